From an optimization exercise on the open Yosys and OpenROAD flow, aimed at a short achievable clock period and few clock cycles per item; shortcuts taken in it are not production practice.
The RTL was checked by simulation tests, not by an equivalence proof against the original design.
Runs are listed by start time; runs that overlapped did not see each other's results, and the first one shown may already differ from the original design.
Some runs may be left out. An edit can pass the tests and still lose a function that they never use.
Power is estimated from default activity; no workload was simulated.

==> flow/run.sh <==
#!/bin/bash
# synth_recipe.tcl (not shown) runs the flow's synth.tcl, then flattens the netlist and writes it again
# the make line also repeats each setting of config.mk as NAME=value (left out here)
make -C /OpenROAD-flow-scripts/flow DESIGN_CONFIG=/design/flow/config.mk WORK_HOME=/design/flow/orfs CLKGATE_MAP_FILE= SYNTH_SCRIPT=/design/flow/synth_recipe.tcl finish
==> flow/config.mk <==
export PLATFORM = sky130hd
export DESIGN_NAME = slice_decoder
export DESIGN_NICKNAME = slice_decoder
export VERILOG_FILES = /design/flow/design.v
export SDC_FILE = /design/flow/constraint.sdc
export NUM_CORES = 4
export LEC_CHECK = 0
export ABC_CLOCK_PERIOD_IN_PS = 2200
export CAP_MARGIN = 20
export CORE_MARGIN = 2
export CORE_UTILIZATION = 25
export SETUP_SLACK_MARGIN = 2.5
export SLEW_MARGIN = 20
==> flow/constraint.sdc <==
create_clock -name core_clock -period 5.0 [get_ports {clk}]
set_input_delay 1.0000 -clock core_clock [delete_from_list [all_inputs] [get_ports {clk}]]
set_output_delay 1.0000 -clock core_clock [all_outputs]
set_load 0.01 [all_outputs]
==> flow/design.v <==
module slice_decoder (
    input  wire         clk,
    input  wire         rst,
    input  wire [127:0] in_units,
    input  wire [3:0]   in_avail,    
    output wire [3:0]   in_take,     
    input  wire         anchor_en,
    input  wire [31:0]  anchor_prev,
    output reg          dict_en0,
    output reg  [14:0]  dict_addr0,
    input  wire [31:0]  dict_rdata0,
    output reg          dict_en1,
    output reg  [14:0]  dict_addr1,
    input  wire [31:0]  dict_rdata1,
    output wire [1:0]   out_cnt,
    output wire [31:0]  out_word0,
    output wire [31:0]  out_word1,
    input  wire         out_ready
);
    localparam UB = 24;          
    localparam QD = 16;          
    wire flush = rst | anchor_en;
    integer i, k;
    reg         acc;             
    reg [127:0] stg;
    reg [3:0]   scnt;
    assign in_take = in_avail & {4{acc}};
    reg [15:0] ub [0:UB-1];
    reg [4:0]  fill;
    reg [5:0]  fge;              
    reg [15:0] mv [0:UB+4];
    always @(*) begin
        for (i = 0; i < UB + 5; i = i + 1) begin
            mv[i] = 16'd0;
            for (k = 0; k < 8; k = k + 1)
                if (i >= k && fill == i - k) mv[i] = stg[16*k +: 16];
            if (i < UB && fill > i) mv[i] = ub[i];
        end
    end
    wire [4:0] fs = fill + {1'b0, scnt};
    reg [6:0]  lrem;             
    reg        lz, l1;           
    reg        ok;               
    wire [15:0] u0 = ub[0];
    wire [15:0] u1 = ub[1];
    wire [15:0] u2 = ub[2];
    wire [15:0] u3 = ub[3];
    wire [15:0] u4 = ub[4];
    wire u0_hdr = u0[15] | u0[14];   
    wire u1_hdr = u1[15] | u1[14];
    wire ok_l = ok & ~lz;
    wire ok_h = ok & lz & fge[1];
    wire c_l4  = ok_l & ~l1 & fge[4];                        
    wire c_l2  = ok_l & ~c_l4 & fge[2];                      
    wire c_hh  = ok_h & u0_hdr & fge[2] & u1_hdr;            
    wire c_hl  = ok_h & u0_hdr & fge[2] & ~u1_hdr;           
    wire c_h1  = ok_h & u0_hdr & ~fge[2];                    
    wire c_L5  = ok_h & ~u0_hdr & (u0[5:0] != 6'd0) & fge[5];    
    wire c_L3  = ok_h & ~u0_hdr & ~c_L5 & fge[3];            
    wire c_L1  = ok_h & ~u0_hdr & ~fge[3];                   
    wire [5:0] c_oh;
    assign c_oh[1] = c_h1 | c_L1;
    assign c_oh[2] = c_l2 | c_hh | c_hl;
    assign c_oh[3] = c_L3;
    assign c_oh[4] = c_l4;
    assign c_oh[5] = c_L5;
    assign c_oh[0] = ~(|c_oh[5:1]);
    wire e0 = c_l4 | c_l2 | c_hh | c_hl | c_h1 | c_L5 | c_L3;   
    wire e1 = c_l4 | c_hh | c_L5;                           
    wire op_hdr = c_hh | c_hl | c_h1;                       
    wire [6:0] lrem_nx =
        c_l4 ? lrem - 7'd2 :
        c_l2 ? lrem - 7'd1 :
        c_hl ? {1'b0, u1[5:0]} + 7'd1 :
        c_L5 ? {1'b0, u0[5:0]} - 7'd1 :
        c_L3 ? {1'b0, u0[5:0]} :
        c_L1 ? {1'b0, u0[5:0]} + 7'd1 : lrem;
    reg        p1e0, p1e1, p1h;
    reg [31:0] p1v0, p1v1;
    reg        p2e0, p2e1;
    reg        p2d0, p2d1;       
    reg        p2r0, p2r1;       
    reg        p2z0, p2z1;       
    reg [31:0] p2v0, p2v1;
    reg [13:0] p2m0, p2m1;       
    reg [QD-1:0] qr;             
    reg [QD-1:0] qz;             
    reg [31:0]   qv [0:QD-1];    
    reg [13:0]   qm [0:QD-1];    
    reg [4:0]    qcnt;
    reg          h0v, h1v;       
    reg [4:0]    occ;            
    wire        in_r0 = p2r0, in_r1 = p2r1;
    wire        in_z0 = p2z0, in_z1 = p2z1;
    wire [31:0] in_v0 = p2d0 ? dict_rdata0 : p2v0;
    wire [31:0] in_v1 = p2d1 ? dict_rdata1 : p2v1;
    wire [13:0] in_m0 = p2m0, in_m1 = p2m1;
    wire [4:0]  qa = qcnt + {3'd0, p2e0} + {3'd0, p2e1};
    reg [13:0] rcnt;             
    reg        rge2, req1;       
    reg [31:0] last;
    reg [1:0]  ocnt;
    reg        oe;               
    reg [31:0] ow0, ow1;
    assign out_cnt   = ocnt;
    assign out_word0 = ow0;
    assign out_word1 = ow1;
    wire adv = out_ready | oe;
    wire h0r = qr[0], h1r = qr[1];
    wire h0z = qz[0];
    wire [31:0] h0 = qv[0];
    wire [31:0] h1 = qv[1];
    wire x_rr  = rge2;                                   
    wire x_r1  = ~rge2 & req1;                           
    wire x_n   = ~rge2 & ~req1 & h0v;                    
    wire x_r1h = x_r1 & h0v;
    wire x_nr2 = x_n & h0r & ~h0z;                       
    wire x_nr1 = x_n & h0r & h0z;                        
    wire x_nw  = x_n & ~h0r;                             
    wire x_n2  = (x_nr1 | x_nw) & h1v;                   
    wire en2 = x_rr | x_r1h | x_nr2 | x_n2;
    wire en1 = (x_r1 & ~h0v) | ((x_nr1 | x_nw) & ~h1v);
    wire pop1 = x_r1h | x_nr2 | ((x_nr1 | x_nw) & ~h1v);
    wire pop2 = x_n2;
    wire [31:0] w0 = x_nw ? h0 : last;
    wire w1_h0 = (x_r1h & ~h0r) | (x_nw & ~(h1v & ~h1r));
    wire w1_h1 = x_n2 & ~h1r;
    wire [31:0] w1 = w1_h1 ? h1 : w1_h0 ? h0 : last;
    wire [13:0] rm2 = rcnt - 14'd2;
    wire        rc_h0c = x_r1h & h0r;            
    wire        rc_h0m = x_nr2;                  
    wire        rc_h1c = x_n2 & h1r;             
    wire [13:0] rcnt_nx = x_rr ? rm2 :
                          rc_h0c ? h0[13:0] :
                          rc_h0m ? qm[0] :
                          rc_h1c ? h1[13:0] : 14'd0;
    wire pa1 = adv & pop1;
    wire pa2 = adv & pop2;
    wire pa0 = ~pa1 & ~pa2;
    reg [15:0] ub_nx [0:UB-1];
    reg [4:0]  fill_nx;
    reg [5:0]  fge_nx;
    always @(*) begin
        for (i = 0; i < UB; i = i + 1) begin
            ub_nx[i] = 16'd0;
            for (k = 0; k < 6; k = k + 1)
                ub_nx[i] = ub_nx[i] | ({16{c_oh[k]}} & mv[i + k]);
        end
        fill_nx = 5'd0;
        fge_nx  = 6'd0;
        for (k = 0; k < 6; k = k + 1) begin
            fill_nx = fill_nx | ({5{c_oh[k]}} & (fs - k[4:0]));
            for (i = 1; i < 6; i = i + 1)
                fge_nx[i] = fge_nx[i] | (c_oh[k] & ({1'b0, fs} >= i + k));
        end
        fge_nx[0] = 1'b1;
    end
    reg acc_nx;
    always @(*) begin
        acc_nx = 1'b0;
        for (k = 0; k < 6; k = k + 1)
            acc_nx = acc_nx | (c_oh[k] & ({1'b0, fs} + (acc ? 6'd8 : 6'd0) <= 6'd16 + k));
    end
    reg [QD-1:0] qr_nx, qz_nx;
    reg [31:0]   qv_nx [0:QD-1];
    reg [13:0]   qm_nx [0:QD-1];
    reg [4:0]    qcnt_nx;
    reg          h0v_nx, h1v_nx;
    reg          sh, w0s, w1s;
    integer p;
    always @(*) begin
        for (i = 0; i < QD; i = i + 1) begin
            qr_nx[i] = 1'b0; qz_nx[i] = 1'b0; qv_nx[i] = 32'd0; qm_nx[i] = 14'd0;
            for (p = 0; p < 3; p = p + 1) begin
                sh  = (p == 0 ? pa0 : p == 1 ? pa1 : pa2) & (i + p < qcnt) & (i + p < QD);
                w0s = (p == 0 ? pa0 : p == 1 ? pa1 : pa2) & (i + p == qcnt);
                w1s = (p == 0 ? pa0 : p == 1 ? pa1 : pa2) & (i + p > qcnt);
                if (i + p < QD) begin
                    qr_nx[i] = qr_nx[i] | (sh & qr[(i + p) % QD]);
                    qz_nx[i] = qz_nx[i] | (sh & qz[(i + p) % QD]);
                    qv_nx[i] = qv_nx[i] | ({32{sh}} & qv[(i + p) % QD]);
                    qm_nx[i] = qm_nx[i] | ({14{sh}} & qm[(i + p) % QD]);
                end
                qr_nx[i] = qr_nx[i] | (w0s & in_r0) | (w1s & in_r1);
                qz_nx[i] = qz_nx[i] | (w0s & in_z0) | (w1s & in_z1);
                qv_nx[i] = qv_nx[i] | ({32{w0s}} & in_v0) | ({32{w1s}} & in_v1);
                qm_nx[i] = qm_nx[i] | ({14{w0s}} & in_m0) | ({14{w1s}} & in_m1);
            end
        end
        qcnt_nx = pa2 ? qa - 5'd2 : pa1 ? qa - 5'd1 : qa;
        h0v_nx  = pa2 ? qa >= 5'd3 : pa1 ? qa >= 5'd2 : qa >= 5'd1;
        h1v_nx  = pa2 ? qa >= 5'd4 : pa1 ? qa >= 5'd3 : qa >= 5'd2;
    end
    wire [1:0] ne = {1'b0, e0} + {1'b0, e1};
    wire [5:0] occ_e = {1'b0, occ} + {4'd0, ne};
    wire ok_nx = pa2 ? occ_e <= QD :
                 pa1 ? occ_e <= QD - 1 : occ_e <= QD - 2;
    always @(posedge clk) begin
        stg <= in_units;
        for (i = 0; i < UB; i = i + 1)
            ub[i] <= ub_nx[i];
        p1v0 <= c_l4 | c_l2 ? {u1, u0} : op_hdr ? {16'd0, u0} : {u2, u1};
        p1v1 <= c_l4 ? {u3, u2} : c_hh ? {16'd0, u1} : {u4, u3};
        p1h  <= op_hdr;
        dict_addr0 <= u0[14:0];
        dict_addr1 <= u1[14:0];
        p2v0 <= p1v0;
        p2v1 <= p1v1;
        p2d0 <= p1h & p1v0[15];
        p2d1 <= p1h & p1v1[15];
        p2r0 <= p1h & ~p1v0[15] & p1v0[14];
        p2r1 <= p1h & ~p1v1[15] & p1v1[14];
        p2z0 <= p1v0[13:0] == 14'd0;
        p2z1 <= p1v1[13:0] == 14'd0;
        p2m0 <= p1v0[13:0] - 14'd1;
        p2m1 <= p1v1[13:0] - 14'd1;
        for (i = 0; i < QD; i = i + 1) begin
            qv[i] <= qv_nx[i];
            qm[i] <= qm_nx[i];
        end
        qr <= qr_nx;
        qz <= qz_nx;
        if (flush) begin
            acc  <= 1'b1;
            scnt <= 4'd0;
            fill <= 5'd0;
            fge  <= 6'b000001;
            lrem <= 7'd0;
            lz   <= 1'b1;
            l1   <= 1'b0;
            ok   <= 1'b1;
            p1e0 <= 1'b0;
            p1e1 <= 1'b0;
            p2e0 <= 1'b0;
            p2e1 <= 1'b0;
            dict_en0 <= 1'b0;
            dict_en1 <= 1'b0;
            qcnt <= 5'd0;
            h0v  <= 1'b0;
            h1v  <= 1'b0;
            occ  <= 5'd0;
            rcnt <= 14'd0;
            rge2 <= 1'b0;
            req1 <= 1'b0;
            ocnt <= 2'd0;
            oe   <= 1'b1;
            last <= rst ? 32'd0 : anchor_prev;
        end else begin
            scnt <= in_take;
            acc  <= acc_nx;
            fill <= fill_nx;
            fge  <= fge_nx;
            lrem <= lrem_nx;
            lz   <= lrem_nx == 7'd0;
            l1   <= lrem_nx == 7'd1;
            ok   <= ok_nx;
            p1e0 <= e0;
            p1e1 <= e1;
            p2e0 <= p1e0;
            p2e1 <= p1e1;
            dict_en0 <= op_hdr & u0[15];
            dict_en1 <= c_hh & u1[15];
            qcnt <= qcnt_nx;
            h0v  <= h0v_nx;
            h1v  <= h1v_nx;
            occ  <= occ_e[4:0] - {3'd0, pa2, pa1};
            if (adv) begin
                ocnt <= {en2, en1};
                oe   <= ~en2 & ~en1;
                ow0  <= w0;
                ow1  <= w1;
                rcnt <= rcnt_nx;
                rge2 <= rcnt_nx[13:1] != 13'd0;
                req1 <= rcnt_nx == 14'd1;
                if (en2) last <= w1;
                else if (en1) last <= w0;
            end
        end
    end
endmodule
==> Flow_metrics.wiki, run 1 <==
{| class="wikitable"
! Metric !! Value
|-
| Result of the run || stopped before the end
|-
| Halt point of the flow || 5_1_grt
|-
| First error message || [ERROR GRT-0232] Routing congestion too high. Check the congestion heatmap in the GUI.
|-
| Largest area contributor in the netlist || sky130_fd_sc_hd__dfxtp_1
|-
| Most numerous cell types in the synthesized netlist || sky130_fd_sc_hd__dfxtp_1, sky130_fd_sc_hd__nand2_1, sky130_fd_sc_hd__clkbuf_1
|-
| Synth top area share || 30.5%
|-
| Maximum buffer depth of the clock tree || 4
|-
| YS warnings || 8
|-
| Clock buffers created by TritonCTS || a little under 200
|-
| Buffers on Ports || 333
|-
| Post-synthesis register bit count || 1,631
|-
| Cell count after placement || between 15,000 and 20,000
|-
| Multiplexer share of the synthesized area || roughly 3.8%
|-
| Average instance area after synthesis || approximately 8 um^2
|-
| # clock sinks || around 1,600
|-
| Largest family of logic cells by synthesized area || compound AO/OA/AOI/OAI gates
|-
| Net count after synthesis || around 13,000
|-
| Number of rows in the core area || 233
|-
| Post-synthesis share of cell area spent on and, or, nand and nor gates || around 14%
|-
| Total global routing track utilization || a little under two fifths
|-
| Leading post-synthesis cells by cell area || sky130_fd_sc_hd__dfxtp_1, sky130_fd_sc_hd__a222oi_1, sky130_fd_sc_hd__o221ai_1
|-
| Total standard cell area after synthesis || between 100,000 and 150,000 um^2
|-
| Instance count of the mapped netlist || 12,300
|-
| Post-synthesis compound-gate area fraction || roughly two fifths
|-
| Number of flops mapped to enable cells by yosys || 96
|-
| Final HPWL DP || 460,000 um
|-
| Sum of overflow across all layers after global routing || 1
|-
| Adder-cell share of the synthesized area || less than 1%
|-
| Register area share after synthesis || roughly 33%
|-
| Top_reg_cell synth || sky130_fd_sc_hd__dfxtp_1
|-
| Async SR Flop Fraction || 0%
|-
| Die width || approximately 640 um
|-
| Most numerous cell in the Yosys netlist || sky130_fd_sc_hd__dfxtp_1
|-
| CTS root buf || sky130_fd_sc_hd__clkbuf_16
|-
| Xor/xnor cell area share of the yosys netlist || less than 1%
|-
| Die outline height || ~640 um
|-
| Distinct cell type count of the synthesized netlist || approximately 100
|-
| Maximum number of pins on one net before global-route repair || 100
|-
| Deepest level of the CTS H-tree || 4
|-
| Number of top-level design ports || 334
|-
| Initial standard-cell utilization of the core || 25.1%
|-
| Final estimated routing congestion in global placement || around 1.1
|}
==> per-layer routing <==
metal | track usage [%] | GRT overflow
met4 | 31.4 | 0
met5 | 17.8 | 0
met3 | 26.6 | 1
met1 | 42.0 | 0
met2 | 48.1 | 0
==> timing repair <==
| action | in CTS |
|---|---|
| pin swaps | 722 |
| setup endpoints to repair | 1405 |
| cloned | 154 |
| hold buffers | 0 |
| setup buffers | 1106 |
| resized for setup | 2775 |
==> cells by family after synthesis <==
group,Yosys count
simple gates,3112
mux,366
fa+ha+maj,41
flops,1631
xor+xnor,59
buf+inv,1792
compound gates,5280
==> per-stage QoR <==
stage | instance area [um^2] | worst slack, ns | hold WS [ns]
floorplan | 104000 | 1.92 | 0.310
global placement | 114000 | 0.979 | 0.312
detailed placement | 114000 | 0.907 | 0.312
CTS | 145000 | 1.95 | 0.257
==> worst max path at each step <==
stage                  to  slack (ns)  cells past startpoint
4_1_cts          ub[9][0]        1.95                     13
3_5_place_dp   ub[11][10]        0.91                     10
3_3_place_gp    qm[14][0]        0.98                      9
2_1_floorplan      occ[4]        1.92                     14
==> power by group through the flow <==
stage	Sequential, W	Combinational, W	Clock [W]
4_1_cts	0.0240	0.0342	0.0152
3_5_place_dp	0.0242	0.0261	0
3_3_place_gp	0.0242	0.0259	0
2_1_floorplan	0.0210	0.0163	0
Testbench counts, summed over its fixed seeds: cycles 59,764, words 119,345.
==> inputs of run 2 (changes only) <==
==> flow/design.v (replaced) <==
module slice_decoder (
    input  wire         clk,
    input  wire         rst,
    input  wire [127:0] in_units,
    input  wire [3:0]   in_avail,    
    output wire [3:0]   in_take,     
    input  wire         anchor_en,
    input  wire [31:0]  anchor_prev,
    output reg          dict_en0,
    output reg  [14:0]  dict_addr0,
    input  wire [31:0]  dict_rdata0,
    output reg          dict_en1,
    output reg  [14:0]  dict_addr1,
    input  wire [31:0]  dict_rdata1,
    output wire [1:0]   out_cnt,
    output wire [31:0]  out_word0,
    output wire [31:0]  out_word1,
    input  wire         out_ready
);
    localparam UB = 17;          
    localparam FA = 9;           
    localparam QD = 16;          
    wire flush = rst | anchor_en;
    integer i, k, t;
    reg [17:0] ub [0:UB-1];
    reg [UB:0] foh;              
    reg [UB-1:0] fgt;            
    reg        acc;              
    assign in_take = in_avail & {4{acc}};
    reg [8:0] toh;
    always @(*) begin
        for (t = 0; t < 9; t = t + 1)
            toh[t] = in_take == t;
    end
    reg [17:0] iu [0:7];
    reg [17:0] mv [0:UB+4];
    always @(*) begin
        for (k = 0; k < 8; k = k + 1)
            iu[k] = {in_units[16*k +: 6] != 6'd0,
                     in_units[16*k + 15] | in_units[16*k + 14],
                     in_units[16*k +: 16]};
        for (i = 0; i < UB + 5; i = i + 1) begin
            mv[i] = 18'd0;
            if (i < UB)
                mv[i] = {18{fgt[i]}} & ub[i];
            for (k = 0; k < 8; k = k + 1)
                if (i >= k && i - k <= FA)
                    mv[i] = mv[i] | ({18{foh[i - k]}} & iu[k]);
        end
    end
    reg [UB+5:0] aoh, agt;
    always @(*) begin
        for (i = 0; i < UB + 6; i = i + 1) begin
            aoh[i] = 1'b0;
            agt[i] = 1'b0;
            for (t = 0; t < 9; t = t + 1) begin
                if (i >= t && i - t <= UB)
                    aoh[i] = aoh[i] | (toh[t] & foh[i - t]);
                if (i < t)
                    agt[i] = agt[i] | toh[t];
                else if (i - t < UB)
                    agt[i] = agt[i] | (toh[t] & fgt[i - t]);
            end
        end
    end
    reg [6:0]  lrem;             
    reg        lz, l1;           
    reg        ok;               
    wire [15:0] u0 = ub[0][15:0];
    wire [15:0] u1 = ub[1][15:0];
    wire [15:0] u2 = ub[2][15:0];
    wire [15:0] u3 = ub[3][15:0];
    wire [15:0] u4 = ub[4][15:0];
    wire u0_hdr = ub[0][16];         
    wire u1_hdr = ub[1][16];
    wire u0_nz  = ub[0][17];         
    wire ok_l = ok & ~lz;
    wire ok_h = ok & lz & fgt[0];
    wire c_l4  = ok_l & ~l1 & fgt[3];                        
    wire c_l2  = ok_l & ~c_l4 & fgt[1];                      
    wire c_hh  = ok_h & u0_hdr & fgt[1] & u1_hdr;            
    wire c_hl  = ok_h & u0_hdr & fgt[1] & ~u1_hdr;           
    wire c_h1  = ok_h & u0_hdr & ~fgt[1];                    
    wire c_L5  = ok_h & ~u0_hdr & u0_nz & fgt[4];    
    wire c_L3  = ok_h & ~u0_hdr & ~c_L5 & fgt[2];            
    wire c_L1  = ok_h & ~u0_hdr & ~fgt[2];                   
    wire [5:0] c_oh;
    assign c_oh[1] = c_h1 | c_L1;
    assign c_oh[2] = c_l2 | c_hh | c_hl;
    assign c_oh[3] = c_L3;
    assign c_oh[4] = c_l4;
    assign c_oh[5] = c_L5;
    assign c_oh[0] = ~(|c_oh[5:1]);
    wire e0 = c_l4 | c_l2 | c_hh | c_hl | c_h1 | c_L5 | c_L3;   
    wire e1 = c_l4 | c_hh | c_L5;                           
    wire op_hdr = c_hh | c_hl | c_h1;                       
    wire [6:0] lrem_nx =
        c_l4 ? lrem - 7'd2 :
        c_l2 ? lrem - 7'd1 :
        c_hl ? {1'b0, u1[5:0]} + 7'd1 :
        c_L5 ? {1'b0, u0[5:0]} - 7'd1 :
        c_L3 ? {1'b0, u0[5:0]} :
        c_L1 ? {1'b0, u0[5:0]} + 7'd1 : lrem;
    reg [17:0] ub_nx [0:UB-1];
    reg [UB:0] foh_nx;
    reg [UB-1:0] fgt_nx;
    always @(*) begin
        for (i = 0; i < UB; i = i + 1) begin
            ub_nx[i] = 18'd0;
            fgt_nx[i] = 1'b0;
            for (k = 0; k < 6; k = k + 1) begin
                ub_nx[i] = ub_nx[i] | ({18{c_oh[k]}} & mv[i + k]);
                fgt_nx[i] = fgt_nx[i] | (c_oh[k] & agt[i + k]);
            end
        end
        for (i = 0; i <= UB; i = i + 1) begin
            foh_nx[i] = 1'b0;
            for (k = 0; k < 6; k = k + 1)
                foh_nx[i] = foh_nx[i] | (c_oh[k] & aoh[i + k]);
        end
    end
    reg        p1e0, p1e1, p1h;
    reg [31:0] p1v0, p1v1;
    reg        p2e0, p2e1;
    reg        p2d0, p2d1;       
    reg        p2r0, p2r1;       
    reg        p2z0, p2z1;       
    reg [31:0] p2v0, p2v1;
    reg [QD-1:0] qr;             
    reg [QD-1:0] qz;             
    reg [31:0]   qv [0:QD-1];    
    reg [QD:0]   qoh;            
    reg [QD-1:0] qwp, qrp;       
    reg [QD-1:0] qgt;            
    reg [4:0]    occ;            
    wire [31:0] in_v0 = p2d0 ? dict_rdata0 : p2v0;
    wire [31:0] in_v1 = p2d1 ? dict_rdata1 : p2v1;
    wire [1:0] pn = {1'b0, p2e0} + {1'b0, p2e1};
    reg [QD+2:0] qaoh, qagt;
    always @(*) begin
        for (i = 0; i < QD + 3; i = i + 1) begin
            qaoh[i] = (pn == 2'd0 && i <= QD && qoh[i]) ||
                      (pn == 2'd1 && i >= 1 && i - 1 <= QD && qoh[i - 1]) ||
                      (pn == 2'd2 && i >= 2 && i - 2 <= QD && qoh[i - 2]);
            qagt[i] = (pn == 2'd0 && i < QD && qgt[i]) ||
                      (pn == 2'd1 && (i < 1 || (i - 1 < QD && qgt[i - 1]))) ||
                      (pn == 2'd2 && (i < 2 || (i - 2 < QD && qgt[i - 2])));
        end
    end
    reg [13:0] rcnt;             
    reg        rge2, req1;       
    reg [31:0] last;
    reg [1:0]  ocnt;
    reg        oe;               
    reg [31:0] ow0, ow1;
    assign out_cnt   = ocnt;
    assign out_word0 = ow0;
    assign out_word1 = ow1;
    wire adv = out_ready | oe;
    reg        h0r, h1r, h0z;
    reg [31:0] h0, h1;
    always @(*) begin
        h0r = 1'b0; h1r = 1'b0; h0z = 1'b0; h0 = 32'd0; h1 = 32'd0;
        for (i = 0; i < QD; i = i + 1) begin
            h0r = h0r | (qrp[i] & qr[i]);
            h0z = h0z | (qrp[i] & qz[i]);
            h0  = h0  | ({32{qrp[i]}} & qv[i]);
            h1r = h1r | (qrp[i] & qr[(i + 1) % QD]);
            h1  = h1  | ({32{qrp[i]}} & qv[(i + 1) % QD]);
        end
    end
    wire h0v = qgt[0], h1v = qgt[1];
    wire [13:0] h0c = h0[13:0], h1c = h1[13:0];
    wire x_rr  = rge2;                                   
    wire x_r1  = ~rge2 & req1;                           
    wire x_n   = ~rge2 & ~req1 & h0v;                    
    wire x_r1h = x_r1 & h0v;
    wire x_nr2 = x_n & h0r & ~h0z;                       
    wire x_nr1 = x_n & h0r & h0z;                        
    wire x_nw  = x_n & ~h0r;                             
    wire x_n2  = (x_nr1 | x_nw) & h1v;                   
    wire en2 = x_rr | x_r1h | x_nr2 | x_n2;
    wire en1 = (x_r1 & ~h0v) | ((x_nr1 | x_nw) & ~h1v);
    wire pop1 = x_r1h | x_nr2 | ((x_nr1 | x_nw) & ~h1v);
    wire pop2 = x_n2;
    wire [31:0] w0 = x_nw ? h0 : last;
    wire w1_h0 = (x_r1h & ~h0r) | (x_nw & ~(h1v & ~h1r));
    wire w1_h1 = x_n2 & ~h1r;
    wire [31:0] w1 = w1_h1 ? h1 : w1_h0 ? h0 : last;
    wire rc_rr  = x_rr;                      
    wire rc_h0c = x_r1h & h0r;               
    wire rc_h0m = x_nr2;                     
    wire rc_h1c = x_n2 & h1r;                
    wire [13:0] rcnt_nx = rc_rr  ? rcnt - 14'd2 :
                          rc_h0c ? h0c :
                          rc_h0m ? h0c - 14'd1 :
                          rc_h1c ? h1c : 14'd0;
    wire h0c_hi = h0c[13:2] != 12'd0;
    wire h1c_hi = h1c[13:2] != 12'd0;
    wire rge2_nx = rc_rr  ? rcnt[13:2] != 12'd0 :
                   rc_h0c ? h0c_hi | h0c[1] :
                   rc_h0m ? h0c_hi | (h0c[1] & h0c[0]) :
                   rc_h1c ? h1c_hi | h1c[1] : 1'b0;
    wire req1_nx = rc_rr  ? rcnt[13:2] == 12'd0 && rcnt[1:0] == 2'd3 :
                   rc_h0c ? ~h0c_hi & h0c[1:0] == 2'd1 :
                   rc_h0m ? ~h0c_hi & h0c[1:0] == 2'd2 :
                   rc_h1c ? ~h1c_hi & h1c[1:0] == 2'd1 : 1'b0;
    wire pa1 = adv & pop1;
    wire pa2 = adv & pop2;
    wire pa0 = ~pa1 & ~pa2;
    reg [QD:0]   qoh_nx;
    reg [QD-1:0] qgt_nx;
    wire [QD-1:0] qwp1 = {qwp[QD-2:0], qwp[QD-1]};
    wire [QD-1:0] qwp2 = {qwp[QD-3:0], qwp[QD-1:QD-2]};
    wire [QD-1:0] qw0 = qwp & {QD{p2e0}};           
    wire [QD-1:0] qw1 = qwp1 & {QD{p2e1}};          
    always @(*) begin
        for (i = 0; i <= QD; i = i + 1)
            qoh_nx[i] = (pa0 & qaoh[i]) | (pa1 & qaoh[i + 1]) | (pa2 & qaoh[i + 2]);
        for (i = 0; i < QD; i = i + 1)
            qgt_nx[i] = (pa0 & qagt[i]) | (pa1 & qagt[i + 1]) | (pa2 & qagt[i + 2]);
    end
    wire [1:0] ne = {1'b0, e0} + {1'b0, e1};
    wire ole4 = occ <= QD - 4, ole3 = occ <= QD - 3, ole2 = occ <= QD - 2,
         ole1 = occ <= QD - 1, ole0 = occ <= QD;
    wire ok_p0 = e1 ? ole4 : e0 ? ole3 : ole2;
    wire ok_p1 = e1 ? ole3 : e0 ? ole2 : ole1;
    wire ok_p2 = e1 ? ole2 : e0 ? ole1 : ole0;
    wire ok_nx = pa2 ? ok_p2 : pa1 ? ok_p1 : ok_p0;
    wire [4:0] occ_m2 = occ - 5'd2, occ_m1 = occ - 5'd1,
               occ_p1 = occ + 5'd1, occ_p2 = occ + 5'd2;
    wire [4:0] occ_q0 = e1 ? occ_p2 : e0 ? occ_p1 : occ;      
    wire [4:0] occ_q1 = e1 ? occ_p1 : e0 ? occ : occ_m1;      
    wire [4:0] occ_q2 = e1 ? occ : e0 ? occ_m1 : occ_m2;      
    always @(posedge clk) begin
        for (i = 0; i < UB; i = i + 1)
            ub[i] <= ub_nx[i];
        p1v0 <= c_l4 | c_l2 ? {u1, u0} : op_hdr ? {16'd0, u0} : {u2, u1};
        p1v1 <= c_l4 ? {u3, u2} : c_hh ? {16'd0, u1} : {u4, u3};
        p1h  <= op_hdr;
        dict_addr0 <= u0[14:0];
        dict_addr1 <= u1[14:0];
        p2v0 <= p1v0;
        p2v1 <= p1v1;
        p2d0 <= p1h & p1v0[15];
        p2d1 <= p1h & p1v1[15];
        p2r0 <= p1h & ~p1v0[15] & p1v0[14];
        p2r1 <= p1h & ~p1v1[15] & p1v1[14];
        p2z0 <= p1v0[13:0] == 14'd0;
        p2z1 <= p1v1[13:0] == 14'd0;
        for (i = 0; i < QD; i = i + 1) begin
            if (qw0[i]) begin
                qv[i] <= in_v0; qr[i] <= p2r0; qz[i] <= p2z0;
            end
            if (qw1[i]) begin
                qv[i] <= in_v1; qr[i] <= p2r1; qz[i] <= p2z1;
            end
        end
        if (flush) begin
            foh  <= {{UB{1'b0}}, 1'b1};
            fgt  <= {UB{1'b0}};
            acc  <= 1'b1;
            lrem <= 7'd0;
            lz   <= 1'b1;
            l1   <= 1'b0;
            ok   <= 1'b1;
            p1e0 <= 1'b0;
            p1e1 <= 1'b0;
            p2e0 <= 1'b0;
            p2e1 <= 1'b0;
            dict_en0 <= 1'b0;
            dict_en1 <= 1'b0;
            qoh  <= {{QD{1'b0}}, 1'b1};
            qwp  <= {{(QD-1){1'b0}}, 1'b1};
            qrp  <= {{(QD-1){1'b0}}, 1'b1};
            qgt  <= {QD{1'b0}};
            occ  <= 5'd0;
            rcnt <= 14'd0;
            rge2 <= 1'b0;
            req1 <= 1'b0;
            ocnt <= 2'd0;
            oe   <= 1'b1;
            last <= rst ? 32'd0 : anchor_prev;
        end else begin
            foh  <= foh_nx;
            fgt  <= fgt_nx;
            acc  <= ~fgt_nx[FA];
            lrem <= lrem_nx;
            lz   <= lrem_nx == 7'd0;
            l1   <= lrem_nx == 7'd1;
            ok   <= ok_nx;
            p1e0 <= e0;
            p1e1 <= e1;
            p2e0 <= p1e0;
            p2e1 <= p1e1;
            dict_en0 <= op_hdr & u0[15];
            dict_en1 <= c_hh & u1[15];
            qoh  <= qoh_nx;
            qwp  <= p2e1 ? qwp2 : p2e0 ? qwp1 : qwp;
            qrp  <= pa2 ? {qrp[QD-3:0], qrp[QD-1:QD-2]} :
                    pa1 ? {qrp[QD-2:0], qrp[QD-1]} : qrp;
            qgt  <= qgt_nx;
            occ  <= pa2 ? occ_q2 : pa1 ? occ_q1 : occ_q0;
            if (adv) begin
                ocnt <= {en2, en1};
                oe   <= ~en2 & ~en1;
                ow0  <= w0;
                ow1  <= w1;
                rcnt <= rcnt_nx;
                rge2 <= rge2_nx;
                req1 <= req1_nx;
                if (en2) last <= w1;
                else if (en1) last <= w0;
            end
        end
    end
endmodule
--- a/flow/config.mk
+++ b/flow/config.mk
@@ -7,7 +7,10 @@
 export LEC_CHECK = 0
 export ABC_CLOCK_PERIOD_IN_PS = 2200
 export CAP_MARGIN = 20
+export CELL_PAD_IN_SITES_DETAIL_PLACEMENT = 1
+export CELL_PAD_IN_SITES_GLOBAL_PLACEMENT = 1
 export CORE_MARGIN = 2
-export CORE_UTILIZATION = 25
-export SETUP_SLACK_MARGIN = 2.5
+export CORE_UTILIZATION = 20
+export PLACE_DENSITY = 0.45
+export SETUP_SLACK_MARGIN = 2.6
 export SLEW_MARGIN = 20
==> Flow_metrics.wiki, run 2 <==
{| class="wikitable"
! Metric !! Value
|-
| Final worst path period need || 3.14 ns
|-
| Top_reg_cell synth || sky130_fd_sc_hd__edfxtp_1
|-
| Number of rows in the core area || between 200 and 250
|-
| Most common library cell in the layout ignoring fill and taps || sky130_fd_sc_hd__nor2_1
|-
| Synth top area share || between 20% and 30%
|-
| Max reg flops || 512
|-
| Worst Hold Depth || 0
|-
| # clock sinks || approximately 1,200
|-
| DRT Wirelength || 447,000 um
|-
| Tightest slew margin relative to the limit || 32.2%
|-
| Register area share after synthesis || between 40 and 50%
|-
| Buffers on Ports || 333
|-
| Total global routing track utilization || a little under a quarter
|-
| DRC viols || 0
|-
| Core area || 346,000 um^2
|-
| Sink of the worst hold path || p2v1[24]
|-
| Number of DRC violations after detailed-routing iteration 0 || 10,100
|-
| Clock latency at the later pin of the worst-skew pair || 0.91 ns
|-
| Max Clk Rate || about 320 MHz
|-
| Max_cap viols || 0
|-
| Leading post-synthesis cells by cell area || sky130_fd_sc_hd__edfxtp_1, sky130_fd_sc_hd__dfxtp_1, sky130_fd_sc_hd__a22oi_1
|-
| TritonRoute pass-1 iters || 10
|-
| Most frequent cells in the layout || sky130_fd_sc_hd__nor2_1, sky130_fd_sc_hd__a22oi_1, sky130_fd_sc_hd__a21oi_1
|-
| Met3 layer wire length in the routed design || about 31,000 um
|-
| Via count of the first global-routing pass || between 70,000 and 80,000
|-
| Reg2Reg Depth || 9
|-
| Area Growth Syn to Fin || 35.5%
|-
| Required time at the worst-slack endpoint || between 5 and 6 ns
|-
| Source of the worst hold timing path || p1v1[24]
|-
| PwrDens || around 300 nW/um^2
|-
| Number of top-level design ports || 334
|-
| Average instance area after synthesis || 8.87 um^2
|-
| Setup Crit Path Kind || reg2reg
|-
| Post-synthesis register bit count || 1,235
|-
| Deepest level of the CTS H-tree || 4
|-
| Critical path capture point type || flop
|-
| Transition time at the pin with the least slew margin || 1.02 ns
|-
| Maximum buffer depth of the clock tree || 4
|-
| Number of antenna violations at the first check in global routing || 44
|-
| Residual antenna-violating net count after detailed routing || 0
|-
| Net count after synthesis || 8,086
|-
| Largest area contributor in the netlist || sky130_fd_sc_hd__edfxtp_1
|-
| Max Slew Vio Count || 0
|-
| Top reg by flops || qv
|-
| Most numerous cell in the Yosys netlist || sky130_fd_sc_hd__nor2_1
|-
| Layout Cell Area excl Fill || 94,200 um^2
|-
| Hold-fix buffers, CTS || 0
|-
| Setup repair after global routing missed its margin || yes
|-
| Fin. Hold Viols || 0
|-
| Die outline height || 594 um
|-
| Wire length of the first global-routing pass || about 610,000 um
|-
| Result of the run || complete, no violations
|-
| Worst Clk Skew || between 0.06 and 0.07 ns
|-
| Finish-stage setup viols || 0
|-
| Distinct cell type count of the synthesized netlist || 78
|-
| Maximum number of pins on one net before global-route repair || 129
|-
| Worst reg2reg startpoint || qrp[0]
|-
| Share of the cycle needed by the critical path after routing || a little over three fifths
|-
| CTS clock-pin slew for the worst setup and hold paths || approximately 0.06 ns
|-
| Maximum fanout along the worst path || 4
|-
| Layout cell share with drive strength beyond 1 || between 20% and 30%
|-
| YS warnings || 21
|-
| Wl on met1 || about 180,000 um
|-
| Type of the worst min-delay path || reg2reg
|-
| Async SR Flop Fraction || 0%
|-
| CTS root buf || sky130_fd_sc_hd__clkbuf_16
|-
| Initial standard-cell utilization of the core || 20.1%
|-
| Clock buffers created by TritonCTS || ~170
|-
| Count of fill cells added during filler insertion || about 39,000
|-
| Post-layout utilization of the core || 27.2%
|-
| Sum of overflow across all layers after global routing || 0
|-
| Die width || a little under 600 um
|-
| Number of flops mapped to enable cells by yosys || 640
|-
| Critical Path AT || approximately 4 ns
|-
| Vias per Instance || between 5 and 6
|-
| Total length of routed met2 wires || roughly 210,000 um
|-
| Instance count of the mapped netlist || 7,833
|-
| Reg-to-reg setup timing slack || approximately 1.9 ns
|-
| Highest metal layer used by the detailed router || met5
|-
| Vias after detailed routing || 74,600
|-
| Post-detailed-route wirelength per cell || roughly 34 um
|-
| Most numerous cell types in the synthesized netlist || sky130_fd_sc_hd__nor2_1, sky130_fd_sc_hd__a22oi_1, sky130_fd_sc_hd__clkbuf_1
|-
| Setup TNS || 0 ns
|-
| Clock tree from TritonCTS || done
|-
| Peak supply drop || between 0.0002 and 0.00025 V
|-
| Net count reported at finish || 8,476
|-
| Static leakage power || 33.4 nW
|-
| Placed inst area || 79,100 um^2
|-
| Total standard cell area after synthesis || 69,500 um^2
|-
| Critical R2R Capture || rcnt[13]
|-
| DIE AREA || ~350,000 um^2
|-
| Crit start category || flop
|-
| Largest registers || qv: 512 flops, ub: 306 flops
|-
| Final HPWL DP || roughly 250,000 um
|-
| Final estimated routing congestion in global placement || between 0.8 and 0.9
|}
==> run 2: cell types whose count changed after synthesis, sizes merged, moves of 235 or more <==
| cell | delta |
|---|---|
| dfxtp | -940 |
| a222oi | -655 |
| nand2 | -646 |
| o221ai | -575 |
| edfxtp | +544 |
| a22oi | +502 |
| clkbuf | -443 |
| o21ai | -440 |
| nor2 | +312 |
| o22ai | -235 |
==> run 2: layout make-up <==
| cell class | count | area, um^2 | area share [%] |
|---|---|---|---|
| Tap cell | 4578 | 5730 | 6.08 |
| Inverter | 29 | 118 | 0.125 |
| Clock buffer | 228 | 4730 | 5.02 |
| Timing Repair Buffer | 1209 | 12700 | 13.4 |
| Antenna cell | 25 | 62.6 | 0.0664 |
| Clock inverter | 82 | 896 | 0.951 |
| Sequential cell | 1235 | 31300 | 33.3 |
| Multi-Input combinational cell | 5576 | 38700 | 41.0 |
==> run 2: repair_timing <==
item | 4_1_cts | 5_1_grt
gates cloned | 41 | 22
resized for setup | 971 | 470
setup buffers | 311 | 224
pin swaps | 139 | 243
setup endpoints to repair | 1241 | 576
==> run 2: report_power, final <==
part           internal, W  switching [W]  total (W)  leakage (nW)
registers           0.0114       0.000549     0.0119          10.8
logic              0.00151        0.00276    0.00427          19.9
clock network      0.00752        0.00532     0.0128          2.75
==> run 2: kinds of logic (layout without fill, tap and decap cells) <==
kind of cell,Yosys count,in the layout,share of synthesized area (%)
XOR/XNOR,22,22,0.277
buffers and inverters,1039,1548,5.69
flip-flops,1235,1235,44.8
adder cells (fa/ha/maj),21,21,0.378
AND/OR/NAND/NOR,2135,2152,13.0
multiplexers,235,235,3.57
other,0,25,0
AO/OA/AOI/OAI,3146,3146,32.3
==> run 2: critical path: stages (launching register included) <==
cell                      delay (ns)
sky130_fd_sc_hd__dfxtp_4        0.38
sky130_fd_sc_hd__buf_12         0.15
sky130_fd_sc_hd__a22oi_2        0.16
sky130_fd_sc_hd__nand2_1        0.13
sky130_fd_sc_hd__or4_4          0.57
sky130_fd_sc_hd__or4_4          0.54
sky130_fd_sc_hd__or3_4          0.36
sky130_fd_sc_hd__or4b_4         0.50
sky130_fd_sc_hd__a31oi_4        0.17
sky130_fd_sc_hd__nor2_1         0.05
==> run 2: metrics by stage <==
step | power (W) | setup WS (ns) | cells | hold WS (ns)
after floorplan | 0.0140 | 2.04 | 7833 | 0.310
after global placement | 0.0159 | 0.938 | 12000 | 0.316
after detailed placement | 0.0159 | 0.976 | 12000 | 0.316
after CTS | 0.0290 | 1.86 | 12700 | 0.270
after global routing | 0.0299 | 1.80 | 13000 | 0.280
final | 0.0291 | 1.86 | 13000 | 0.277
==> run 2: worst max path at each step <==
stage	start	endpoint	slack (ns)	cells after the start
final	qrp[0]	rcnt[13]	1.86	9
after global routing	qrp[0]	rcnt[13]	1.80	9
after CTS	qrp[3]	last[18]	1.86	13
after detailed placement	in_avail[2]	fgt[13]	0.98	7
after global placement	in_avail[3]	foh[11]	0.94	10
after floorplan	in_avail[2]	fgt[4]	2.04	12
==> run 2: routing by layer <==
layer / vias up / track usage, %
met5: - / 0
met4: 20 / 10.6
met3: 799 / 3.31
met2: 3795 / 39.6
met1: 38500 / 30.3
li1: 31500 / -
Testbench counts for the RTL of run 2, summed over its fixed seeds: cycles 59,756, words 119,345.
==> inputs of run 3 (changes only) <==
--- a/flow/design.v
+++ b/flow/design.v
@@ -17,9 +17,9 @@
     output wire [31:0]  out_word1,
     input  wire         out_ready
 );
-    localparam UB = 17;          
-    localparam FA = 9;           
-    localparam QD = 16;          
+    localparam UB = 21;          
+    localparam FA = 13;          
+    localparam QD = 12;          
     wire flush = rst | anchor_en;
     integer i, k, t;
     reg [17:0] ub [0:UB-1];
@@ -27,25 +27,22 @@
     reg [UB-1:0] fgt;            
     reg        acc;              
     assign in_take = in_avail & {4{acc}};
+    reg [17:0] stg [0:7];
+    reg [3:0]  tkq;              
     reg [8:0] toh;
     always @(*) begin
         for (t = 0; t < 9; t = t + 1)
-            toh[t] = in_take == t;
+            toh[t] = tkq == t;
     end
-    reg [17:0] iu [0:7];
     reg [17:0] mv [0:UB+4];
     always @(*) begin
-        for (k = 0; k < 8; k = k + 1)
-            iu[k] = {in_units[16*k +: 6] != 6'd0,
-                     in_units[16*k + 15] | in_units[16*k + 14],
-                     in_units[16*k +: 16]};
         for (i = 0; i < UB + 5; i = i + 1) begin
             mv[i] = 18'd0;
             if (i < UB)
                 mv[i] = {18{fgt[i]}} & ub[i];
             for (k = 0; k < 8; k = k + 1)
                 if (i >= k && i - k <= FA)
-                    mv[i] = mv[i] | ({18{foh[i - k]}} & iu[k]);
+                    mv[i] = mv[i] | ({18{foh[i - k]}} & stg[k]);
         end
     end
     reg [UB+5:0] aoh, agt;
@@ -125,9 +122,11 @@
     reg        p2d0, p2d1;       
     reg        p2r0, p2r1;       
     reg        p2z0, p2z1;       
+    reg        p2h0, p2h1;       
     reg [31:0] p2v0, p2v1;
     reg [QD-1:0] qr;             
     reg [QD-1:0] qz;             
+    reg [QD-1:0] qh;             
     reg [31:0]   qv [0:QD-1];    
     reg [QD:0]   qoh;            
     reg [QD-1:0] qwp, qrp;       
@@ -158,17 +157,40 @@
     assign out_word1 = ow1;
     wire adv = out_ready | oe;
     reg        h0r, h1r, h0z;
+    reg        h0h, h1h;
     reg [31:0] h0, h1;
+    reg [3:0]  er, ez;           
     always @(*) begin
-        h0r = 1'b0; h1r = 1'b0; h0z = 1'b0; h0 = 32'd0; h1 = 32'd0;
+        h0h = 1'b0; h1h = 1'b0; h0 = 32'd0; h1 = 32'd0;
+        er = 4'd0; ez = 4'd0;
         for (i = 0; i < QD; i = i + 1) begin
-            h0r = h0r | (qrp[i] & qr[i]);
-            h0z = h0z | (qrp[i] & qz[i]);
+            h0h = h0h | (qrp[i] & qh[i]);
+            h1h = h1h | (qrp[i] & qh[(i + 1) % QD]);
             h0  = h0  | ({32{qrp[i]}} & qv[i]);
-            h1r = h1r | (qrp[i] & qr[(i + 1) % QD]);
             h1  = h1  | ({32{qrp[i]}} & qv[(i + 1) % QD]);
+            for (k = 0; k < 4; k = k + 1) begin
+                er[k] = er[k] | (qrp[i] & qr[(i + k) % QD]);
+                ez[k] = ez[k] | (qrp[i] & qz[(i + k) % QD]);
+            end
         end
     end
+    reg [3:0] fr, fz;
+    always @(*) begin
+        fr = 4'd0; fz = 4'd0;
+        for (k = 0; k < 4; k = k + 1)
+            for (i = 0; i <= QD; i = i + 1) begin
+                if (k < i) begin
+                    fr[k] = fr[k] | (qoh[i] & er[k]);
+                    fz[k] = fz[k] | (qoh[i] & ez[k]);
+                end else if (k == i) begin
+                    fr[k] = fr[k] | (qoh[i] & p2r0);
+                    fz[k] = fz[k] | (qoh[i] & p2z0);
+                end else if (k == i + 1) begin
+                    fr[k] = fr[k] | (qoh[i] & p2r1);
+                    fz[k] = fz[k] | (qoh[i] & p2z1);
+                end
+            end
+    end
     wire h0v = qgt[0], h1v = qgt[1];
     wire [13:0] h0c = h0[13:0], h1c = h1[13:0];
     wire x_rr  = rge2;                                   
@@ -193,10 +215,10 @@
     wire rc_h1c = x_n2 & h1r;                
     wire [13:0] rcnt_nx = rc_rr  ? rcnt - 14'd2 :
                           rc_h0c ? h0c :
-                          rc_h0m ? h0c - 14'd1 :
+                          rc_h0m ? h0[27:14] :
                           rc_h1c ? h1c : 14'd0;
-    wire h0c_hi = h0c[13:2] != 12'd0;
-    wire h1c_hi = h1c[13:2] != 12'd0;
+    wire h0c_hi = h0h;
+    wire h1c_hi = h1h;
     wire rge2_nx = rc_rr  ? rcnt[13:2] != 12'd0 :
                    rc_h0c ? h0c_hi | h0c[1] :
                    rc_h0m ? h0c_hi | (h0c[1] & h0c[0]) :
@@ -235,31 +257,38 @@
     always @(posedge clk) begin
         for (i = 0; i < UB; i = i + 1)
             ub[i] <= ub_nx[i];
+        for (k = 0; k < 8; k = k + 1)
+            stg[k] <= {in_units[16*k +: 6] != 6'd0,
+                       in_units[16*k + 15] | in_units[16*k + 14],
+                       in_units[16*k +: 16]};
         p1v0 <= c_l4 | c_l2 ? {u1, u0} : op_hdr ? {16'd0, u0} : {u2, u1};
         p1v1 <= c_l4 ? {u3, u2} : c_hh ? {16'd0, u1} : {u4, u3};
         p1h  <= op_hdr;
         dict_addr0 <= u0[14:0];
         dict_addr1 <= u1[14:0];
-        p2v0 <= p1v0;
-        p2v1 <= p1v1;
+        p2v0 <= p1h & ~p1v0[15] ? {4'd0, p1v0[13:0] - 14'd1, p1v0[13:0]} : p1v0;
+        p2v1 <= p1h & ~p1v1[15] ? {4'd0, p1v1[13:0] - 14'd1, p1v1[13:0]} : p1v1;
         p2d0 <= p1h & p1v0[15];
         p2d1 <= p1h & p1v1[15];
         p2r0 <= p1h & ~p1v0[15] & p1v0[14];
         p2r1 <= p1h & ~p1v1[15] & p1v1[14];
         p2z0 <= p1v0[13:0] == 14'd0;
         p2z1 <= p1v1[13:0] == 14'd0;
+        p2h0 <= p1v0[13:2] != 12'd0;
+        p2h1 <= p1v1[13:2] != 12'd0;
         for (i = 0; i < QD; i = i + 1) begin
             if (qw0[i]) begin
-                qv[i] <= in_v0; qr[i] <= p2r0; qz[i] <= p2z0;
+                qv[i] <= in_v0; qr[i] <= p2r0; qz[i] <= p2z0; qh[i] <= p2h0;
             end
             if (qw1[i]) begin
-                qv[i] <= in_v1; qr[i] <= p2r1; qz[i] <= p2z1;
+                qv[i] <= in_v1; qr[i] <= p2r1; qz[i] <= p2z1; qh[i] <= p2h1;
             end
         end
         if (flush) begin
             foh  <= {{UB{1'b0}}, 1'b1};
             fgt  <= {UB{1'b0}};
             acc  <= 1'b1;
+            tkq  <= 4'd0;
             lrem <= 7'd0;
             lz   <= 1'b1;
             l1   <= 1'b0;
@@ -271,6 +300,9 @@
             dict_en0 <= 1'b0;
             dict_en1 <= 1'b0;
             qoh  <= {{QD{1'b0}}, 1'b1};
+            h0r  <= 1'b0;
+            h0z  <= 1'b0;
+            h1r  <= 1'b0;
             qwp  <= {{(QD-1){1'b0}}, 1'b1};
             qrp  <= {{(QD-1){1'b0}}, 1'b1};
             qgt  <= {QD{1'b0}};
@@ -284,7 +316,8 @@
         end else begin
             foh  <= foh_nx;
             fgt  <= fgt_nx;
-            acc  <= ~fgt_nx[FA];
+            acc  <= acc ? ~fgt_nx[FA - 8] : ~fgt_nx[FA];
+            tkq  <= in_take;
             lrem <= lrem_nx;
             lz   <= lrem_nx == 7'd0;
             l1   <= lrem_nx == 7'd1;
@@ -296,6 +329,9 @@
             dict_en0 <= op_hdr & u0[15];
             dict_en1 <= c_hh & u1[15];
             qoh  <= qoh_nx;
+            h0r  <= pa2 ? fr[2] : pa1 ? fr[1] : fr[0];
+            h0z  <= pa2 ? fz[2] : pa1 ? fz[1] : fz[0];
+            h1r  <= pa2 ? fr[3] : pa1 ? fr[2] : fr[1];
             qwp  <= p2e1 ? qwp2 : p2e0 ? qwp1 : qwp;
             qrp  <= pa2 ? {qrp[QD-3:0], qrp[QD-1:QD-2]} :
                     pa1 ? {qrp[QD-2:0], qrp[QD-1]} : qrp;
--- a/flow/config.mk
+++ b/flow/config.mk
@@ -10,7 +10,9 @@
 export CELL_PAD_IN_SITES_DETAIL_PLACEMENT = 1
 export CELL_PAD_IN_SITES_GLOBAL_PLACEMENT = 1
 export CORE_MARGIN = 2
-export CORE_UTILIZATION = 20
-export PLACE_DENSITY = 0.45
+export CORE_UTILIZATION = 30
+export CTS_CLUSTER_DIAMETER = 100
+export CTS_CLUSTER_SIZE = 20
+export PLACE_DENSITY = 0.5
 export SETUP_SLACK_MARGIN = 2.6
 export SLEW_MARGIN = 20
==> Flow_metrics.wiki, run 3 <==
{| class="wikitable"
! Metric !! Value
|-
| Die outline height || approximately 510 um
|-
| CTS clock-pin slew for the worst setup and hold paths || 0.09 ns
|-
| Total global routing track utilization || a little under a third
|-
| Most numerous cell in the Yosys netlist || sky130_fd_sc_hd__a22oi_1
|-
| Share of the cycle needed by the critical path after routing || around half
|-
| Critical path capture point type || flop
|-
| Synth top area share || 21.9%
|-
| Maximum buffer depth of the clock tree || 3
|-
| Max stage delay on crit path || between 0.4 and 0.5 ns
|-
| YS warnings || 21
|-
| Core area || between 200,000 and 300,000 um^2
|-
| Setup Crit Path Kind || reg2reg
|-
| Setup TNS || 0 ns
|-
| Average instance area after synthesis || roughly 8.8 um^2
|-
| Static leakage power || 30.9 nW
|-
| Reg-to-reg setup timing slack || roughly 2.5 ns
|-
| Cell Count, Final, Fillers Out || ~12,000
|-
| Final worst path period need || roughly 2.5 ns
|-
| CTS root buf || sky130_fd_sc_hd__clkbuf_16
|-
| Async SR Flop Fraction || 0%
|-
| Max reg flops || roughly 380
|-
| Maximum fanout along the worst path || 15
|-
| Clock buffers created by TritonCTS || a little under 100
|-
| Number of rows in the core area || 184
|-
| Clock latency at the later pin of the worst-skew pair || roughly 0.81 ns
|-
| Result of the run || complete, no violations
|-
| Instance count of the mapped netlist || ~8,600
|-
| Worst reg2reg startpoint || fgt[15]
|-
| DRC viols || 0
|-
| Most numerous cell types in the synthesized netlist || sky130_fd_sc_hd__a22oi_1, sky130_fd_sc_hd__clkbuf_1, sky130_fd_sc_hd__dfxtp_1
|-
| Most frequent cells in the layout || sky130_fd_sc_hd__a22oi_1, sky130_fd_sc_hd__nor2_1, sky130_fd_sc_hd__dfxtp_1
|-
| Count of fill cells added during filler insertion || 28,100
|-
| Initial standard-cell utilization of the core || a little under a third
|-
| Required time at the worst-slack endpoint || between 5 and 6 ns
|-
| Peak supply drop || 0.000283 V
|-
| Leading post-synthesis cells by cell area || sky130_fd_sc_hd__dfxtp_1, sky130_fd_sc_hd__edfxtp_1, sky130_fd_sc_hd__a22oi_1
|-
| Largest area contributor in the netlist || sky130_fd_sc_hd__dfxtp_1
|-
| Critical path destination || acc
|-
| Finish-stage setup viols || 0
|-
| PwrDens || roughly 300 nW/um^2
|-
| DRT Wirelength || between 400,000 and 500,000 um
|-
| Hold-fix buffers, CTS || 0
|-
| Vias after detailed routing || about 81,000
|-
| Number of flops mapped to enable cells by yosys || just over 500
|-
| Setup repair after global routing missed its margin || yes
|-
| Post-synthesis register bit count || 1,345
|-
| Slowest cell on crit path || sky130_fd_sc_hd__dfxtp_4
|-
| Top reg by flops || qv
|-
| Net count after synthesis || 8,827
|-
| Top_reg_cell synth || sky130_fd_sc_hd__dfxtp_1
|-
| Total standard cell area after synthesis || ~76,000 um^2
|-
| # clock sinks || around 1,300
|-
| Critical Path AT || roughly 3.2 ns
|-
| Chain of cells forming the critical path || buf_4 -> a22oi_1 -> nand3_1 -> a221oi_4 -> o22ai_2 -> a2111oi_4 -> a2bb2oi_1
|-
| Net count reported at finish || slightly below 9,000
|-
| Wire length of the first global-routing pass || 604,000 um
|-
| Final HPWL DP || about 260,000 um
|-
| Met3 usage || under 10%
|-
| Layout Cell Area excl Fill || about 92,000 um^2
|-
| Residual antenna-violating net count after detailed routing || 0
|-
| Max Slew Vio Count || 0
|-
| Maximum number of pins on one net before global-route repair || 130
|-
| Sequential Area || about 32,000 um^2
|-
| Critical R2R Capture || acc
|-
| Worst Setup SP || fgt[15]
|-
| Max_cap viols || 0
|-
| Type of the worst min-delay path || reg2reg
|-
| GR peak layer || met2
|-
| Sum of overflow across all layers after global routing || 0
|-
| Fin. Hold Viols || 0
|-
| Deepest level of the CTS H-tree || 3
|-
| TritonRoute pass-1 iters || 9
|-
| Largest registers || qv: 384 flops, ub: 378 flops, stg: 144 flops
|-
| Number of DRC violations after detailed-routing iteration 0 || roughly 11,000
|-
| Die width || 506 um
|-
| Area taken by multi-input logic gates || between 40,000 and 50,000 um^2
|-
| Global-route track usage on met1 || between 30 and 40%
|-
| Transition time at the pin with the least slew margin || roughly 1.2 ns
|-
| Crit start category || flop
|-
| Distinct cell type count of the synthesized netlist || 81
|-
| Cell count after placement || around 11,000
|-
| Via count of the first global-routing pass || slightly below 80,000
|-
| Worst Clk Skew || roughly 0.050 ns
|-
| Final Power || about 0.027 W
|-
| Reg2Reg Depth || 7
|-
| Worst hold-check slack || ~0.40 ns
|-
| Register area share after synthesis || between 40 and 50%
|-
| Most common library cell in the layout ignoring fill and taps || sky130_fd_sc_hd__a22oi_1
|-
| Number of top-level design ports || around 330
|-
| Number of antenna violations at the first check in global routing || 16
|-
| Buffers on Ports || ~330
|-
| Layout cell share with drive strength beyond 1 || 15.8%
|-
| Global-route track usage on met2 || 51.8%
|-
| Post-detailed-route wirelength per cell || around 37 um
|-
| Final estimated routing congestion in global placement || between 0.8 and 0.9
|-
| DIE AREA || around 260,000 um^2
|-
| Area Growth Syn to Fin || 21.3%
|-
| Tightest slew margin relative to the limit || between 20% and 30%
|-
| Vias per Instance || slightly below 7
|-
| Clock tree from TritonCTS || done
|-
| Max Clk Rate || approximately 400 MHz
|-
| Placed inst area || between 80,000 and 90,000 um^2
|}
-- run 3: cell types whose count changed after synthesis, sizes merged, moves of 65 or more --
cell,change
dfxtp,+234
o22ai,+100
a21oi,-163
a22oi,+256
edfxtp,-124
clkbuf,+119
a222oi,+83
o221ai,+65
nor2,-189
o21ai,+97
nand3,+89
-- run 3: cells by family after synthesis --
family	share of synthesized area, %
flops	42.4
buf+inv	6.02
fa+ha+maj	0.314
compound gates	35.2
xor+xnor	0.452
simple gates	12.5
mux	3.12
-- run 3: report_power, final --
| part | switching (W) | internal (W) | leakage (nW) | total (W) |
|---|---|---|---|---|
| Sequential | 0.00115 | 0.0124 | 11.6 | 0.0135 |
| Combinational | 0.00310 | 0.00184 | 17.7 | 0.00493 |
| Clock | 0.00488 | 0.00410 | 1.59 | 0.00898 |
| Total | 0.00912 | 0.0183 | 30.9 | 0.0274 |
-- run 3: how the worst min path moves through the flow --
stage               from        endpoint  slack, ns  cells past startpoint
3_3_place_gp    p1v1[13]        p2v1[13]       0.38                      0
4_1_cts         p1v1[13]        p2v1[13]       0.40                      0
3_5_place_dp    p1v1[13]        p2v1[13]       0.39                      0
5_1_grt          p1v0[4]         p2v0[4]       0.42                      0
6_report       ub[0][12]  dict_addr0[12]       0.40                      0
2_1_floorplan   ub[1][2]   dict_addr1[2]       0.33                      0
-- run 3: what timing repair did --
action                     4_1_cts  5_1_grt
cloned                          13       22
pin swaps                       42       74
setup buffers                  116      173
setup endpoints to repair     1248      435
resized for setup              818      208
-- run 3: final cells by class --
class | instances | area share [%]
multi-input cells | 6054 | 45.6
clock inverters | 54 | 0.724
flip-flops and latches | 1345 | 35.3
inverters | 36 | 0.157
well taps | 3348 | 4.56
diodes | 13 | 0.0354
clock buffers | 120 | 2.85
repair buffers | 898 | 10.8
-- run 3: critical path: cells and delay by family, from the launching register on --
family,cells,cell delay [ns]
and+or+nand+nor,1,0.14
DFF,1,0.48
AOI/OAI and AO/OA,5,1.33
buffers and inverters,1,0.36
-- run 3: per-stage QoR --
step / util, % / setup WS, ns
2_1_floorplan: - / 1.86
3_3_place_gp: 32.6 / 1.36
3_5_place_dp: 32.6 / 1.39
4_1_cts: 35.3 / 2.45
5_1_grt: 36.6 / 2.48
6_report: 36.6 / 2.54
-- run 3: metal layers --
metal	vias up	part of all wire, %
li1	33800	-
met3	948	7.3
met5	-	0.0077
met1	41400	39
met4	6	6.6
met2	4516	47
Testbench counts for the RTL of run 3, summed over its fixed seeds: cycles 60,003, words 119,345.
==> inputs of run 4 (changes only) <==
--- a/flow/config.mk
+++ b/flow/config.mk
@@ -11,8 +11,8 @@
 export CELL_PAD_IN_SITES_GLOBAL_PLACEMENT = 1
 export CORE_MARGIN = 2
 export CORE_UTILIZATION = 30
-export CTS_CLUSTER_DIAMETER = 100
-export CTS_CLUSTER_SIZE = 20
-export PLACE_DENSITY = 0.5
+export CTS_CLUSTER_DIAMETER = 110
+export CTS_CLUSTER_SIZE = 28
+export PLACE_DENSITY = 0.6
 export SETUP_SLACK_MARGIN = 2.6
 export SLEW_MARGIN = 20
==> Flow_metrics.wiki, run 4 <==
{| class="wikitable"
! Metric !! Value
|-
| Result of the run || complete, no violations
|-
| Crit start category || flop
|-
| Cell count after placement || ~11,000
|-
| YS warnings || 21
|-
| Max_cap viols || 0
|-
| Die width || 506 um
|-
| Async SR Flop Fraction || 0%
|-
| Initial standard-cell utilization of the core || a little under a third
|-
| Critical path capture point type || flop
|-
| CTS clock-pin slew for the worst setup and hold paths || about 0.11 ns
|-
| Worst Clk Skew || around 0.066 ns
|-
| Sum of overflow across all layers after global routing || 0
|-
| Deepest level of the CTS H-tree || 3
|-
| Area Growth Syn to Fin || 20.0%
|-
| Total standard cell area after synthesis || ~76,000 um^2
|-
| # clock sinks || between 1,000 and 1,500
|-
| Leading post-synthesis cells by cell area || sky130_fd_sc_hd__dfxtp_1, sky130_fd_sc_hd__edfxtp_1, sky130_fd_sc_hd__a22oi_1
|-
| Number of flops mapped to enable cells by yosys || just over 500
|-
| Post-synthesis register bit count || 1,345
|-
| Layout cell share with drive strength beyond 1 || 15.9%
|-
| Largest registers || qv: 384 flops, ub: 378 flops, stg: 144 flops
|-
| Core area || around 250,000 um^2
|-
| Setup repair after global routing missed its margin || yes
|-
| Number of top-level design ports || ~330
|-
| Critical Path AT || 3.16 ns
|-
| Average instance area after synthesis || 8.82 um^2
|-
| Instance count of the mapped netlist || between 8,000 and 9,000
|-
| Setup Crit Path Kind || reg2reg
|-
| Type of the worst min-delay path || reg2reg
|-
| Net count reported at finish || between 8,000 and 9,000
|-
| DIE AREA || roughly 260,000 um^2
|-
| Number of rows in the core area || approximately 180
|-
| Final estimated routing congestion in global placement || about 0.90
|-
| Synth top area share || a little over a fifth
|-
| Clock buffers created by TritonCTS || between 70 and 80
|-
| Most numerous cell types in the synthesized netlist || sky130_fd_sc_hd__a22oi_1, sky130_fd_sc_hd__clkbuf_1, sky130_fd_sc_hd__dfxtp_1
|-
| Setup TNS || 0 ns
|-
| Layout Cell Area excl Fill || approximately 90,000 um^2
|-
| Fin. Hold Viols || 0
|-
| Max Slew Vio Count || 0
|-
| Top reg by flops || qv
|-
| Via count of the first global-routing pass || ~78,000
|-
| DRT Wirelength || 416,000 um
|-
| Post-detailed-route wirelength per cell || between 30 and 40 um
|-
| Residual antenna-violating net count after detailed routing || 0
|-
| Final HPWL DP || around 240,000 um
|-
| Static leakage power || slightly above 30 nW
|-
| PwrDens || approximately 290 nW/um^2
|-
| Most common library cell in the layout ignoring fill and taps || sky130_fd_sc_hd__a22oi_1
|-
| TritonRoute pass-1 iters || 10
|-
| Share of the cycle needed by the critical path after routing || roughly half
|-
| Maximum buffer depth of the clock tree || 3
|-
| Clock latency at the later pin of the worst-skew pair || 0.82 ns
|-
| CTS root buf || sky130_fd_sc_hd__clkbuf_16
|-
| Hold-fix buffers, CTS || 0
|-
| Max reg flops || between 300 and 400
|-
| Top_reg_cell synth || sky130_fd_sc_hd__dfxtp_1
|-
| Net count after synthesis || between 8,000 and 9,000
|-
| Number of DRC violations after detailed-routing iteration 0 || around 13,000
|-
| Wire length of the first global-routing pass || 574,000 um
|-
| Transition time at the pin with the least slew margin || between 1 and 1.5 ns
|-
| Most numerous cell in the Yosys netlist || sky130_fd_sc_hd__a22oi_1
|-
| Maximum number of pins on one net before global-route repair || 151
|-
| Vias per Instance || 6.90
|-
| Register area share after synthesis || a little over two fifths
|-
| DRC viols || 0
|-
| Number of antenna violations at the first check in global routing || 13
|-
| Peak supply drop || about 0.00024 V
|-
| Final worst path period need || about 2.5 ns
|-
| Largest area contributor in the netlist || sky130_fd_sc_hd__dfxtp_1
|-
| Required time at the worst-slack endpoint || 5.64 ns
|-
| Most frequent cells in the layout || sky130_fd_sc_hd__a22oi_1, sky130_fd_sc_hd__nor2_1, sky130_fd_sc_hd__dfxtp_1
|-
| Tightest slew margin relative to the limit || 21.2%
|-
| Max Clk Rate || just under 400 MHz
|-
| Finish-stage setup viols || 0
|-
| Distinct cell type count of the synthesized netlist || between 80 and 90
|-
| Clock tree from TritonCTS || done
|-
| Placed inst area || about 82,000 um^2
|-
| Buffers on Ports || 333
|-
| Cell Count, Final, Fillers Out || around 12,000
|-
| Die outline height || 506 um
|-
| Vias after detailed routing || approximately 82,000
|-
| Maximum fanout along the worst path || 30
|-
| Total global routing track utilization || 29.6%
|}
[run 4: cell counts after synthesis]
Identical to the previous run, type by type.
[run 4: worst paths after layout]
path / startpoint / end / slack (ns) / cells past startpoint
setup / recovery: tkq[3] / foh[10] / 2.48 / 9
hold / removal: p1v0[5] / p2v0[5] / 0.39 / 0
setup reg to reg: tkq[3] / foh[10] / 2.48 / 9
hold reg to reg: p1v0[5] / p2v0[5] / 0.39 / 0
[run 4: logic make-up after synthesis]
| logic type | after synthesis | share of synthesized area [%] |
|---|---|---|
| AND/OR/NAND/NOR | 2127 | 12.5 |
| XOR/XNOR | 39 | 0.452 |
| multiplexers | 222 | 3.12 |
| adder cells (fa/ha/maj) | 19 | 0.314 |
| flip-flops | 1345 | 42.4 |
| AO/OA/AOI/OAI | 3642 | 35.2 |
| buffers and inverters | 1182 | 6.02 |
[run 4: routing by layer]
layer	part of all wire [%]	track usage, %
met1	38	37.8
met2	45	47.5
met3	9.4	4.70
met4	6.8	16.5
met5	0.013	0
[run 4: area by class of cell]
cell class / count / area (um^2)
fill: 28300 / 160000
multi-input combinational: 6056 / 42000
sequential: 1345 / 32400
timing repair buffer: 913 / 9540
tap: 3348 / 4190
clock buffer: 85 / 1890
clock inverter: 44 / 619
inverter: 36 / 141
antenna: 7 / 17.5
[run 4: repair_timing]
action	4_1_cts	5_1_grt
setup buffers	129	179
gates resized for setup	778	262
gates cloned	12	14
pin swaps	41	99
endpoints found under the setup margin	1306	534
[run 4: through the flow]
step	util (%)	hold slack, ns	setup slack [ns]	power [W]
2_1_floorplan	-	0.329	1.86	0.0158
3_3_place_gp	32.6	0.378	1.27	0.0179
3_5_place_dp	32.6	0.379	1.31	0.0180
4_1_cts	34.8	0.398	2.43	0.0257
5_1_grt	36.2	0.401	2.39	0.0268
6_report	36.2	0.388	2.48	0.0261
[run 4: power breakdown]
| group | leakage [nW] | switching (W) | internal (W) |
|---|---|---|---|
| registers | 11.6 | 0.00120 | 0.0124 |
| clock network | 1.20 | 0.00459 | 0.00307 |
| logic | 17.7 | 0.00302 | 0.00178 |
| total | 30.5 | 0.00881 | 0.0172 |
[run 4: critical path, cell delays in order (launching register included)]
cell	delay, ns
sky130_fd_sc_hd__dfxtp_4	0.43
sky130_fd_sc_hd__buf_4	0.16
sky130_fd_sc_hd__nor4_2	0.04
sky130_fd_sc_hd__buf_4	0.25
sky130_fd_sc_hd__a22o_1	0.23
sky130_fd_sc_hd__a221oi_1	0.26
sky130_fd_sc_hd__and3_1	0.41
sky130_fd_sc_hd__o22ai_2	0.12
sky130_fd_sc_hd__a2111oi_2	0.38
sky130_fd_sc_hd__nor2_1	0.08
==> inputs of run 5 (changes only) <==
--- a/flow/design.v
+++ b/flow/design.v
@@ -17,8 +17,8 @@
     output wire [31:0]  out_word1,
     input  wire         out_ready
 );
-    localparam UB = 21;          
-    localparam FA = 13;          
+    localparam UB = 23;          
+    localparam FA = 15;          
     localparam QD = 12;          
     wire flush = rst | anchor_en;
     integer i, k, t;
@@ -316,7 +316,7 @@
         end else begin
             foh  <= foh_nx;
             fgt  <= fgt_nx;
-            acc  <= acc ? ~fgt_nx[FA - 8] : ~fgt_nx[FA];
+            acc  <= acc ? ~agt[FA - 8] : ~agt[FA];   
             tkq  <= in_take;
             lrem <= lrem_nx;
             lz   <= lrem_nx == 7'd0;
==> flow/config.mk (replaced) <==
export PLATFORM = sky130hd
export DESIGN_NAME = slice_decoder
export DESIGN_NICKNAME = slice_decoder
export VERILOG_FILES = /design/flow/design.v
export SDC_FILE = /design/flow/constraint.sdc
export NUM_CORES = 4
export LEC_CHECK = 0
export ABC_CLOCK_PERIOD_IN_PS = 1800
export CAP_MARGIN = 20
export CELL_PAD_IN_SITES_DETAIL_PLACEMENT = 1
export CELL_PAD_IN_SITES_GLOBAL_PLACEMENT = 1
export CORE_MARGIN = 2
export CORE_UTILIZATION = 30
export CTS_CLUSTER_DIAMETER = 100
export CTS_CLUSTER_SIZE = 20
export PLACE_DENSITY = 0.5
export SETUP_SLACK_MARGIN = 2.6
export SLEW_MARGIN = 20
==> Flow_metrics.wiki, run 5 <==
{| class="wikitable"
! Metric !! Value
|-
| Max_cap viols || 0
|-
| Fin. Hold Viols || 0
|-
| Pre-CTS WS || about 1.7 ns
|-
| TritonRoute pass-1 iters || 12
|-
| Wire length of the first global-routing pass || between 600,000 and 700,000 um
|-
| Most common library cell in the layout ignoring fill and taps || sky130_fd_sc_hd__a22oi_1
|-
| Number of top-level design ports || between 300 and 400
|-
| Total global routing track utilization || 32.4%
|-
| DIE AREA || ~270,000 um^2
|-
| Total standard cell area after synthesis || slightly above 80,000 um^2
|-
| Most numerous cell types in the synthesized netlist || sky130_fd_sc_hd__a22oi_1, sky130_fd_sc_hd__clkbuf_1, sky130_fd_sc_hd__nor2_1
|-
| Synth top area share || 21.5%
|-
| Most frequent cells in the layout || sky130_fd_sc_hd__a22oi_1, sky130_fd_sc_hd__nor2_1, sky130_fd_sc_hd__dfxtp_1
|-
| CTS clock-pin slew for the worst setup and hold paths || roughly 0.10 ns
|-
| Die outline height || about 520 um
|-
| Post-synthesis register bit count || approximately 1,400
|-
| Setup Crit Path Kind || reg2reg
|-
| Layout Cell Area excl Fill || approximately 97,000 um^2
|-
| Clock buffers created by TritonCTS || between 90 and 100
|-
| Vias per Instance || between 6 and 7
|-
| Instance count of the mapped netlist || between 9,000 and 10,000
|-
| Maximum number of pins on one net before global-route repair || about 130
|-
| Area Growth Syn to Fin || 20.0%
|-
| Number of DRC violations after detailed-routing iteration 0 || 12,000
|-
| Final HPWL DP || approximately 270,000 um
|-
| Critical path capture point type || flop
|-
| Peak supply drop || between 0.0002 and 0.0003 V
|-
| Net count after synthesis || 9,671
|-
| Count of fill cells added during filler insertion || 30,200
|-
| Max reg flops || 414
|-
| Setup TNS || 0 ns
|-
| # clock sinks || 1,385
|-
| Largest area contributor in the netlist || sky130_fd_sc_hd__dfxtp_1
|-
| Worst reg2reg startpoint || foh[10]
|-
| Critical R2R Capture || ub[12][9]
|-
| Result of the run || complete, no violations
|-
| Transition time at the pin with the least slew margin || around 1.4 ns
|-
| Max Slew Vio Count || 0
|-
| Number of flops mapped to enable cells by yosys || about 520
|-
| Setup repair after global routing missed its margin || yes
|-
| Worst Hold Depth || 0
|-
| DRT Wirelength || approximately 480,000 um
|-
| Required time at the worst-slack endpoint || between 5 and 6 ns
|-
| Via count of the first global-routing pass || between 80,000 and 90,000
|-
| Share of the cycle needed by the critical path after routing || between 50% and 60%
|-
| Register area share after synthesis || 40.6%
|-
| Minimum setup slack in the final design || about 2.4 ns
|-
| Final estimated routing congestion in global placement || 0.854
|-
| Finish-stage setup viols || 0
|-
| Async SR Flop Fraction || 0%
|-
| CTS root buf || sky130_fd_sc_hd__clkbuf_16
|-
| Maximum buffer depth of the clock tree || 3
|-
| Source of the worst hold timing path || p1v0[1]
|-
| Post-detailed-route wirelength per cell || approximately 37 um
|-
| Reg2Reg Depth || 6
|-
| PwrDens || around 290 nW/um^2
|-
| Final worst path period need || 2.58 ns
|-
| Buffers on Ports || 333
|-
| Vias after detailed routing || around 87,000
|-
| Number of rows in the core area || 190
|-
| Sink of the worst hold path || p2v0[1]
|-
| Most numerous cell in the Yosys netlist || sky130_fd_sc_hd__a22oi_1
|-
| Static leakage power || about 33 nW
|-
| Largest registers || ub: 414 flops, qv: 384 flops, stg: 144 flops
|-
| Number of antenna violations at the first check in global routing || 37
|-
| Clock latency at the later pin of the worst-skew pair || around 0.83 ns
|-
| Distinct cell type count of the synthesized netlist || 97
|-
| Crit start category || flop
|-
| Die width || 524 um
|-
| Layout cell share with drive strength beyond 1 || between 10% and 20%
|-
| Net count reported at finish || around 9,400
|-
| Type of the worst min-delay path || reg2reg
|-
| Core area || approximately 270,000 um^2
|-
| Deepest level of the CTS H-tree || 3
|-
| Tightest slew margin relative to the limit || a little under a tenth
|-
| Sum of overflow across all layers after global routing || 0
|-
| YS warnings || 21
|-
| Average instance area after synthesis || approximately 8.6 um^2
|-
| Placed inst area || around 86,000 um^2
|-
| Top_reg_cell synth || sky130_fd_sc_hd__dfxtp_1
|-
| DRC viols || 0
|-
| Reg-to-reg setup timing slack || around 2.4 ns
|-
| Clock tree from TritonCTS || done
|-
| Leading post-synthesis cells by cell area || sky130_fd_sc_hd__dfxtp_1, sky130_fd_sc_hd__edfxtp_1, sky130_fd_sc_hd__a22oi_1
|-
| Residual antenna-violating net count after detailed routing || 0
|-
| Max Clk Rate || between 300 and 400 MHz
|-
| Maximum fanout along the worst path || 72
|-
| Top reg by flops || ub
|-
| Critical Path AT || roughly 3.3 ns
|-
| Worst Clk Skew || 0.0532 ns
|-
| Initial standard-cell utilization of the core || a little over 30%
|}
-- run 5: metal layers --
metal / wire length [um] / vias to the layer above / GRT usage, %
met5: 54 / - / 0
met2: 218000 / 4955 / 51.9
met3: 37700 / 1026 / 5.10
li1: - / 36500 / -
met1: 190000 / 44700 / 41.7
met4: 30400 / 8 / 17.8
-- run 5: logic make-up after synthesis --
family          share of synthesized area [%]
xor+xnor                                0.465
mux                                      3.08
simple gates                             13.1
compound gates                           35.5
flops                                    40.6
buf+inv                                  6.87
fa+ha+maj                               0.294
-- run 5: final cells by class --
cell class | count | area (um^2) | share of cell area, %
timing repair buffer | 954 | 10000 | 10.3
multi-input combinational | 6675 | 46100 | 47.5
clock buffer | 122 | 2590 | 2.67
clock inverter | 51 | 576 | 0.592
tap | 3552 | 4440 | 4.57
antenna | 9 | 22.5 | 0.0232
inverter | 35 | 141 | 0.146
sequential | 1385 | 33200 | 34.2
-- run 5: through the flow --
stage / hold WS (ns) / std cells / util (%) / power, W
global placement: 0.374 / 12200 / 32.2 / 0.0185
floorplan: 0.329 / 9420 / - / 0.0162
finish: 0.397 / 12800 / 36.2 / 0.0279
global route: 0.411 / 12800 / 36.2 / 0.0287
detailed placement: 0.386 / 12200 / 32.2 / 0.0186
CTS: 0.396 / 12500 / 34.8 / 0.0276
-- run 5: worst max-delay path, stage by stage, from the launching register on --
cell                       delay, ns
sky130_fd_sc_hd__dfxtp_4        0.42
sky130_fd_sc_hd__buf_12         0.21
sky130_fd_sc_hd__a222oi_1       0.51
sky130_fd_sc_hd__nand3_1        0.18
sky130_fd_sc_hd__a221oi_4       0.37
sky130_fd_sc_hd__o21ai_0        0.13
sky130_fd_sc_hd__or3_1          0.39
-- run 5: what timing repair did --
action / 4_1_cts / 5_1_grt
gates resized for setup: 861 / 285
setup buffers: 103 / 238
endpoints found under the setup margin: 1328 / 557
hold buffers: 0 / 0
cloned: 24 / 13
pin swaps: 30 / 68
-- run 5: worst max path at each step --
stage              start          to  slack [ns]  cells past startpoint
4_1_cts              acc  in_take[2]        2.41                      2
6_report         foh[10]   ub[12][9]        2.42                      6
3_5_place_dp   out_ready      occ[4]        1.65                      8
3_3_place_gp   out_ready      occ[2]        1.60                      7
2_1_floorplan  anchor_en      ow0[0]        1.86                      6
5_1_grt          foh[10]   ub[8][13]        2.46                      8
-- run 5: where the power goes --
part           switching [W]  internal, W  total (W)
registers            0.00135       0.0127     0.0140
logic                0.00308      0.00180    0.00488
clock network        0.00506      0.00391    0.00897
total                0.00949       0.0184     0.0279
Testbench counts for the RTL of run 5, summed over its fixed seeds: cycles 60,044, words 119,345.

-- separate check: timing with driven ports --
No port has a modelled driver above. Below, the same layouts with a new extraction and two added sets of constraints.
Step 1: set_driving_cell puts a clkbuf_16 on clk and a buf_2 on each other input, an assumption about the parent block.
Step 2 moves the port delays by t, midway between the first and last clock arrival at a register: inputs arrive t later, outputs are due t later. That takes back most of the time a late clock gives input paths.
Slacks: no drivers / after step 1 / after step 2; pairs: no drivers / after step 1.
run	shift t [ns]	setup slack, ns	worst setup path after step 2	clock arrival spread, ns
run 2	0.981	1.862 / 1.862 / 1.503	input to register	0.076 / 0.075
run 3	0.891	2.542 / 2.484 / 1.854	input to register	0.055 / 0.056
run 4	0.892	2.484 / 2.440 / 1.987	input to register	0.071 / 0.070
run 5	0.905	2.422 / 2.422 / 1.828	input to register	0.053 / 0.053
After both steps every run listed still meets setup and hold. For run 3, which loses most, drivers alone change the setup slack by -0.058 ns; drivers and shift together by -0.688 ns.
